This is an optimization exercise on Yosys and OpenROAD, whose aim is small area, a short achievable clock period and few clock cycles per item, not a production implementation.
RTL that was checked went through simulation tests only; none was proved equivalent to the original.
Runs are listed by start time; runs that overlapped did not see each other's results, and the first one shown may already differ from the original design.
Not every run is shown, and edits may drop behaviour that the tests do not exercise.
The RTL of runs 1, 6 and 7 was laid out without a check of its function.

## flow/design.v

```verilog
module rf_siphash (
    input  wire         clk,
    input  wire         rst,
    input  wire         key_we,
    input  wire [127:0] key,
    input  wire         in_valid,
    output wire         in_ready,
    input  wire [7:0]   in_prof,
    input  wire [7:0]   in_fam,
    input  wire [127:0] in_addr,
    input  wire [7:0]   in_plen,
    output wire         out_valid,
    input  wire         out_ready,
    output wire [63:0]  out_hash
);
    reg [63:0] k0, k1;
    always @(posedge clk) begin
        if (key_we) begin
            k0 <= key[63:0];
            k1 <= key[127:64];
        end
    end
    wire [31:0]  v4_mask = (in_plen >= 8'd32)  ? {32{1'b1}}  : ~({32{1'b1}}  >> in_plen[4:0]);
    wire [127:0] v6_mask = (in_plen >= 8'd128) ? {128{1'b1}} : ~({128{1'b1}} >> in_plen[6:0]);
    reg [127:0] addr_m;
    always @(*) begin
        case (in_fam)
            8'h00:   addr_m = {in_addr[127:80], 80'd0};
            8'h04:   addr_m = {in_addr[127:96] & v4_mask, 96'd0};
            8'h06:   addr_m = in_addr & v6_mask;
            default: addr_m = in_addr;
        endcase
    end
    wire [7:0] ab [0:15];
    genvar gi;
    generate
        for (gi = 0; gi < 16; gi = gi + 1) begin : g_ab
            assign ab[gi] = addr_m[127-8*gi -: 8];
        end
    endgenerate
    wire [63:0] w0 = {ab[5], ab[4], ab[3], ab[2], ab[1], ab[0], in_fam, in_prof};
    wire [63:0] w1 = {ab[13], ab[12], ab[11], ab[10], ab[9], ab[8], ab[7], ab[6]};
    wire [63:0] w2 = {8'd18, 40'd0, ab[15], ab[14]};
    reg  [63:0] v0, v1, v2, v3;
    wire [63:0] a0 = v0 + v1;
    wire [63:0] a1 = {v1[50:0], v1[63:51]} ^ a0;
    wire [63:0] a0r = {a0[31:0], a0[63:32]};
    wire [63:0] a2 = v2 + v3;
    wire [63:0] a3 = {v3[47:0], v3[63:48]} ^ a2;
    wire [63:0] b0 = a0r + a3;
    wire [63:0] b2 = a2 + a1;
    wire [63:0] a3r = {a3[42:0], a3[63:43]};
    wire [63:0] a1r = {a1[46:0], a1[63:47]};
    wire [63:0] b2r = {b2[31:0], b2[63:32]};
    wire [63:0] b3 = a3r ^ b0;
    wire [63:0] b1 = a1r ^ b2;
    wire [63:0] hx = a3r ^ a1r ^ b2 ^ b2r;
    reg        busy;
    reg [3:0]  cnt;
    reg        ovalid;
    reg [63:0] hash;
    wire last   = busy && (cnt == 4'd9);
    wire take   = busy && (cnt == 4'd5);      
    wire accept = take && !ovalid;
    wire redo   = take && ovalid;
    wire start  = (!busy || last) && in_valid;
    wire init   = start || redo;
    assign in_ready  = accept;
    assign out_valid = ovalid;
    assign out_hash  = hash;
    wire [63:0] x0 = (cnt == 4'd1) ? w0 : (cnt == 4'd3) ? w1 : (cnt == 4'd5) ? w2 : 64'd0;
    wire [63:0] x3 = (cnt == 4'd1) ? w1 : (cnt == 4'd3) ? w2 : 64'd0;
    wire [63:0] x2 = (cnt == 4'd5) ? 64'h00000000000000ff : 64'd0;
    always @(posedge clk) begin
        if (init) begin
            v0 <= k0 ^ 64'h736f6d6570736575;
            v1 <= k1 ^ 64'h646f72616e646f6d;
            v2 <= k0 ^ 64'h6c7967656e657261;
            v3 <= k1 ^ 64'h7465646279746573 ^ w0;
        end else begin
            v0 <= b0 ^ x0;
            v1 <= b1;
            v2 <= b2r ^ x2;
            v3 <= b3 ^ x3;
        end
        if (last)
            hash <= hx;
    end
    always @(posedge clk) begin
        if (rst) begin
            busy   <= 1'b0;
            cnt    <= 4'd0;
            ovalid <= 1'b0;
        end else begin
            if (init)
                cnt <= 4'd0;
            else
                cnt <= cnt + 4'd1;
            if (start)
                busy <= 1'b1;
            else if (last)
                busy <= 1'b0;
            if (last)
                ovalid <= 1'b1;
            else if (out_ready)
                ovalid <= 1'b0;
        end
    end
endmodule
```

## flow/run.sh

```bash
#!/bin/bash
# synth_recipe.tcl (not shown) runs the flow's synth.tcl, then flattens the netlist and writes it again
# the make line also repeats each setting of config.mk as NAME=value (left out here)
make -C /OpenROAD-flow-scripts/flow DESIGN_CONFIG=/design/flow/config.mk WORK_HOME=/design/flow/orfs CLKGATE_MAP_FILE= SYNTH_SCRIPT=/design/flow/synth_recipe.tcl finish
```

## flow/config.mk

```make
export PLATFORM = sky130hd
export DESIGN_NAME = rf_siphash
export DESIGN_NICKNAME = rf_siphash
export VERILOG_FILES = /design/flow/design.v
export SDC_FILE = /design/flow/constraint.sdc
export NUM_CORES = 4
export LEC_CHECK = 0
export CAP_MARGIN = 20
export CORE_MARGIN = 2
export CORE_UTILIZATION = 40
export SETUP_SLACK_MARGIN = 0.2
export SLEW_MARGIN = 20
```

## flow/constraint.sdc

```tcl
create_clock -name core_clock -period 8.0 [get_ports {clk}]
set_input_delay 1.6000 -clock core_clock [delete_from_list [all_inputs] [get_ports {clk}]]
set_output_delay 1.6000 -clock core_clock [all_outputs]
set_load 0.01 [all_outputs]
```

==> results of run 1 <==
==> final timing paths <==
path         startpoint  cells after the start       to
max               v1[0]                     28  hash[1]
min               k0[6]                      1    v2[6]
max reg2reg       v1[0]                     28  hash[1]
min reg2reg       k0[6]                      1    v2[6]
==> critical path: cells and delay by family, from the launching register on <==
| family | cells | cell delay, ps |
|---|---|---|
| XOR/XNOR | 6 | 2230 |
| AO/OA/AOI/OAI | 9 | 1790 |
| flip-flops | 1 | 340 |
| adder cells (fa/ha/maj) | 3 | 990 |
| AND/OR/NAND/NOR | 5 | 1280 |
| buffers and inverters | 5 | 820 |
==> cell families after synthesis <==
family,count (synthesis)
simple gates,1115
compound gates,1348
xor+xnor,850
flops,454
buf+inv,288
mux,26
fa+ha+maj,258
==> layout make-up <==
class	instances	area share, %
antenna	11	0.05894
sequential	454	23.58
tap	1186	3.178
timing repair buffer	799	14.82
clock buffer	70	3.288
multi-input combinational	3597	53.47
clock inverter	36	0.8467
inverter	95	0.7636
==> flip-flops by register name (all words and copies together) (netlist names) <==
name / cells
hash: 64
k0: 64
k1: 64
v0: 64
v1: 64
v2: 64
v3: 64
cnt: 4
busy: 1
ovalid: 1
==> what timing repair did <==
action / CTS / global route
resized for setup: 0 / 7
endpoints found under the setup margin: 0 / 19
hold endpoints to repair: 0 / 0
==> routing by layer <==
layer  vias to the layer above  part of all wire, %  track usage [%]  wire (microns)
li1                      16860                    -                -               -
met1                     19170                   37            62.00           91330
met2                      3267                   38            69.64           95110
met3                       847                   14            18.97           33690
met4                        20                   11            44.47           27250
met5                         -                 0.12            1.447             291
==> cell usage in the layout (no fill, tap or decap), types with 14 or more instances in the layout <==
cell,instances
a21oi_1,378
o21a_1,34
a21o_1,175
nand4_1,64
buf_4,446
xor2_2,18
and2_1,22
clkbuf_16,57
inv_1,95
nand2b_1,25
xnor2_1,457
o21ai_0,350
nand2_1,406
a31oi_1,39
dfxtp_1,262
mux2i_1,24
o211ai_1,25
edfxtp_1,192
nor3_1,54
o31ai_1,21
o21ai_1,17
and3_1,44
or2_2,14
clkdlybuf4s50_1,349
xor2_1,345
ha_1,254
xnor2_2,15
a21boi_0,23
a211oi_1,30
nor2_1,326
o22ai_1,72
o21bai_1,53
nand3_1,68
nor2b_1,34
==> metrics by stage <==
| stage | hold WS (ps) | util, % | setup slack (ps) | cell area (sq um) | instances |
|---|---|---|---|---|---|
| final | 485.2 | 51.02 | 257.2 | 46700 | 6248 |
| after detailed placement | 470.8 | 48.79 | 467.9 | 44660 | 6130 |
| after floorplan | 420.8 | - | 2063 | 36910 | 4339 |
| after CTS | 480.8 | 50.90 | 437.8 | 46590 | 6236 |
| after global placement | 465.4 | 48.76 | 577.6 | 44630 | 6129 |
| after global routing | 497.7 | 51.00 | 168.1 | 46680 | 6239 |
==> results.json, run 1 <==
{
  "drive_above_1_share_pct": 12.81,
  "detail_route.iter0.violations": 6488,
  "layout_min_cycle_time_ps": 7743,
  "io_pins": 351,
  "num_rows": 111,
  "max_cap_violations": 0,
  "yosysSeqAreaShare_pct": 29.83,
  "htreeDepth": 2,
  "r2r_setup_slack_ps": 260,
  "yosysTopAreaCellShare_pct": 15.62,
  "synth.area.top_cells": "edfxtp_1 (16%), dfxtp_1 (14%), xnor2_1 (11%)",
  "crit_arrival_ps": 8180,
  "ys_ff_latch": 454,
  "synth_comb_area_leader": "compound AO/OA/AOI/OAI gates",
  "numCtsBuffers": 56,
  "postCtsHoldBufs": 0,
  "initial_core_util_pct": 40.32,
  "avgSynthCellArea_sq_um": 8.506,
  "postCtsSetupBuffers": 0,
  "drc_errors": 0,
  "grt-ovfl-total": 0,
  "finalSetupViolCount": 0,
  "multi_input_area_sq_um": 24970,
  "vias": 40170,
  "synth_compound_area_share_pct": 22.81,
  "path_max_fanout": 4,
  "fillers": 8843,
  "first_pass_iters": 7,
  "die_area_sq_um": 94710,
  "status": "complete, no violations",
  "critPathSlowestCell": "xor2_1",
  "ant_nets": 0,
  "post_drt_wl_per_cell_microns": 39.64,
  "cp-start-kind": "flip-flop",
  "async_flop_share_pct": 0,
  "grt_pass1_vias": 36770,
  "viasPerCell": 6.428,
  "fin_skew_ps": 45.54,
  "synth_nets": 4882,
  "ys.flop_type": "dfxtp_1",
  "place_hpwl_microns": 213000,
  "worst-setup-path-type": "flip-flop to flip-flop",
  "clock-sinks": 454,
  "synth_cells": 4339,
  "io_buffer_count": 350,
  "max_stage_delay_ps": 690,
  "seq_area_sq_um": 11010,
  "placeableCoreArea_sq_um": 91520,
  "antenna_found_initial": 24,
  "rsz0062_at_grt": "true",
  "endpoint_kind": "flip-flop",
  "synth_xor_area_share_pct": 21.08,
  "path_clk_slew_ps": 60,
  "setup_tns_ps": 0,
  "synth_area_sq_um": 36910,
  "synth_edf_count": 192,
  "grt_pass1_wl_microns": 321700,
  "synth_top_cell_by_area": "edfxtp_1",
  "synth.cells.most_frequent": "xnor2_1 (462), nand2_1 (406), a21oi_1 (378)",
  "crit_required_ps": 8440,
  "final.period_utilization_pct": 96.78,
  "die_h_microns": 307.8,
  "grt.total_usage_pct": 50.89,
  "hold_violations": 0,
  "root_buffer": "clkbuf_16",
  "holdCritPathClass": "flip-flop to flip-flop",
  "place_congestion": 1.219,
  "area_delta_synth_final_pct": 26.54,
  "synthMuxAreaShare_pct": 0.7120,
  "fmax_mhz": 129.2,
  "synthAdderAreaFrac_pct": 8.828,
  "fin_nets": 5546,
  "cts_tree": "built",
  "worstMarginPinSlew_ps": 1346,
  "postRouteWirelength_microns": 247700,
  "cts_buffer_depth": 3,
  "synth_most_common_cell": "xnor2_1",
  "fp.dieW_microns": 307.8,
  "slew_viol_final": 0,
  "yosysWarnings": 1,
  "synth_cell_types": 107,
  "clk_latency_ps": 700,
  "synth-simple-area-share_pct": 13.75,
  "crit_path_frequent_cell": "buf_4",
  "grt_start_max_net_pins": 144,
  "slew_headroom_pct": 9.990
}
Power of run 1 is left out: the tool's default activity adds up to more than one toggle a clock period on the data nets, which glitch-free logic cannot reach.
==> run 2: changes to the inputs <==
--- a/flow/design.v
+++ b/flow/design.v
@@ -42,19 +42,23 @@
     wire [63:0] w1 = {ab[13], ab[12], ab[11], ab[10], ab[9], ab[8], ab[7], ab[6]};
     wire [63:0] w2 = {8'd18, 40'd0, ab[15], ab[14]};
     reg  [63:0] v0, v1, v2, v3;
-    wire [63:0] a0 = v0 + v1;
+    wire [63:0] a0;
+    sip_add u_a0 (.a(v0), .b(v1), .s(a0));
     wire [63:0] a1 = {v1[50:0], v1[63:51]} ^ a0;
     wire [63:0] a0r = {a0[31:0], a0[63:32]};
-    wire [63:0] a2 = v2 + v3;
+    wire [63:0] a2;
+    sip_add u_a2 (.a(v2), .b(v3), .s(a2));
     wire [63:0] a3 = {v3[47:0], v3[63:48]} ^ a2;
-    wire [63:0] b0 = a0r + a3;
-    wire [63:0] b2 = a2 + a1;
+    wire [63:0] b0;
+    sip_add u_b0 (.a(a0r), .b(a3), .s(b0));
+    wire [63:0] b2;
+    sip_add u_b2 (.a(a2), .b(a1), .s(b2));
     wire [63:0] a3r = {a3[42:0], a3[63:43]};
     wire [63:0] a1r = {a1[46:0], a1[63:47]};
     wire [63:0] b2r = {b2[31:0], b2[63:32]};
     wire [63:0] b3 = a3r ^ b0;
     wire [63:0] b1 = a1r ^ b2;
-    wire [63:0] hx = a3r ^ a1r ^ b2 ^ b2r;
+    wire [63:0] hx = b1 ^ a3r ^ b2r;
     reg        busy;
     reg [3:0]  cnt;
     reg        ovalid;
@@ -107,3 +111,24 @@
         end
     end
 endmodule
+module sip_add (
+    input  wire [63:0] a,
+    input  wire [63:0] b,
+    output wire [63:0] s
+);
+    wire [63:0] p = a ^ b;
+    reg  [63:0] g, q;
+    integer l, i, j;
+    always @(*) begin
+        g = a & b;
+        q = p;
+        for (l = 0; l < 6; l = l + 1)
+            for (i = 0; i < 64; i = i + 1)
+                if (i & (1 << l)) begin
+                    j = (i & ~((1 << l) - 1)) - 1;
+                    g[i] = g[i] | (q[i] & g[j]);
+                    q[i] = q[i] & q[j];
+                end
+    end
+    assign s = p ^ {g[62:0], 1'b0};
+endmodule
==> run 2 against run 1 <==
Compared with the run above: register-to-register slack improved by 150 ps; via count fell by 25%; area after synthesis fell by 13%; core utilization fell by 0.16 points; sequential cell count did not move; sequential share of layout area rose by 3.8 points; cell area fell by 14%; non-clock buffer count fell by 242; clock-buffer cell count rose by 7.
==> results.json, run 2 <==
{
  "holdCritPathClass": "flip-flop to flip-flop",
  "ant_nets": 0,
  "hold_path.startpoint": "k0[46]",
  "numCtsBuffers": 55,
  "r2r-start": "v1[0]",
  "clock-sinks": 454,
  "slew_viol_final": 0,
  "yosysSeqAreaShare_pct": 34.36,
  "min_to": "v0[46]",
  "root_buffer": "clkbuf_16",
  "drive_above_1_share_pct": 9.558,
  "synth_cell_types": 87,
  "layout_common_cells": "xnor2_1 (430), clkdlybuf4s50_1 (349), xor2_1 (338)",
  "finalSetupViolCount": 0,
  "viasPerCell": 5.900,
  "reg2reg_depth": 26,
  "layout_min_cycle_time_ps": 7596,
  "post_drt_wl_per_cell_microns": 33.76,
  "endpoint_kind": "flip-flop",
  "postCtsHoldBufs": 0,
  "final_common_cell": "xnor2_1",
  "area_delta_synth_final_pct": 25.58,
  "yosysWarnings": 2,
  "ys.flop_type": "dfxtp_1",
  "grt_pass1_vias": 28050,
  "postRouteWirelength_microns": 171600,
  "cts_resized": 0,
  "worst-setup-path-type": "flip-flop to flip-flop",
  "num_rows": 103,
  "fmax_mhz": 131.7,
  "r2r_end": "hash[63]",
  "synth_cells": 3468,
  "yosysTopAreaCellShare_pct": 17.99,
  "slew_headroom_pct": 18.42,
  "cts_tree": "built",
  "avgSynthCellArea_sq_um": 9.241,
  "io_pins": 351,
  "first_pass_iters": 5,
  "synth_top_cell_by_area": "edfxtp_1",
  "crit_required_ps": 8370,
  "placeableCoreArea_sq_um": 79130,
  "cp-start-kind": "flip-flop",
  "worstMarginPinSlew_ps": 1223,
  "crit_arrival_ps": 7960,
  "place_hpwl_microns": 144900,
  "whs_ps": 483.3,
  "grt.total_usage_pct": 40.79,
  "stdcell_count": 5082,
  "fp.dieW_microns": 287.1,
  "fin_skew_ps": 34.28,
  "path_max_fanout": 6,
  "synth.cells.most_frequent": "xnor2_1 (434), xor2_1 (352), nand2_1 (295)",
  "synth_area_sq_um": 32050,
  "ys_ff_latch": 454,
  "r2r_setup_slack_ps": 400,
  "vias": 29990,
  "fillers": 7543,
  "setup_tns_ps": 0,
  "grt-ovfl-total": 0,
  "grt_start_max_net_pins": 129,
  "max_cap_violations": 0,
  "final.period_utilization_pct": 94.95,
  "htreeDepth": 2,
  "drc_errors": 0,
  "detail_route.iter0.violations": 4250,
  "initial_core_util_pct": 40.50,
  "grt_pass1_wl_microns": 227200,
  "fin_nets": 4541,
  "status": "complete, no violations",
  "synth_edf_count": 192,
  "path_clk_slew_ps": 60,
  "fin_util_pct": 50.86,
  "antenna_found_initial": 9,
  "clk_latency_ps": 650,
  "synth_nets": 4027,
  "io_buffer_count": 350,
  "synth_most_common_cell": "xnor2_1",
  "dp_cells": 4975,
  "postCtsSetupBuffers": 0,
  "die_area_sq_um": 82400,
  "place_congestion": 1.076,
  "rsz0062_at_grt": "false",
  "synth.area.top_cells": "edfxtp_1 (18%), dfxtp_1 (16%), xnor2_1 (12%)",
  "cts_buffer_depth": 3,
  "hold_violations": 0,
  "die_h_microns": 287.1,
  "hold-path-cell-count": 1,
  "async_flop_share_pct": 0
}
## run 2: cell count changes in the layout (fill, tap and decap cells not counted), moves of 44 or more
| cell | previous run | this run |
|---|---|---|
| a21oi_1 | 378 | 262 |
| nand4_1 | 64 | 20 |
| nor2_1 | 326 | 266 |
| a21o_1 | 175 | 72 |
| buf_4 | 446 | 204 |
| o21ai_0 | 350 | 255 |
| nand2_1 | 406 | 295 |
## run 2: per-layer routing
metal / global-route usage, % / share of wire, %
met5: 0 / 0.0047
met4: 14.73 / 4.4
met3: 16.13 / 15
met1: 56.68 / 42
met2: 56.61 / 39
## run 2: cells by family after synthesis
kind of cell               synth area share (%)
muxes                                    0.6325
adders and majority gates                 11.26
buffers and inverters                     2.370
DFF                                       34.36
and+or+nand+nor                           11.18
xor gates and xnor gates                  22.97
AOI/OAI and AO/OA                         17.23
## run 2: worst max path at each step
| stage | cells after the start | slack, ps | endpoint | from |
|---|---|---|---|---|
| floorplan | 24 | 2210 | hash[63] | v3[0] |
| global placement | 27 | 240 | hash[1] | v1[0] |
| detailed placement | 27 | 350 | hash[33] | v1[0] |
| CTS | 27 | 290 | hash[1] | v1[0] |
| global route | 26 | 250 | hash[63] | v1[0] |
| finish | 26 | 400 | hash[63] | v1[0] |
## run 2: cell type report
cell class	instances	area, sq um	area share, %
multi-input cells	2812	20440	50.79
flip-flops and latches	454	11010	27.36
repair buffers	557	5096	12.66
clock buffers	77	1733	4.306
well taps	1050	1314	3.264
inverters	102	382.9	0.9513
clock inverters	26	259.0	0.6435
diodes	4	10.01	0.02487
## run 2: stage by stage
stage	setup WS [ps]	cell area, sq um
after floorplan	2206	32050
after CTS	288.7	40210
after detailed placement	351.3	38220
final	404.2	40250
after global routing	247.2	40240
after global placement	241.1	38210
## run 2: critical path, stage by stage, from the launching register on
cell and delay (ps):
dfxtp_1 350, ha_1 160, inv_1 50, fa_1 400, nand2b_1 180, a21oi_1 180, o22ai_1 240, o31a_1 420
inv_1 190, a21oi_2 160, buf_4 190, o311ai_1 480, a21oi_1 220, o21bai_1 200, xor2_1 360, xor2_1 600
ha_1 400, a21oi_1 180, o21ai_1 190, a221o_1 410, a31o_2 290, o31a_1 250, or2_1 250, a21oi_1 200
xnor3_1 400, xnor2_1 240, xnor2_1 110
Testbench counts for the RTL of run 2, summed over its fixed seeds: cycles 20,496, items 2,048.
Power of run 2 is left out for the same reason.
==> run 3: changes to the inputs <==
==> flow/flow/run.sh (new file) <==
#!/bin/bash
# The standard layout (standard synthesis, floorplan, placement, CTS and
# routing), with the ports buffered by the smallest buffer cell instead of
# the clkdlybuf4s50_1 that buffer_ports picks by default.
set -euo pipefail
bash standard.sh "BUFFER_PORTS_ARGS=-buffer_cell sky130_fd_sc_hd__buf_1" finish > standard_flow.log 2>&1
==> flow/standard.sh (new file) <==
#!/bin/bash
# synth_recipe.tcl (not shown) runs the flow's synth.tcl, then flattens the netlist and writes it again
# the make line also repeats each setting of config.mk as NAME=value (left out here)
make -C /OpenROAD-flow-scripts/flow DESIGN_CONFIG=/design/flow/config.mk WORK_HOME=/design/flow/orfs CLKGATE_MAP_FILE= SYNTH_SCRIPT=/design/flow/synth_recipe.tcl "${@:-finish}"
--- a/flow/config.mk
+++ b/flow/config.mk
@@ -7,6 +7,7 @@
 export LEC_CHECK = 0
 export CAP_MARGIN = 20
 export CORE_MARGIN = 2
-export CORE_UTILIZATION = 40
-export SETUP_SLACK_MARGIN = 0.2
+export CORE_UTILIZATION = 55
+export PLACE_DENSITY = 0.7
+export SETUP_SLACK_MARGIN = 1.5
 export SLEW_MARGIN = 20
removed: flow/run.sh
==> run 3 against run 2 <==
Compared with the run above: routed wire length shrank 7.1%; area after synthesis is the same; critical path type unchanged; sequential cell count is the same; synthesized cell count is the same; clock skew shrank 6.9 ps; via count grew 3.5%; hold slack lost 5.2 ps; still clean on timing, DRC and antenna; sequential share of layout area grew 0.96 points; cell area shrank 3.3%; critical endpoint is now v0[56].
==> results.json, run 3 <==
{
  "status": "complete, no violations",
  "synth_edf_count": 192,
  "grt-ovfl-total": 0,
  "io_pins": 351,
  "fin_nets": 4526,
  "async_flop_share_pct": 0,
  "synth_nets": 4027,
  "yosysTopAreaCellShare_pct": 17.99,
  "final.period_utilization_pct": 82.14,
  "setup_tns_ps": 0,
  "die_area_sq_um": 60210,
  "synth_top_cell_by_area": "edfxtp_1",
  "path_max_fanout": 5,
  "ys_ff_latch": 454,
  "layout_min_cycle_time_ps": 6571,
  "grt_pass1_vias": 27590,
  "postRouteWirelength_microns": 159400,
  "htreeDepth": 2,
  "viasPerCell": 6.489,
  "rsz0062_at_grt": "true",
  "detail_route.iter0.violations": 4661,
  "synth_area_sq_um": 32050,
  "area_delta_synth_final_pct": 21.45,
  "cts_buffer_depth": 3,
  "place_congestion": 1.125,
  "synth_cells": 3468,
  "crit_required_ps": 8450,
  "max_cap_violations": 0,
  "final_common_cell": "xnor2_1",
  "vias": 31030,
  "initial_core_util_pct": 55.55,
  "fmax_mhz": 152.2,
  "max_stage_delay_ps": 670,
  "r2r_setup_slack_ps": 1430,
  "drc_errors": 0,
  "place_hpwl_microns": 131000,
  "fp.dieW_microns": 245.4,
  "fin_skew_ps": 27.42,
  "hold_violations": 0,
  "holdCritPathClass": "flip-flop to flip-flop",
  "cts_tree": "built",
  "synth.area.top_cells": "edfxtp_1 (18%), dfxtp_1 (16%), xnor2_1 (12%)",
  "first_pass_iters": 6,
  "critPathSlowestCell": "dfxtp_1",
  "worstMarginPinSlew_ps": 1355,
  "postCtsHoldBufs": 0,
  "post_drt_wl_per_cell_microns": 33.34,
  "grt_start_max_net_pins": 186,
  "crit_arrival_ps": 7030,
  "ys.flop_type": "dfxtp_1",
  "path_clk_slew_ps": 60,
  "endpoint_kind": "flip-flop",
  "root_buffer": "clkbuf_16",
  "die_h_microns": 245.4,
  "slew_headroom_pct": 9.344,
  "placeableCoreArea_sq_um": 57700,
  "grt_pass1_wl_microns": 210300,
  "avgSynthCellArea_sq_um": 9.241,
  "io_buffer_count": 350,
  "layout_common_cells": "xnor2_1 (389), buf_1 (349), xor2_1 (294)",
  "worst-setup-path-type": "flip-flop to flip-flop",
  "synth_most_common_cell": "xnor2_1",
  "synth.cells.most_frequent": "xnor2_1 (434), xor2_1 (352), nand2_1 (295)",
  "clk_latency_ps": 640,
  "synth_cell_types": 87,
  "drive_above_1_share_pct": 13.96,
  "slew_viol_final": 0,
  "fillers": 4824,
  "cp-start-kind": "flip-flop",
  "worstPathCellList": "ha_1 > nand4_1 > or3_4 > a2111oi_4 > nor2_4 > o31ai_4 > a21oi_2 > xnor2_2 > xor2_2 > buf_4 > ha_1 > a21oi_1 > o211ai_1 > buf_4 > o31a_1 > nand3_1 > o211ai_1 > a221o_1 > nor2_1 > xnor2_1 > xnor2_1 > a21boi_0",
  "cp_num_buf_inv": 2,
  "antenna_found_initial": 9,
  "yosysSeqAreaShare_pct": 34.36,
  "num_rows": 88,
  "critPathTopFamily": "compound AO/OA/AOI/OAI gates",
  "clock-sinks": 454,
  "finalSetupViolCount": 0,
  "ant_nets": 0,
  "yosysWarnings": 2,
  "grt.total_usage_pct": 51.02,
  "numCtsBuffers": 54
}
==> run 3: per-layer routing <==
layer | vias to the layer above | GRT usage (%) | share of wire [%]
li1 | 13110 | - | -
met1 | 14690 | 67.96 | 38
met2 | 2702 | 67.66 | 38
met3 | 508 | 25.00 | 18
met4 | 8 | 25.61 | 6.5
met5 | - | 0 | 0.028
==> run 3: what timing repair did <==
| item | 4_1_cts | 5_1_grt |
|---|---|---|
| pin swaps | 26 | 85 |
| endpoints found under the setup margin | 232 | 141 |
| setup buffers | 27 | 48 |
| gates resized for setup | 96 | 159 |
==> run 3: tightest hold or removal path, cell delays in order (launching register included) <==
cell,delay [ps]
edfxtp_1,320
nand2_1,70
nand2_1,60
==> run 3: area by class of cell <==
type	instances	area (sq um)	share of cell area, %
multi-input cells	2812	21820	56.06
flip-flops and latches	454	11020	28.32
repair buffers	543	2799	7.191
clock buffers	73	1610	4.137
well taps	765	957.2	2.459
inverters	102	382.9	0.9837
clock inverters	28	320.3	0.8229
diodes	4	10.01	0.02572
==> run 3: path summary, 6_finish.rpt <==
check | start | end | depth (start not counted)
max | v3[23] | v0[56] | 22
min | k0[50] | v2[50] | 2
max reg2reg | v3[23] | v0[56] | 22
min reg2reg | k0[50] | v2[50] | 2
==> run 3: kinds of logic after synthesis <==
family	count (synthesis)	share of synthesized area, %
AOI/OAI and AO/OA	902	17.23
xor gates and xnor gates	810	22.97
adders and majority gates	274	11.26
buffers and inverters	202	2.370
DFF	454	34.36
muxes	20	0.6325
and+or+nand+nor	806	11.18
==> run 3: metrics by stage <==
| stage | worst slack [ps] | std cells | hold slack [ps] | area (sq um) | util, % |
|---|---|---|---|---|---|
| 6_report | 1429 | 4781 | 478.1 | 38920 | 67.46 |
| 5_1_grt | 1326 | 4778 | 499.7 | 38910 | 67.45 |
| 4_1_cts | 1431 | 4729 | 481.9 | 37660 | 65.28 |
| 3_5_place_dp | 281.7 | 4601 | 459.0 | 34920 | 60.52 |
| 3_3_place_gp | 301.6 | 4601 | 458.2 | 34920 | 60.52 |
| 2_1_floorplan | 2206 | 3468 | 420.8 | 32050 | - |
Power of run 3 is left out for the same reason.
==> run 4: changes to the inputs <==
--- a/flow/config.mk
+++ b/flow/config.mk
@@ -8,6 +8,9 @@
 export CAP_MARGIN = 20
 export CORE_MARGIN = 2
 export CORE_UTILIZATION = 55
+export CTS_BUF_LIST = sky130_fd_sc_hd__clkbuf_8
+export CTS_CLUSTER_DIAMETER = 60
+export CTS_CLUSTER_SIZE = 20
 export PLACE_DENSITY = 0.7
-export SETUP_SLACK_MARGIN = 1.5
+export SETUP_SLACK_MARGIN = 2.0
 export SLEW_MARGIN = 20
==> run 4 against run 3 <==
Compared with the run above: global-route usage up 0.67 points; cell area up 5.6%; still clean; routed wire length up 1.9%; via count up 3.0%; register-to-register slack better by 160 ps; fmax up 2.5%.
==> results.json, run 4 <==
{
  "ys.flop_type": "dfxtp_1",
  "die_area_sq_um": 60210,
  "fillers": 4502,
  "grt.total_usage_pct": 51.69,
  "synth_cell_types": 87,
  "critPathTopFamily": "compound AO/OA/AOI/OAI gates",
  "root_buffer": "clkbuf_8",
  "slew_viol_final": 0,
  "synth_top_cell_by_area": "edfxtp_1",
  "fin_nets": 4621,
  "clk_latency_ps": 730,
  "status": "complete, no violations",
  "yosysWarnings": 2,
  "avgSynthCellArea_sq_um": 9.241,
  "area_delta_synth_final_pct": 28.22,
  "placeableCoreArea_sq_um": 57700,
  "final.period_utilization_pct": 80.10,
  "synthAdderAreaFrac_pct": 11.26,
  "post_dp_cell_area_sq_um": 34920,
  "crit_required_ps": 8430,
  "hold_violations": 0,
  "initial_core_util_pct": 55.55,
  "die_h_microns": 245.4,
  "layout_common_cells": "buf_1 (349), xnor2_1 (321), nand2_1 (285)",
  "cts_tree": "built",
  "detail_route.iter0.violations": 4943,
  "worst-setup-path-type": "flip-flop to flip-flop",
  "synth.area.top_cells": "edfxtp_1 (18%), dfxtp_1 (16%), xnor2_1 (12%)",
  "synth_comb_area_leader": "XOR/XNOR gates",
  "synth-simple-area-share_pct": 11.18,
  "crit_arrival_ps": 6840,
  "grt_start_max_net_pins": 186,
  "path_clk_slew_ps": 120,
  "fin_util_pct": 71.22,
  "rsz0062_at_grt": "true",
  "clock-sinks": 454,
  "slew_headroom_pct": 10.31,
  "grt_pass1_vias": 28160,
  "postRouteWirelength_microns": 162500,
  "setup_tns_ps": 0,
  "numCtsBuffers": 45,
  "layout_min_cycle_time_ps": 6408,
  "final_common_cell": "buf_1",
  "drc_errors": 0,
  "yosysTopAreaCellShare_pct": 17.99,
  "endpoint_kind": "flip-flop",
  "synth_cells": 3468,
  "synth.cells.most_frequent": "xnor2_1 (434), xor2_1 (352), nand2_1 (295)",
  "grt-ovfl-total": 0,
  "drive_above_1_share_pct": 22.57,
  "synth_nets": 4027,
  "fmax_mhz": 156.1,
  "synthMuxAreaShare_pct": 0.6325,
  "cp-start-kind": "flip-flop",
  "fp.dieW_microns": 245.4,
  "synth_area_sq_um": 32050,
  "yosysSeqAreaShare_pct": 34.36,
  "htreeDepth": 2,
  "postCtsHoldBufs": 0,
  "synth_edf_count": 192,
  "vias": 31940,
  "ant_nets": 0,
  "ys_ff_latch": 454,
  "grt_pass1_wl_microns": 213400,
  "async_flop_share_pct": 0,
  "num_rows": 88,
  "holdCritPathClass": "flip-flop to flip-flop",
  "place_hpwl_microns": 131000,
  "post_drt_wl_per_cell_microns": 33.34,
  "finalSetupViolCount": 0,
  "final_cell_area_sq_um": 41090,
  "max_stage_delay_ps": 390,
  "io_pins": 351,
  "cp_num_buf_inv": 4,
  "synth_xor_area_share_pct": 22.97,
  "critPathSlowestCell": "dfxtp_2",
  "fin_skew_ps": 49.83,
  "io_buffer_count": 350,
  "synth_compound_area_share_pct": 17.23,
  "first_pass_iters": 10,
  "viasPerCell": 6.556,
  "max_cap_violations": 0,
  "worstMarginPinSlew_ps": 1341,
  "synth_most_common_cell": "xnor2_1",
  "place_congestion": 1.125,
  "path_max_fanout": 7,
  "antenna_found_initial": 10,
  "cts_buffer_depth": 3
}
==> run 4: cell type report <==
cell class                      count  area [sq um]  area share, %
Tap cell                          765         957.2          2.329
Inverter                          102         385.4         0.9379
Timing Repair Buffer              647          3680          8.956
Antenna cell                        8         20.02        0.04872
Sequential cell                   454         11060          26.92
Clock buffer                       47         646.9          1.574
Multi-Input combinational cell   2812         23860          58.08
Clock inverter                     37         474.2          1.154
==> run 4: final timing paths <==
check          from       end  slack [ps]  cells after the start
min          k0[50]    v2[50]         490                      2
max reg2reg  v1[11]  hash[63]        1590                     27
min reg2reg  k0[50]    v2[50]         490                      2
max          v1[11]  hash[63]        1590                     27
==> run 4: worst reg2reg max path: cells and delay by family (launching register included) <==
kind            cells  cell delay [ps]
xor+xnor            5             1060
buf+inv             4              650
compound gates     13             2670
flops               1              390
simple gates        3              670
fa+ha+maj           2              690
==> run 4: kinds of logic (layout without fill, tap and decap cells) <==
family	after synthesis	in the layout
other	0	8
flip-flops	454	454
adder cells (fa/ha/maj)	274	274
multiplexers	20	20
XOR/XNOR	810	810
AO/OA/AOI/OAI	902	902
AND/OR/NAND/NOR	806	806
buffers and inverters	202	833
==> run 4: repair_timing <==
item	CTS	global route
endpoints found under the setup margin	270	185
hold endpoints to repair	0	0
cloned	0	0
resized for setup	343	304
pin swaps	137	161
setup buffers	100	79
==> run 4: per-layer routing <==
metal / track usage [%] / share of wire [%] / vias up
li1: - / - / 13280
met1: 69.54 / 37 / 15100
met2: 68.69 / 38 / 2993
met3: 23.79 / 18 / 574
met4: 26.63 / 6.7 / 4
met5: 0 / 0.099 / -
==> run 4: through the flow <==
step	setup slack (ps)	hold slack, ps	std cells
after floorplan	2206	420.8	3468
after global placement	301.6	458.2	4601
after detailed placement	281.7	459.0	4601
after CTS	1902	493.2	4785
after global routing	1546	497.1	4865
final	1592	494.9	4872
Power of run 4 is left out for the same reason.
==> run 5: changes to the inputs <==
--- a/flow/config.mk
+++ b/flow/config.mk
@@ -8,9 +8,6 @@
 export CAP_MARGIN = 20
 export CORE_MARGIN = 2
 export CORE_UTILIZATION = 55
-export CTS_BUF_LIST = sky130_fd_sc_hd__clkbuf_8
-export CTS_CLUSTER_DIAMETER = 60
-export CTS_CLUSTER_SIZE = 20
 export PLACE_DENSITY = 0.7
-export SETUP_SLACK_MARGIN = 2.0
+export SETUP_SLACK_MARGIN = 1.25
 export SLEW_MARGIN = 20
==> run 5 against run 4 <==
Compared with the run above: still clean on timing, DRC and antenna; sequential share of layout area grew 1.9 points; synthesized cell count is the same; area after synthesis is the same; clock-buffer cell count grew 26; via count shrank 3.0%; hold slack lost 15 ps; clock skew shrank 26 ps; final cell count shrank 2.4%; die area is the same; critical path depth shrank 4; core utilization shrank 5.0 points; fmax shrank 5.9%; largest cell class unchanged; highest routed layer unchanged.
==> results.json, run 5 <==
{
  "status": "complete, no violations",
  "fmax_mhz": 146.8,
  "first_pass_iters": 6,
  "io_buffer_count": 350,
  "yosysTopAreaCellShare_pct": 17.99,
  "slew_headroom_pct": 12.44,
  "seq_area_sq_um": 11020,
  "fin_ws_ps": 1189,
  "final.period_utilization_pct": 85.14,
  "initial_core_util_pct": 55.55,
  "path_clk_slew_ps": 60,
  "ant_nets": 0,
  "fillers": 4908,
  "placeableCoreArea_sq_um": 57700,
  "setup_tns_ps": 0,
  "num_rows": 88,
  "synth.area.top_cells": "edfxtp_1 (18%), dfxtp_1 (16%), xnor2_1 (12%)",
  "hold_violations": 0,
  "ys_ff_latch": 454,
  "max_cap_violations": 0,
  "synth_cells": 3468,
  "postRouteWirelength_microns": 158700,
  "grt_pass1_vias": 27460,
  "place_congestion": 1.125,
  "grt.total_usage_pct": 50.86,
  "dp_slack_ps": 281.7,
  "die_h_microns": 245.4,
  "final_common_cell": "xnor2_1",
  "grt_start_max_net_pins": 186,
  "layout_common_cells": "xnor2_1 (406), buf_1 (349), xor2_1 (305)",
  "layout_min_cycle_time_ps": 6811,
  "yosysSeqAreaShare_pct": 34.36,
  "grt_pass1_wl_microns": 209700,
  "worst-setup-path-type": "flip-flop to flip-flop",
  "rsz0062_at_grt": "true",
  "place_hpwl_microns": 131000,
  "synth_most_common_cell": "xnor2_1",
  "yosysWarnings": 2,
  "clk_latency_ps": 640,
  "crit_required_ps": 8440,
  "vias": 30980,
  "synth_top_cell_by_area": "edfxtp_1",
  "finalSetupViolCount": 0,
  "endpoint_kind": "flip-flop",
  "worstMarginPinSlew_ps": 1309,
  "synth_area_sq_um": 32050,
  "multi_input_area_sq_um": 21310,
  "numCtsBuffers": 54,
  "viasPerCell": 6.514,
  "avgSynthCellArea_sq_um": 9.241,
  "io_pins": 351,
  "drive_above_1_share_pct": 11.47,
  "cts_buffer_depth": 3,
  "ys.flop_type": "dfxtp_1",
  "cp-start-kind": "flip-flop",
  "cts_tree": "built",
  "max_stage_delay_ps": 470,
  "area_delta_synth_final_pct": 19.21,
  "fp.dieW_microns": 245.4,
  "detail_route.iter0.violations": 4678,
  "post_dp_cell_area_sq_um": 34920,
  "die_area_sq_um": 60210,
  "fin_skew_ps": 24.04,
  "fin_nets": 4498,
  "antenna_found_initial": 15,
  "synth_edf_count": 192,
  "slew_viol_final": 0,
  "clock-sinks": 454,
  "drc_errors": 0,
  "root_buffer": "clkbuf_16",
  "crit_arrival_ps": 7250,
  "path_max_fanout": 8,
  "post_drt_wl_per_cell_microns": 33.36,
  "final_cell_area_sq_um": 38200,
  "grt-ovfl-total": 0,
  "synth_cell_types": 87,
  "async_flop_share_pct": 0,
  "holdCritPathClass": "flip-flop to flip-flop",
  "htreeDepth": 2,
  "synth.cells.most_frequent": "xnor2_1 (434), xor2_1 (352), nand2_1 (295)",
  "critPathSlowestCell": "xor2_1",
  "synth_nets": 4027,
  "worstPathCellList": "ha_1 > a211oi_1 > o21ai_0 > nor2_1 > o32ai_1 > a21oi_4 > o21ai_4 > a2111oi_0 > nor2_1 > xor2_1 > ha_1 > inv_1 > or2_2 > or3_1 > o211ai_1 > a22oi_1 > nand2_1 > a21oi_2 > o31ai_2 > nor3b_4 > xnor2_1 > xnor2_1 > xor2_1"
}
-- run 5: cell count changes in the layout (fill, tap and decap cells not counted), sizes merged --
| cell | delta |
|---|---|
| buf | -132 |
| clkbuf | +26 |
| inv | -19 |
| bufinv | +4 |
| clkinv | +3 |
| clkinvlp | +3 |
| diode | -1 |
-- run 5: kinds of logic after synthesis --
group	count (synthesis)	share of synthesized area (%)
AO/OA/AOI/OAI	902	17.23
XOR/XNOR	810	22.97
adder cells (fa/ha/maj)	274	11.26
multiplexers	20	0.6325
AND/OR/NAND/NOR	806	11.18
flip-flops	454	34.36
buffers and inverters	202	2.370
-- run 5: routing by layer --
| metal | wire length [microns] | vias up | share of wire, % | GRT usage, % |
|---|---|---|---|---|
| li1 | - | 13080 | - | - |
| met1 | 59280 | 14610 | 37 | 68.37 |
| met2 | 59930 | 2822 | 38 | 67.14 |
| met3 | 29370 | 456 | 19 | 24.12 |
| met4 | 9867 | 14 | 6.2 | 25.90 |
| met5 | 230 | - | 0.14 | 0 |
-- run 5: cell type report --
class / instances / area share (%)
multi-input cells: 2812 / 55.77
flip-flops and latches: 454 / 28.83
repair buffers: 515 / 6.789
clock buffers: 73 / 4.215
well taps: 765 / 2.505
inverters: 102 / 1.002
clock inverters: 28 / 0.8384
diodes: 7 / 0.04585
-- run 5: worst paths after layout --
check | slack, ps | startpoint | cells after the start | endpoint
setup / recovery | 1190 | v1[17] | 23 | hash[60]
hold / removal | 480 | k0[50] | 2 | v2[50]
setup reg to reg | 1190 | v1[17] | 23 | hash[60]
hold reg to reg | 480 | k0[50] | 2 | v2[50]
-- run 5: worst max-delay path: cells and delay by family, from the launching register on --
kind | cells | cell delay [ps]
AND/OR/NAND/NOR | 6 | 1750
buffers and inverters | 1 | 80
flip-flops | 1 | 450
XOR/XNOR | 4 | 1090
adder cells (fa/ha/maj) | 2 | 620
AO/OA/AOI/OAI | 10 | 2590
-- run 5: what timing repair did --
action                                 4_1_cts  5_1_grt
setup endpoints to repair                  189      121
setup buffers                               11       36
gates resized for setup                     47      111
endpoints found under the hold margin        0        0
pin swaps                                   12       44
hold buffers                                 0        0
-- run 5: through the flow --
stage          hold WS [ps]  instances  util [%]
2_1_floorplan         420.8       3468         -
3_3_place_gp          458.2       4601     60.52
3_5_place_dp          459.0       4601     60.52
4_1_cts               481.9       4713     64.56
5_1_grt               499.7       4751     66.20
6_report              480.3       4756     66.22
Power of run 5 is left out for the same reason.
==> run 6: changes to the inputs <==
--- a/flow/design.v
+++ b/flow/design.v
@@ -42,23 +42,22 @@
     wire [63:0] w1 = {ab[13], ab[12], ab[11], ab[10], ab[9], ab[8], ab[7], ab[6]};
     wire [63:0] w2 = {8'd18, 40'd0, ab[15], ab[14]};
     reg  [63:0] v0, v1, v2, v3;
-    wire [63:0] a0;
-    sip_add u_a0 (.a(v0), .b(v1), .s(a0));
-    wire [63:0] a1 = {v1[50:0], v1[63:51]} ^ a0;
+    wire [63:0] p_a0, c_a0, p_a2, c_a2, p_b0, c_b0, p_b2, c_b2;
+    sip_pc u_a0 (.a(v0), .b(v1), .p(p_a0), .c(c_a0));
+    sip_pc u_a2 (.a(v2), .b(v3), .p(p_a2), .c(c_a2));
+    wire [63:0] v1r13 = {v1[50:0], v1[63:51]};
+    wire [63:0] v3r16 = {v3[47:0], v3[63:48]};
+    wire [63:0] a0  = p_a0 ^ c_a0;
+    wire [63:0] a1  = c_a0 ^ (p_a0 ^ v1r13);
+    wire [63:0] a2  = p_a2 ^ c_a2;
+    wire [63:0] a3  = c_a2 ^ (p_a2 ^ v3r16);
     wire [63:0] a0r = {a0[31:0], a0[63:32]};
-    wire [63:0] a2;
-    sip_add u_a2 (.a(v2), .b(v3), .s(a2));
-    wire [63:0] a3 = {v3[47:0], v3[63:48]} ^ a2;
-    wire [63:0] b0;
-    sip_add u_b0 (.a(a0r), .b(a3), .s(b0));
-    wire [63:0] b2;
-    sip_add u_b2 (.a(a2), .b(a1), .s(b2));
+    wire [63:0] a1r = {a1[46:0], a1[63:47]};
     wire [63:0] a3r = {a3[42:0], a3[63:43]};
-    wire [63:0] a1r = {a1[46:0], a1[63:47]};
-    wire [63:0] b2r = {b2[31:0], b2[63:32]};
-    wire [63:0] b3 = a3r ^ b0;
-    wire [63:0] b1 = a1r ^ b2;
-    wire [63:0] hx = b1 ^ a3r ^ b2r;
+    sip_pc u_b0 (.a(a0r), .b(a3), .p(p_b0), .c(c_b0));
+    sip_pc u_b2 (.a(a2),  .b(a1), .p(p_b2), .c(c_b2));
+    wire [63:0] p_b2r = {p_b2[31:0], p_b2[63:32]};
+    wire [63:0] c_b2r = {c_b2[31:0], c_b2[63:32]};
     reg        busy;
     reg [3:0]  cnt;
     reg        ovalid;
@@ -75,6 +74,11 @@
     wire [63:0] x0 = (cnt == 4'd1) ? w0 : (cnt == 4'd3) ? w1 : (cnt == 4'd5) ? w2 : 64'd0;
     wire [63:0] x3 = (cnt == 4'd1) ? w1 : (cnt == 4'd3) ? w2 : 64'd0;
     wire [63:0] x2 = (cnt == 4'd5) ? 64'h00000000000000ff : 64'd0;
+    wire [63:0] n0 = c_b0  ^ (p_b0 ^ x0);
+    wire [63:0] n1 = c_b2  ^ (p_b2 ^ a1r);
+    wire [63:0] n2 = c_b2r ^ (p_b2r ^ x2);
+    wire [63:0] n3 = c_b0  ^ (p_b0 ^ a3r ^ x3);
+    wire [63:0] hx = (c_b2 ^ c_b2r) ^ (p_b2 ^ p_b2r ^ a1r ^ a3r);
     always @(posedge clk) begin
         if (init) begin
             v0 <= k0 ^ 64'h736f6d6570736575;
@@ -82,10 +86,10 @@
             v2 <= k0 ^ 64'h6c7967656e657261;
             v3 <= k1 ^ 64'h7465646279746573 ^ w0;
         end else begin
-            v0 <= b0 ^ x0;
-            v1 <= b1;
-            v2 <= b2r ^ x2;
-            v3 <= b3 ^ x3;
+            v0 <= n0;
+            v1 <= n1;
+            v2 <= n2;
+            v3 <= n3;
         end
         if (last)
             hash <= hx;
@@ -111,17 +115,18 @@
         end
     end
 endmodule
-module sip_add (
+module sip_pc (
     input  wire [63:0] a,
     input  wire [63:0] b,
-    output wire [63:0] s
+    output wire [63:0] p,
+    output wire [63:0] c
 );
-    wire [63:0] p = a ^ b;
     reg  [63:0] g, q;
     integer l, i, j;
+    assign p = a ^ b;
     always @(*) begin
         g = a & b;
-        q = p;
+        q = a ^ b;
         for (l = 0; l < 6; l = l + 1)
             for (i = 0; i < 64; i = i + 1)
                 if (i & (1 << l)) begin
@@ -130,5 +135,5 @@
                     q[i] = q[i] & q[j];
                 end
     end
-    assign s = p ^ {g[62:0], 1'b0};
+    assign c = {g[62:0], 1'b0};
 endmodule
--- a/flow/config.mk
+++ b/flow/config.mk
@@ -9,5 +9,5 @@
 export CORE_MARGIN = 2
 export CORE_UTILIZATION = 55
 export PLACE_DENSITY = 0.7
-export SETUP_SLACK_MARGIN = 1.25
+export SETUP_SLACK_MARGIN = 1.5
 export SLEW_MARGIN = 20
==> run 6 against run 5 <==
Compared with the run above: hold slack improved by 5.6 ps; cell area is 1.0% higher; critical path depth grew 3; fmax is 3.5% higher; die area rose by 0.29%; routed wire length about the same.
==> results.json, run 6 <==
{
  "path_clk_slew_ps": 60,
  "fin_skew_ps": 29.70,
  "initial_core_util_pct": 55.71,
  "synth.area.top_cells": "edfxtp_1 (18%), dfxtp_1 (16%), xnor2_1 (12%)",
  "cts_buffer_depth": 3,
  "path_max_fanout": 4,
  "grt-ovfl-total": 0,
  "placeableCoreArea_sq_um": 57700,
  "root_buffer": "clkbuf_16",
  "critPathTopFamily": "compound AO/OA/AOI/OAI gates",
  "yosysSeqAreaShare_pct": 34.26,
  "fp.dieW_microns": 245.7,
  "yosysWarnings": 2,
  "worstMarginPinSlew_ps": 1316,
  "clock-sinks": 454,
  "fin_nets": 4523,
  "reg2reg_depth": 26,
  "async_flop_share_pct": 0,
  "synth_nets": 4027,
  "synth_cell_types": 88,
  "ys_ff_latch": 454,
  "antenna_found_initial": 15,
  "slew_headroom_pct": 11.96,
  "ant_nets": 0,
  "post_drt_wl_per_cell_microns": 33.17,
  "detail_route.iter0.violations": 5140,
  "synth_top_cell_by_area": "edfxtp_1",
  "final.period_utilization_pct": 82.25,
  "synth_area_sq_um": 32140,
  "worst-setup-path-type": "flip-flop to flip-flop",
  "critical_path_depth": 26,
  "cts_tree": "built",
  "synth_cells": 3471,
  "whs_ps": 485.9,
  "finalSetupViolCount": 0,
  "fillers": 4786,
  "rsz0062_at_grt": "true",
  "area_delta_synth_final_pct": 20.10,
  "layout_min_cycle_time_ps": 6580,
  "hold_violations": 0,
  "viasPerCell": 6.570,
  "cp-start-kind": "flip-flop",
  "grt_pass1_vias": 28110,
  "drc_errors": 0,
  "seq_area_sq_um": 11030,
  "final_common_cell": "xnor2_1",
  "cp_num_buf_inv": 2,
  "synth_most_common_cell": "xnor2_1",
  "grt_pass1_wl_microns": 210200,
  "htreeDepth": 2,
  "clk_latency_ps": 630,
  "synth_edf_count": 192,
  "grt.total_usage_pct": 50.75,
  "grt_start_max_net_pins": 132,
  "num_rows": 88,
  "postRouteWirelength_microns": 158700,
  "vias": 31440,
  "critPathSlowestCell": "fa_1",
  "die_h_microns": 245.7,
  "crit_required_ps": 8510,
  "drive_above_1_share_pct": 12.72,
  "first_pass_iters": 9,
  "crit_arrival_ps": 7090,
  "synth.cells.most_frequent": "xnor2_1 (446), xor2_1 (363), nand2_1 (292)",
  "avgSynthCellArea_sq_um": 9.259,
  "numCtsBuffers": 52,
  "max_cap_violations": 0,
  "endpoint_kind": "flip-flop",
  "place_hpwl_microns": 130500,
  "fmax_mhz": 152.0,
  "status": "complete, no violations",
  "multi_input_area_sq_um": 21650,
  "die_area_sq_um": 60390,
  "hold-path-cell-count": 2,
  "yosysTopAreaCellShare_pct": 17.94,
  "io_pins": 351,
  "io_buffer_count": 350,
  "slew_viol_final": 0,
  "place_congestion": 1.177,
  "setup_tns_ps": 0,
  "holdCritPathClass": "flip-flop to flip-flop",
  "ys.flop_type": "dfxtp_1",
  "max_stage_delay_ps": 430,
  "layout_common_cells": "xnor2_1 (413), buf_1 (349), xor2_1 (313)"
}
## run 6: cells by family after synthesis
kind of cell	share of synthesized area, %
fa+ha+maj	10.95
flops	34.26
mux	0.4710
buf+inv	2.464
compound gates	17.51
simple gates	10.94
xor+xnor	23.41
## run 6: cell type report
type	count	area share (%)
antenna	11	0.07131
clock buffer	70	3.786
clock inverter	26	0.6094
inverter	107	1.047
multi-input combinational	2806	56.08
sequential	454	28.57
tap	765	2.480
timing repair buffer	546	7.361
## run 6: per-stage QoR
step / instance area, sq um / utilization (%) / cells / setup WS, ps
floorplan: 32140 / - / 3471 / 1831
global placement: 35110 / 60.85 / 4618 / 647.9
detailed placement: 35110 / 60.85 / 4618 / 465.5
CTS: 37490 / 64.98 / 4731 / 1472
global route: 38570 / 66.86 / 4774 / 1374
finish: 38600 / 66.90 / 4785 / 1420
## run 6: path summary, 6_finish.rpt
check	start	to	slack [ps]
worst max register to register	v1[5]	v3[19]	1420
worst max-delay path	v1[5]	v3[19]	1420
worst min-delay path	k0[60]	v2[60]	490
worst min register to register	k0[60]	v2[60]	490
## run 6: layer usage
metal  global-route usage, %  wire (microns)  share of wire, %  vias to the layer above
li1                        -               -                 -                    13200
met1                   67.21           59360                37                    14770
met2                   66.40           59350                37                     2867
met3                   24.81           28680                18                      570
met4                   28.38           11180               7.0                       22
met5                       0             146             0.092                        -
## run 6: worst min-delay path, delay by kind of cell, from the launching register on
kind / cells / cell delay [ps]
flip-flops: 1 / 340
AND/OR/NAND/NOR: 2 / 120
## run 6: repair_timing
item,in CTS,in global routing
gates resized for setup,97,130
setup buffers,17,42
pin swaps,19,52
setup endpoints to repair,196,147
hold buffers,0,0
Power of run 6 is left out for the same reason.
==> run 7: changes to the inputs <==
--- a/flow/config.mk
+++ b/flow/config.mk
@@ -7,7 +7,7 @@
 export LEC_CHECK = 0
 export CAP_MARGIN = 20
 export CORE_MARGIN = 2
-export CORE_UTILIZATION = 55
-export PLACE_DENSITY = 0.7
-export SETUP_SLACK_MARGIN = 1.5
+export CORE_UTILIZATION = 60
+export PLACE_DENSITY = 0.75
+export SETUP_SLACK_MARGIN = 1.75
 export SLEW_MARGIN = 20
==> run 7 against run 6 <==
Compared with the run above: via count grew 6.2%; die area shrank 8.2%; clock-buffer cell count shrank 2; critical path type unchanged.
==> results.json, run 7 <==
{
  "critPathSlowestCell": "dfxtp_1",
  "die_h_microns": 235.4,
  "async_flop_share_pct": 0,
  "status": "complete, no violations",
  "crit_required_ps": 8560,
  "synth.cells.most_frequent": "xnor2_1 (446), xor2_1 (363), nand2_1 (292)",
  "fillers": 3669,
  "synth_cells": 3471,
  "holdCritPathClass": "flip-flop to flip-flop",
  "hold-path-cell-count": 1,
  "numCtsBuffers": 52,
  "ys_ff_latch": 454,
  "place_hpwl_microns": 131600,
  "synth_top_cell_by_area": "edfxtp_1",
  "io_buffer_count": 350,
  "max_stage_delay_ps": 460,
  "rsz0062_at_grt": "true",
  "yosysTopAreaCellShare_pct": 17.94,
  "placeableCoreArea_sq_um": 52760,
  "fin_skew_ps": 35.85,
  "fmax_mhz": 150.0,
  "synth-simple-area-share_pct": 10.94,
  "cts_buffer_depth": 3,
  "viasPerCell": 6.976,
  "first_pass_iters": 9,
  "root_buffer": "clkbuf_16",
  "hold_violations": 0,
  "post_drt_wl_per_cell_microns": 35.08,
  "fin_nets": 4594,
  "grt_pass1_vias": 29650,
  "place_congestion": 1.165,
  "slew_headroom_pct": 18.84,
  "clk_latency_ps": 660,
  "whs_ps": 467.5,
  "max_cap_violations": 0,
  "avgSynthCellArea_sq_um": 9.259,
  "ys.flop_type": "dfxtp_1",
  "ant_nets": 0,
  "r2r_end": "v0[61]",
  "vias": 33380,
  "crit_arrival_ps": 7230,
  "drive_above_1_share_pct": 17.54,
  "synth_edf_count": 192,
  "path_clk_slew_ps": 60,
  "die_area_sq_um": 55430,
  "num_rows": 84,
  "grt_pass1_wl_microns": 218000,
  "worstMarginPinSlew_ps": 1205,
  "multi_input_area_sq_um": 22620,
  "slew_viol_final": 0,
  "clock-sinks": 454,
  "synth_most_common_cell": "xnor2_1",
  "fp.dieW_microns": 235.4,
  "layout_common_cells": "xnor2_1 (397), buf_1 (349), nand2_1 (286)",
  "r2r_setup_slack_ps": 1340,
  "synth_xor_area_share_pct": 23.41,
  "grt.total_usage_pct": 56.42,
  "htreeDepth": 2,
  "synth.area.top_cells": "edfxtp_1 (18%), dfxtp_1 (16%), xnor2_1 (12%)",
  "final_common_cell": "xnor2_1",
  "min_to": "v2[5]",
  "initial_core_util_pct": 60.92,
  "seq_area_sq_um": 11060,
  "yosysSeqAreaShare_pct": 34.26,
  "finalSetupViolCount": 0,
  "synthMuxAreaShare_pct": 0.4711,
  "drc_errors": 0,
  "layout_min_cycle_time_ps": 6665,
  "r2r-start": "v3[21]",
  "synth_compound_area_share_pct": 17.51,
  "antenna_found_initial": 16,
  "io_pins": 351,
  "reg2reg_depth": 31,
  "detail_route.iter0.violations": 6351,
  "synth_nets": 4027,
  "hold_path.startpoint": "k0[5]",
  "synthAdderAreaFrac_pct": 10.95,
  "cp-start-kind": "flip-flop",
  "synth_cell_types": 88,
  "setup_tns_ps": 0,
  "worst-setup-path-type": "flip-flop to flip-flop",
  "synth_area_sq_um": 32140,
  "grt-ovfl-total": 0,
  "cts_tree": "built",
  "postRouteWirelength_microns": 167800,
  "grt_start_max_net_pins": 156,
  "endpoint_kind": "flip-flop",
  "path_max_fanout": 6,
  "final.period_utilization_pct": 83.31,
  "crit_path_frequent_cell": "buf_4",
  "area_delta_synth_final_pct": 25.13,
  "synth_comb_area_leader": "XOR/XNOR gates",
  "yosysWarnings": 2
}
-- run 7: cell count changes in the layout (fill, tap and decap cells not counted), moves of 16 or more --
cell / change
a21oi_1: -18
buf_4: +67
ha_1: -27
ha_4: +17
xnor2_1: -16
xor2_1: -29
xor2_2: +22
-- run 7: cell type report --
| type | instances | area share, % |
|---|---|---|
| clock inverters | 30 | 1.073 |
| flip-flops and latches | 454 | 27.50 |
| well taps | 688 | 2.141 |
| clock buffers | 68 | 3.537 |
| diodes | 15 | 0.09334 |
| inverters | 107 | 1.017 |
| multi-input cells | 2806 | 56.25 |
| repair buffers | 617 | 8.388 |
-- run 7: critical path: cells and delay by family (launching register included) --
kind / cells / cell delay (ps)
adder cells (fa/ha/maj): 2 / 700
XOR/XNOR: 4 / 850
AO/OA/AOI/OAI: 13 / 2750
buffers and inverters: 8 / 1310
flip-flops: 1 / 460
AND/OR/NAND/NOR: 4 / 460
-- run 7: routing by layer --
layer  routed length (microns)  GRT usage, %  vias to the layer above
met3                     33700         31.16                      946
met4                     15150         35.40                       22
li1                          -             -                    13330
met2                     61600         73.68                     3748
met5                       288         5.887                        -
met1                     57100         70.79                    15330
-- run 7: cell families (layout without fill, tap and decap cells) --
| family | count (synthesis) | after routing |
|---|---|---|
| simple gates | 785 | 785 |
| xor+xnor | 829 | 829 |
| fa+ha+maj | 271 | 271 |
| flops | 454 | 454 |
| buf+inv | 211 | 822 |
| compound gates | 906 | 906 |
| mux | 15 | 15 |
| other cells | 0 | 15 |
-- run 7: repair_timing --
action | 4_1_cts | 5_1_grt
setup endpoints to repair | 249 | 169
hold buffers | 0 | 0
resized for setup | 173 | 244
setup buffers | 39 | 63
pin swaps | 47 | 122
-- run 7: metrics by stage --
step | worst slack, ps | area (sq um) | utilization, % | std cells
after global routing | 1405 | 40180 | 76.16 | 4771
after floorplan | 1831 | 32140 | - | 3471
final | 1335 | 40220 | 76.22 | 4785
after detailed placement | 343.9 | 35240 | 66.79 | 4570
after CTS | 1716 | 38370 | 72.72 | 4707
after global placement | 585.6 | 35230 | 66.78 | 4569
-- run 7: worst max path at each step --
| stage | start | to | cells past startpoint |
|---|---|---|---|
| after floorplan | v1[0] | hash[63] | 28 |
| after global placement | v1[0] | hash[63] | 28 |
| after detailed placement | v1[0] | hash[63] | 28 |
| after CTS | v1[0] | hash[63] | 28 |
| after global routing | v3[21] | v0[61] | 31 |
| final | v3[21] | v0[61] | 31 |
Power of run 7 is left out for the same reason.
==> run 8: changes to the inputs <==
==> flow/design.v: back to that of run 2 <==
==> run 8 against run 7 <==
Compared with the run above: setup slack improved by 310 ps; final cell count fell by 1.1%; cell area fell by 2.1%; sequential cell count did not move; global-route usage fell by 2.3 points; via count fell by 3.7%; core utilization fell by 1.4 points; routed wire length fell by 6.5%; clock-buffer cell count rose by 4; area after synthesis fell by 0.29%; critical path depth fell by 6; non-clock buffer count fell by 49.
==> results.json, run 8 <==
{
  "yosysWarnings": 2,
  "area_delta_synth_final_pct": 22.91,
  "grt_pass1_vias": 28770,
  "grt_use_met2_pct": 71.27,
  "max_cap_violations": 0,
  "synth_nets": 4027,
  "slew_headroom_pct": 9.490,
  "final_common_cell": "xnor2_1",
  "root_buffer": "clkbuf_16",
  "grt_pass1_wl_microns": 209200,
  "die_h_microns": 235.1,
  "post_drt_wl_per_cell_microns": 33.17,
  "layout_common_cells": "xnor2_1 (376), buf_1 (349), nand2_1 (294)",
  "place_hpwl_microns": 126400,
  "cts_tree": "built",
  "drive_above_1_share_pct": 16.13,
  "crit_required_ps": 8470,
  "fmax_mhz": 157.4,
  "viasPerCell": 6.791,
  "async_flop_share_pct": 0,
  "finalSetupViolCount": 0,
  "antenna_found_initial": 12,
  "fp.dieW_microns": 235.1,
  "met3_usage_pct": 28.65,
  "grt_start_max_net_pins": 174,
  "clock-sinks": 454,
  "drc_errors": 0,
  "endpoint_kind": "flip-flop",
  "crit_arrival_ps": 6820,
  "numCtsBuffers": 51,
  "status": "complete, no violations",
  "fin_skew_ps": 20.41,
  "yosysTopAreaCellShare_pct": 17.99,
  "io_pins": 351,
  "synth_area_sq_um": 32050,
  "place_congestion": 1.138,
  "grt.total_usage_pct": 54.12,
  "synth_cell_types": 87,
  "synth_most_common_cell": "xnor2_1",
  "yosysSeqAreaShare_pct": 34.36,
  "vias": 32130,
  "postCtsHoldBufs": 0,
  "placeableCoreArea_sq_um": 52660,
  "synth_cells": 3468,
  "grt-busiest-layer": "met2",
  "cp-start-kind": "flip-flop",
  "avgSynthCellArea_sq_um": 9.241,
  "worstMarginPinSlew_ps": 1353,
  "io_buffer_count": 350,
  "holdCritPathClass": "flip-flop to flip-flop",
  "synth.cells.most_frequent": "xnor2_1 (434), xor2_1 (352), nand2_1 (295)",
  "worst-setup-path-type": "flip-flop to flip-flop",
  "setup_tns_ps": 0,
  "slew_viol_final": 0,
  "first_pass_iters": 7,
  "ys_ff_latch": 454,
  "fin_nets": 4548,
  "path_clk_slew_ps": 60,
  "path_max_fanout": 6,
  "cts_buffer_depth": 3,
  "num_rows": 84,
  "grt-ovfl-total": 0,
  "ant_nets": 0,
  "detail_route.iter0.violations": 5735,
  "use_met1_pct": 69.43,
  "hold_violations": 0,
  "clk_latency_ps": 630,
  "initial_core_util_pct": 60.86,
  "layout_min_cycle_time_ps": 6352,
  "ys.flop_type": "dfxtp_1",
  "postRouteWirelength_microns": 156900,
  "die_area_sq_um": 55280,
  "rsz0062_at_grt": "true",
  "htreeDepth": 2,
  "synth_edf_count": 192,
  "synth_top_cell_by_area": "edfxtp_1",
  "synth.area.top_cells": "edfxtp_1 (18%), dfxtp_1 (16%), xnor2_1 (12%)",
  "final.period_utilization_pct": 79.40
}
[run 8: cell type report]
| cell class | instances | area (sq um) |
|---|---|---|
| Inverter | 102 | 382.9 |
| Clock buffer | 72 | 1448 |
| Tap cell | 688 | 860.8 |
| Fill cell | 3857 | 13270 |
| Sequential cell | 454 | 11030 |
| Antenna cell | 12 | 30.03 |
| Timing Repair Buffer | 568 | 3017 |
| Clock inverter | 23 | 242.7 |
| Multi-Input combinational cell | 2812 | 22380 |
[run 8: cell families (layout without fill, tap and decap cells)]
kind of cell             after synthesis  in the layout  share of synthesized area, %
AND/OR/NAND/NOR                      806            806                         11.18
buffers and inverters                202            765                         2.370
other                                  0             12                             0
adder cells (fa/ha/maj)              274            274                         11.26
XOR/XNOR                             810            810                         22.97
AO/OA/AOI/OAI                        902            902                         17.23
flip-flops                           454            454                         34.36
multiplexers                          20             20                        0.6325
[run 8: per-stage QoR]
step                std cells  utilization, %  setup slack (ps)  hold slack (ps)  area (sq um)
floorplan                3468               -              2206            420.8         32050
global placement         4520           66.04             529.4            450.8         34780
detailed placement       4520           66.04             531.0            441.8         34780
CTS                      4667           72.10              1737            474.4         37970
global route             4719           74.75              1441            513.7         39360
finish                   4731           74.81              1648            506.4         39390
[run 8: timing repair]
| item | in CTS | in global routing |
|---|---|---|
| setup buffers | 52 | 52 |
| gates cloned | 0 | 0 |
| resized for setup | 176 | 192 |
| endpoints found under the setup margin | 226 | 174 |
| pin swaps | 63 | 80 |
[run 8: worst max-delay path, cell delays in order (launching register included)]
cell and delay, ps:
dfxtp_1 560, ha_1 360, a21oi_1 230, nor3b_2 290, a21bo_4 260, a21oi_4 80, fa_1 410, xor2_2 350
xnor2_1 100, inv_1 340, ha_1 360, a21oi_1 270, o21ai_2 160, a21o_1 200, a211o_1 320, and2_1 180
o31a_1 300, nor2_2 100, buf_6 140, o21ai_2 110, a21oi_2 170, xor2_1 280, buf_4 190, xor2_1 140
buf_4 160, o21ai_0 70
[run 8: metal layers]
| layer | vias up | part of all wire, % |
|---|---|---|
| met2 | 3260 | 37 |
| li1 | 13170 | - |
| met4 | 14 | 7.8 |
| met1 | 15010 | 35 |
| met3 | 674 | 19 |
| met5 | - | 0.13 |
[run 8: final timing paths]
path / from / endpoint / slack, ps / cells after the start
worst min-delay path: k0[52] / v0[52] / 510 / 2
worst max-delay path: v3[5] / v0[41] / 1650 / 25
worst max register to register: v3[5] / v0[41] / 1650 / 25
worst min register to register: k0[52] / v0[52] / 510 / 2
Testbench counts for the RTL of run 8, summed over its fixed seeds: cycles 20,496, items 2,048.
Power of run 8 is left out for the same reason.
==> run 9: changes to the inputs <==
--- a/flow/config.mk
+++ b/flow/config.mk
@@ -8,6 +8,7 @@
 export CAP_MARGIN = 20
 export CORE_MARGIN = 2
 export CORE_UTILIZATION = 60
+export CTS_BUF_LIST = sky130_fd_sc_hd__clkbuf_8
 export PLACE_DENSITY = 0.75
-export SETUP_SLACK_MARGIN = 1.75
+export SETUP_SLACK_MARGIN = 2.0
 export SLEW_MARGIN = 20
==> run 9 against run 8 <==
Compared with the run above: global-route usage increased by 1.0 points; hold slack worse by 16 ps; sequential cell count did not move; core utilization rose by 3.5 points; die area did not move; first-iteration DRC count rose by 1.6%; sequential share of layout area shrank 1.2 points; routed wire length up 3.0%; non-clock buffer count grew 68; setup slack improved by 42 ps; register-to-register slack better by 40 ps.
==> results.json, run 9 <==
{
  "status": "complete, no violations",
  "slew_headroom_pct": 9.224,
  "yosysTopAreaCellShare_pct": 17.99,
  "clock-sinks": 454,
  "max_cap_violations": 0,
  "first_pass_iters": 9,
  "fmax_mhz": 158.5,
  "die_area_sq_um": 55280,
  "cts_buffer_depth": 3,
  "postCtsHoldBufs": 0,
  "fin_skew_ps": 36.31,
  "fin_nets": 4647,
  "place_congestion": 1.138,
  "async_flop_share_pct": 0,
  "num_rows": 84,
  "yosysSeqAreaShare_pct": 34.36,
  "postRouteWirelength_microns": 161600,
  "root_buffer": "clkbuf_8",
  "dp_cells": 4520,
  "grt-ovfl-total": 0,
  "r2r_setup_slack_ps": 1690,
  "stdcell_count": 4870,
  "viasPerCell": 6.806,
  "synth_area_sq_um": 32050,
  "detail_route.iter0.violations": 5829,
  "hold_violations": 0,
  "setup_tns_ps": 0,
  "area_delta_synth_final_pct": 28.64,
  "ys.flop_type": "dfxtp_1",
  "fin_util_pct": 78.29,
  "drc_errors": 0,
  "final.period_utilization_pct": 78.88,
  "ys_ff_latch": 454,
  "layout_common_cells": "buf_1 (349), xnor2_1 (345), nand2_1 (290)",
  "die_h_microns": 235.1,
  "cts_tree": "built",
  "reg2reg_depth": 27,
  "cp-start-kind": "flip-flop",
  "antenna_found_initial": 14,
  "yosysWarnings": 2,
  "layout_min_cycle_time_ps": 6311,
  "synth_most_common_cell": "xnor2_1",
  "synth_edf_count": 192,
  "io_pins": 351,
  "synth.cells.most_frequent": "xnor2_1 (434), xor2_1 (352), nand2_1 (295)",
  "seq_area_sq_um": 11040,
  "post_drt_wl_per_cell_microns": 33.19,
  "worstMarginPinSlew_ps": 1357,
  "synth_nets": 4027,
  "fillers": 3568,
  "place_hpwl_microns": 126400,
  "critPathSlowestCell": "dfxtp_1",
  "grt_pass1_vias": 29580,
  "synth.area.top_cells": "edfxtp_1 (18%), dfxtp_1 (16%), xnor2_1 (12%)",
  "avgSynthCellArea_sq_um": 9.241,
  "numCtsBuffers": 82,
  "synth_cells": 3468,
  "max_stage_delay_ps": 600,
  "endpoint_kind": "flip-flop",
  "synth_cell_types": 87,
  "grt_pass1_wl_microns": 213100,
  "finalSetupViolCount": 0,
  "placeableCoreArea_sq_um": 52660,
  "slew_viol_final": 0,
  "path_max_fanout": 8,
  "holdCritPathClass": "flip-flop to flip-flop",
  "whs_ps": 490.6,
  "final_common_cell": "buf_1",
  "io_buffer_count": 350,
  "grt_start_max_net_pins": 174,
  "crit_arrival_ps": 6780,
  "ant_nets": 0,
  "rsz0062_at_grt": "true",
  "fp.dieW_microns": 235.1,
  "multi_input_area_sq_um": 23630,
  "worst-setup-path-type": "flip-flop to flip-flop",
  "synth_top_cell_by_area": "edfxtp_1",
  "drive_above_1_share_pct": 22.08,
  "crit_required_ps": 8470,
  "htreeDepth": 3,
  "hold-path-cell-count": 2,
  "clk_latency_ps": 730,
  "vias": 33150,
  "initial_core_util_pct": 60.86,
  "path_clk_slew_ps": 60,
  "grt.total_usage_pct": 55.14
}
## run 9: cell counts after synthesis
No cell type changed its count.
## run 9: worst max-delay path: cells and delay by family, from the launching register on
kind / cells / cell delay, ps
compound gates: 11 / 2050
xor+xnor: 5 / 1150
fa+ha+maj: 2 / 480
buf+inv: 4 / 610
flops: 1 / 600
simple gates: 5 / 1170
## run 9: final timing paths
path	start	end
worst max-delay path	v1[24]	hash[63]
worst min-delay path	k0[41]	v0[41]
worst max register to register	v1[24]	hash[63]
worst min register to register	k0[41]	v0[41]
## run 9: routing by layer
metal | wire (microns) | vias to the layer above | track usage, %
li1 | - | 13380 | -
met1 | 55800 | 15400 | 69.68
met2 | 59910 | 3516 | 71.76
met3 | 31410 | 832 | 31.12
met4 | 14080 | 22 | 34.23
met5 | 413 | - | 0.08658
## run 9: layout make-up
| cell class | count | share of cell area (%) |
|---|---|---|
| Clock buffer | 98 | 3.272 |
| Tap cell | 688 | 2.088 |
| Timing Repair Buffer | 636 | 8.701 |
| Sequential cell | 454 | 26.78 |
| Antenna cell | 25 | 0.1517 |
| Multi-Input combinational cell | 2812 | 57.33 |
| Inverter | 102 | 0.9408 |
| Clock inverter | 55 | 0.7405 |
## run 9: cells by family (layout without fill, tap and decap cells)
logic type / Yosys count / after routing / synth area share [%]
DFF: 454 / 454 / 34.36
muxes: 20 / 20 / 0.6325
and+or+nand+nor: 806 / 806 / 11.18
other: 0 / 25 / 0
adders and majority gates: 274 / 274 / 11.26
xor gates and xnor gates: 810 / 810 / 22.97
AOI/OAI and AO/OA: 902 / 902 / 17.23
buffers and inverters: 202 / 891 / 2.370
## run 9: per-stage QoR
stage	setup slack [ps]	area, sq um
2_1_floorplan	2206	32050
3_3_place_gp	529.4	34780
3_5_place_dp	531.0	34780
4_1_cts	1955	38850
5_1_grt	1580	41170
6_report	1689	41230
## run 9: repair_timing
item	in CTS	in global routing
setup buffers	87	85
resized for setup	295	306
setup endpoints to repair	255	201
pin swaps	103	154
Power of run 9 is left out for the same reason.
==> run 10: changes to the inputs <==
--- a/flow/config.mk
+++ b/flow/config.mk
@@ -10,5 +10,5 @@
 export CORE_UTILIZATION = 60
 export CTS_BUF_LIST = sky130_fd_sc_hd__clkbuf_8
 export PLACE_DENSITY = 0.75
-export SETUP_SLACK_MARGIN = 2.0
+export SETUP_SLACK_MARGIN = 1.75
 export SLEW_MARGIN = 20
==> run 10 against run 9 <==
Compared with the run above: hold slack got worse by 21 ps; critical path depth unchanged; fmax fell by 1.3%; setup slack worse by 85 ps; non-clock buffer count down 70; highest routed layer unchanged; global-route usage is 0.92 points lower; clock skew down 6.2 ps; die area stayed put; still clean on timing, DRC and antenna; cell area fell by 5.0%; first-iteration DRC count shrank 3.5%.
==> results.json, run 10 <==
{
  "antenna_found_initial": 18,
  "drc_errors": 0,
  "path_clk_slew_ps": 70,
  "whs_ps": 469.1,
  "synth.area.top_cells": "edfxtp_1 (18%), dfxtp_1 (16%), xnor2_1 (12%)",
  "cp-start-kind": "flip-flop",
  "grt.total_usage_pct": 54.22,
  "grt-busiest-layer": "met2",
  "avgSynthCellArea_sq_um": 9.241,
  "max_cap_violations": 0,
  "hold_path.startpoint": "k0[44]",
  "clk_latency_ps": 720,
  "layout_min_cycle_time_ps": 6395,
  "viasPerCell": 6.729,
  "initial_core_util_pct": 60.86,
  "r2r-start": "v3[0]",
  "synth_cells": 3468,
  "met3_usage_pct": 30.22,
  "holdCritPathClass": "flip-flop to flip-flop",
  "synth_top_cell_by_area": "edfxtp_1",
  "io_buffer_count": 350,
  "detail_route.iter0.violations": 5627,
  "numCtsBuffers": 82,
  "postCtsHoldBufs": 0,
  "cts_tree": "built",
  "use_met1_pct": 68.83,
  "finalSetupViolCount": 0,
  "ant_nets": 0,
  "crit_path_start": "v3[0]",
  "htreeDepth": 3,
  "setup_tns_ps": 0,
  "fmax_mhz": 156.4,
  "synth.cells.most_frequent": "xnor2_1 (434), xor2_1 (352), nand2_1 (295)",
  "first_pass_iters": 8,
  "synth_area_sq_um": 32050,
  "fillers": 3969,
  "synth_most_common_cell": "xnor2_1",
  "place_congestion": 1.138,
  "fin_skew_ps": 30.06,
  "final.period_utilization_pct": 79.94,
  "ys.flop_type": "dfxtp_1",
  "yosysTopAreaCellShare_pct": 17.99,
  "drive_above_1_share_pct": 16.76,
  "grt_pass1_vias": 29020,
  "final_common_cell": "xnor2_1",
  "synth_edf_count": 192,
  "placeableCoreArea_sq_um": 52660,
  "vias": 32250,
  "num_rows": 84,
  "async_flop_share_pct": 0,
  "post_drt_wl_per_cell_microns": 32.78,
  "endpoint_kind": "flip-flop",
  "synth_nets": 4027,
  "root_buffer": "clkbuf_8",
  "worstMarginPinSlew_ps": 1141,
  "hold_violations": 0,
  "min_to": "v2[44]",
  "fin_util_pct": 74.38,
  "ys_ff_latch": 454,
  "path_max_fanout": 4,
  "fp.dieW_microns": 235.1,
  "worst-setup-path-type": "flip-flop to flip-flop",
  "io_pins": 351,
  "cts_buffer_depth": 3,
  "postRouteWirelength_microns": 157100,
  "area_delta_synth_final_pct": 22.21,
  "grt_start_max_net_pins": 174,
  "reg2reg_depth": 27,
  "rsz0062_at_grt": "true",
  "grt_pass1_wl_microns": 209300,
  "slew_viol_final": 0,
  "fin_nets": 4577,
  "grt-ovfl-total": 0,
  "grt_use_met2_pct": 70.42,
  "die_h_microns": 235.1,
  "die_area_sq_um": 55280,
  "hold-path-cell-count": 2,
  "crit_arrival_ps": 6840,
  "r2r_end": "hash[63]",
  "place_hpwl_microns": 126400,
  "layout_common_cells": "xnor2_1 (381), buf_1 (349), nand2_1 (293)",
  "slew_headroom_pct": 23.65,
  "clock-sinks": 454,
  "yosysSeqAreaShare_pct": 34.36,
  "crit_required_ps": 8450,
  "yosysWarnings": 2,
  "synth_cell_types": 87,
  "status": "complete, no violations",
  "r2r_setup_slack_ps": 1600
}
## run 10: how the worst max path moves through the flow
stage	to	slack, ps	cells after the start
6_report	hash[63]	1600	27
5_1_grt	hash[63]	1480	26
4_1_cts	hash[53]	1710	27
3_5_place_dp	hash[10]	530	24
3_3_place_gp	hash[10]	530	24
2_1_floorplan	hash[63]	2210	24
## run 10: area by class of cell
class                   instances  area [sq um]  area share (%)
inverters                     102         382.9          0.9776
multi-input cells            2812         22200           56.68
clock inverters                55         305.3          0.7795
flip-flops and latches        454         11030           28.17
diodes                         17         42.54          0.1086
well taps                     688         860.8           2.198
clock buffers                  98          1349           3.444
repair buffers                566          2994           7.645
## run 10: what timing repair did
action | CTS | global route
setup endpoints to repair | 228 | 164
setup buffers | 48 | 54
gates resized for setup | 193 | 162
hold endpoints to repair | 0 | 0
pin swaps | 64 | 100
## run 10: per-layer routing
layer,up-vias,share of wire (%)
met1,14990,35
met2,3275,37
met4,18,8.0
met5,-,0.11
met3,717,19
li1,13240,-
## run 10: cell families after synthesis
group                      Yosys count  synth area share (%)
DFF                                454                 34.36
muxes                               20                0.6325
buffers and inverters              202                 2.370
adders and majority gates          274                 11.26
xor gates and xnor gates           810                 22.97
AOI/OAI and AO/OA                  902                 17.23
and+or+nand+nor                    806                 11.18
## run 10: worst max-delay path: stages, from the launching register on
cell and delay (ps):
dfxtp_2 340, ha_1 140, inv_1 50, fa_2 370, nand2b_4 160, a21o_4 220, a21bo_4 240, buf_4 150
a21oi_2 160, a21boi_0 150, buf_4 210, o21bai_2 260, a21oi_2 150, o21bai_1 250, xor2_2 440, ha_1 360
o21ai_0 230, a21oi_2 120, nand2_1 160, nor4_2 90, o21ai_1 290, a21oi_2 130, o31a_1 300, or2_1 260
a21oi_1 230, xnor3_2 340, xnor2_2 180, xnor2_1 140
## run 10: through the flow
stage          instance area [sq um]  cells  setup WS [ps]
2_1_floorplan                  32050   3468           2206
3_5_place_dp                   34780   4520          531.0
4_1_cts                        37990   4721           1711
5_1_grt                        39130   4777           1482
6_report                       39160   4792           1605
3_3_place_gp                   34780   4520          529.4
Power of run 10 is left out for the same reason.

-- static timing again, ports no longer ideal --
The results above use ideal ports. As a check the final layouts listed here were re-extracted and re-timed, cells and wires unchanged.
Step 1 assumes that a clkbuf_16 drives the clock port and a buf_2 every other input.
Step 2 also shifts input and output timing later by t, the mid clock arrival at the registers, as if the neighbouring blocks saw the same clock.
Three values: no drivers, after step 1, after step 2; two values: the first two.
run	t, ns	setup slack, ns	latest minus earliest clock arrival (ns)	worst slew at a driven data input, ns
run 1	0.754	0.257 / 0.257 / 0.257	0.045 / 0.045	0.13
run 2	0.706	0.404 / 0.404 / 0.404	0.034 / 0.035	0.09
run 3	0.698	1.429 / 1.429 / 1.429	0.028 / 0.028	0.08
run 4	0.770	1.592 / 1.592 / 1.592	0.049 / 0.049	0.09
run 5	0.697	1.189 / 1.189 / 1.189	0.024 / 0.024	0.09
run 6	0.687	1.420 / 1.420 / 1.420	0.030 / 0.030	0.08
run 7	0.710	1.335 / 1.335 / 1.335	0.036 / 0.036	0.09
run 8	0.690	1.648 / 1.648 / 1.648	0.020 / 0.020	0.08
run 9	0.772	1.689 / 1.689 / 1.689	0.037 / 0.037	0.08
run 10	0.769	1.605 / 1.605 / 1.605	0.030 / 0.030	0.08
After both steps setup and hold are still met in every run listed.
